Background: an optimization exercise with open tools, aiming at small area, a short achievable clock period and few clock cycles per item. Do not read the settings as production practice.
Only simulation tests tie the RTL to the original design; equivalence was not proved.
The runs stand in the order in which they began. Some may have run side by side, so a run need not build on the results above it, and the first need not be the original design.
Not every run is shown, and edits may drop behaviour that the tests do not exercise.
Power and IR drop assume default switching activity.

**design/flow/config.mk**
```make
export PLATFORM = sky130hd
export DESIGN_NAME = lane_plan
export DESIGN_NICKNAME = lane_plan
export VERILOG_FILES = /design/flow/design.v
export SDC_FILE = /design/flow/constraint.sdc
export NUM_CORES = 4
export LEC_CHECK = 0
export CAP_MARGIN = 20
export CORE_MARGIN = 2
export CORE_UTILIZATION = 40
export SLEW_MARGIN = 20
```
**design/flow/constraint.sdc**
```tcl
create_clock -name core_clock -period 12.0 [get_ports {clk}]
set_input_delay 2.4000 -clock core_clock [delete_from_list [all_inputs] [get_ports {clk}]]
set_output_delay 2.4000 -clock core_clock [all_outputs]
set_load 0.01 [all_outputs]
```
**design/flow/design.v**
```verilog
module lane_plan_div #(
    parameter NW = 30,
    parameter DW = 17
) (
    input  wire          clk,
    input  wire          rst,
    input  wire          go,
    input  wire [NW-1:0] n,
    input  wire [DW-1:0] d,
    output reg           busy,
    output reg  [NW-1:0] q
);
    reg [DW:0]        rem;
    reg [DW-1:0]      dv;
    reg [$clog2(NW+1)-1:0] cnt;
    wire [DW:0] shifted = {rem[DW-1:0], q[NW-1]};
    wire [DW:0] diff    = shifted - {1'b0, dv};
    always @(posedge clk) begin
        if (rst) begin
            busy <= 1'b0;
        end else if (go) begin
            busy <= 1'b1;
            rem  <= {(DW+1){1'b0}};
            q    <= n;
            dv   <= d;
            cnt  <= NW[$clog2(NW+1)-1:0];
        end else if (busy) begin
            if (!diff[DW]) begin
                rem <= diff;
                q   <= {q[NW-2:0], 1'b1};
            end else begin
                rem <= shifted;
                q   <= {q[NW-2:0], 1'b0};
            end
            cnt <= cnt - 1'b1;
            if (cnt == 1) busy <= 1'b0;
        end
    end
endmodule
module lane_plan (
    input  wire               clk,
    input  wire               rst,
    input  wire               ld_valid,
    input  wire        [5:0]  ld_idx,
    input  wire signed [15:0] ld_score,
    input  wire        [15:0] ld_vmod,
    input  wire               ld_ranked,
    input  wire               ld_bok,
    input  wire               ld_set_state,
    input  wire        [1:0]  ld_state,
    input  wire               start,
    input  wire               lane_start,
    input  wire signed [23:0] vref,
    input  wire        [22:0] cap,
    input  wire        [15:0] w_stay,
    input  wire        [1:0]  swap_limit,
    input  wire        [11:0] t_frame,
    output reg                busy,
    output reg                done,
    output reg  signed [23:0] res_err,
    output reg                res_pol_neg,
    output reg                res_clamp,
    output reg                res_ceiling,
    output reg         [21:0] res_level,
    output reg         [15:0] res_vbar,
    output reg                res_edge,
    output reg         [5:0]  res_edge_node,
    output reg         [11:0] res_edge_off,
    input  wire        [5:0]  rd_idx,
    output wire               rd_event,
    output wire        [1:0]  rd_state
);
    localparam [1:0] BYP = 2'b00, POS = 2'b01, NEG = 2'b10, BLK = 2'b11;
    localparam [11:0] DWELL = 12'd200;
    reg signed [15:0] score_m [0:63];
    reg        [15:0] vmod_m  [0:63];
    reg               ranked_m[0:63];
    reg               bok_m   [0:63];
    reg        [1:0]  state_m [0:63];
    reg               chg_m   [0:63];
    assign rd_event = chg_m[rd_idx];
    assign rd_state = state_m[rd_idx];
    reg signed [23:0] err;
    reg               pol_neg;
    reg        [5:0]  rot;
    localparam [4:0]
        S_IDLE    = 5'd0,
        S_INIT    = 5'd1,
        S_PASS1   = 5'd2,
        S_VBAR    = 5'd3,
        S_VBARW   = 5'd4,
        S_EXO     = 5'd5,
        S_EXI     = 5'd6,
        S_EXDEC   = 5'd7,
        S_INT     = 5'd8,
        S_INTDEC  = 5'd9,
        S_EDGE    = 5'd10,
        S_EDGEDEC = 5'd11,
        S_DIVA    = 5'd12,
        S_DIVAW   = 5'd13,
        S_DIVM    = 5'd14,
        S_DIVMW   = 5'd15,
        S_ERR     = 5'd16,
        S_FINISH  = 5'd17;
    reg [4:0]         st;
    reg [1:0]         p;           
    reg signed [24:0] vstar;
    reg [22:0]        av;          
    reg [22:0]        v;           
    reg [22:0]        sumv;        
    reg [6:0]         cnt;         
    reg [1:0]         swaps;
    reg               ceiling;
    reg [22:0]        gap;
    reg [15:0]        vmod_f;
    reg [5:0]         f_idx;
    reg [11:0]        a_off;
    reg [22:0]        mean;
    reg [5:0]         k;
    reg               sc_high;     
    reg               sc_in;       
    reg               sc_bud;      
    reg               fnd;
    reg [5:0]         fnd_idx;
    reg signed [15:0] fnd_score;
    reg               o_fnd;
    reg [5:0]         o_idx;
    wire [5:0]         m_idx   = rot + k;
    wire signed [15:0] m_score = score_m[m_idx];
    wire [1:0]         m_state = state_m[m_idx];
    wire               m_is_in  = ranked_m[m_idx] && !chg_m[m_idx] && (m_state == p);
    wire               m_is_out = ranked_m[m_idx] && !chg_m[m_idx] &&
                                  (m_state == BYP || m_state == BLK);
    wire               m_cand  = (sc_in ? m_is_in : m_is_out) && (!sc_bud || bok_m[m_idx]);
    wire               m_better = !fnd ||
                                  (sc_high ? (m_score > fnd_score) : (m_score < fnd_score));
    reg         div_go;
    reg  [29:0] div_n;
    reg  [16:0] div_d;
    wire        div_busy;
    wire [29:0] div_q;
    lane_plan_div #(.NW(30), .DW(17)) u_div (
        .clk (clk),
        .rst (rst),
        .go  (div_go),
        .n   (div_n),
        .d   (div_d),
        .busy(div_busy),
        .q   (div_q)
    );
    wire signed [25:0] vsum   = vref + err;
    wire signed [25:0] capp   = {3'b000, cap};
    wire signed [25:0] vclamp = (vsum > capp) ? capp : (vsum < -capp) ? -capp : vsum;
    wire [15:0] fv     = vmod_m[fnd_idx];
    wire [15:0] ov     = vmod_m[o_idx];
    wire signed [17:0] o_sc = score_m[o_idx];
    wire signed [17:0] i_sc = fnd_score;
    wire signed [17:0] i_sc_stay = i_sc + $signed({2'b00, w_stay});
    wire               pol_neg_next = (p == NEG);
    wire signed [25:0] mean_s = pol_neg_next ? -$signed({3'b000, mean}) : $signed({3'b000, mean});
    wire signed [25:0] e_raw  = vstar - mean_s;
    wire signed [25:0] vbar_s = {10'd0, res_vbar};
    wire        [23:0] v_add  = {1'b0, v} + {8'd0, fv};
    wire        [23:0] av_add = {1'b0, av} + {8'd0, fv};
    integer j;
    always @(posedge clk) begin
        div_go <= 1'b0;
        done   <= 1'b0;
        if (rst) begin
            st      <= S_IDLE;
            busy    <= 1'b0;
            err     <= 24'sd0;
            pol_neg <= 1'b0;
            rot     <= 6'd0;
            for (j = 0; j < 64; j = j + 1)
                state_m[j] <= BYP;
        end else begin
            case (st)
            S_IDLE: begin
                if (ld_valid) begin
                    score_m[ld_idx]  <= ld_score;
                    vmod_m[ld_idx]   <= ld_vmod;
                    ranked_m[ld_idx] <= ld_ranked;
                    bok_m[ld_idx]    <= ld_bok;
                    if (ld_set_state)
                        state_m[ld_idx] <= ld_state;
                end else if (start) begin
                    busy <= 1'b1;
                    if (lane_start) begin
                        err     <= 24'sd0;
                        pol_neg <= 1'b0;
                        rot     <= 6'd0;
                    end else begin
                        rot <= rot + 1'b1;
                    end
                    for (j = 0; j < 64; j = j + 1)
                        chg_m[j] <= 1'b0;
                    st <= S_INIT;
                end
            end
            S_INIT: begin
                vstar <= vclamp[24:0];
                av    <= vclamp[25] ? -vclamp[22:0] : vclamp[22:0];
                if (vclamp > 0)      p <= POS;
                else if (vclamp < 0) p <= NEG;
                else                 p <= pol_neg ? NEG : POS;
                v     <= 23'd0;
                sumv  <= 23'd0;
                cnt   <= 7'd0;
                k     <= 6'd0;
                st    <= S_PASS1;
            end
            S_PASS1: begin
                if (!ranked_m[k]) begin
                    if (state_m[k] == POS || state_m[k] == NEG) begin
                        state_m[k] <= BYP;
                        chg_m[k]   <= 1'b1;
                    end
                end else begin
                    sumv <= sumv + vmod_m[k];
                    cnt  <= cnt + 1'b1;
                    if (state_m[k] != BYP && state_m[k] != BLK && state_m[k] != p) begin
                        state_m[k] <= BYP;
                        chg_m[k]   <= 1'b1;
                    end else if (state_m[k] == p) begin
                        v <= v + vmod_m[k];
                    end
                end
                k <= k + 1'b1;
                if (k == 6'd63) st <= S_VBAR;
            end
            S_VBAR: begin
                if (cnt == 7'd0) begin
                    res_vbar <= 16'd0;
                    st       <= S_EXO;
                end else begin
                    div_n  <= {7'd0, sumv};
                    div_d  <= {10'd0, cnt};
                    div_go <= 1'b1;
                    st     <= S_VBARW;
                end
                swaps   <= 2'd0;
                k       <= 6'd0;
                fnd     <= 1'b0;
                sc_high <= 1'b1;
                sc_in   <= 1'b0;
                sc_bud  <= 1'b1;
            end
            S_VBARW: begin
                if (!div_go && !div_busy) begin
                    res_vbar <= div_q[15:0];
                    st       <= S_EXO;
                end
            end
            S_EXO: begin
                if (swaps == swap_limit) begin
                    st <= S_INTDEC;
                    ceiling <= (v > av);
                    k   <= 6'd0;
                    fnd <= 1'b0;
                end else begin
                    if (m_cand && m_better) begin
                        fnd       <= 1'b1;
                        fnd_idx   <= m_idx;
                        fnd_score <= m_score;
                    end
                    k <= k + 1'b1;
                    if (k == 6'd63) begin
                        o_fnd   <= fnd || m_cand;
                        o_idx   <= (m_cand && m_better) ? m_idx : fnd_idx;
                        fnd     <= 1'b0;
                        sc_high <= 1'b0;
                        sc_in   <= 1'b1;
                        st      <= S_EXI;
                    end
                end
            end
            S_EXI: begin
                if (m_cand && m_better) begin
                    fnd       <= 1'b1;
                    fnd_idx   <= m_idx;
                    fnd_score <= m_score;
                end
                k <= k + 1'b1;
                if (k == 6'd63) st <= S_EXDEC;
            end
            S_EXDEC: begin
                if (o_fnd && fnd && (o_sc > i_sc_stay)) begin
                    state_m[fnd_idx] <= BYP;
                    chg_m[fnd_idx]   <= 1'b1;
                    state_m[o_idx]   <= p;
                    chg_m[o_idx]     <= 1'b1;
                    v       <= v + ov - vmod_m[fnd_idx];
                    swaps   <= swaps + 1'b1;
                    k       <= 6'd0;
                    fnd     <= 1'b0;
                    sc_high <= 1'b1;
                    sc_in   <= 1'b0;
                    sc_bud  <= 1'b1;
                    st      <= S_EXO;
                end else begin
                    ceiling <= (v > av);
                    k   <= 6'd0;
                    fnd <= 1'b0;
                    st  <= S_INTDEC;
                end
            end
            S_INTDEC: begin
                k       <= 6'd0;
                fnd     <= 1'b0;
                sc_high <= !ceiling;
                sc_in   <= ceiling;
                sc_bud  <= 1'b0;
                st      <= S_INT;
            end
            S_INT: begin
                if (m_cand && m_better) begin
                    fnd       <= 1'b1;
                    fnd_idx   <= m_idx;
                    fnd_score <= m_score;
                end
                k <= k + 1'b1;
                if (k == 6'd63) st <= S_EDGE;
            end
            S_EDGE: begin
                if (fnd && !ceiling && (v_add <= {1'b0, av})) begin
                    state_m[fnd_idx] <= p;
                    chg_m[fnd_idx]   <= 1'b1;
                    v  <= v + fv;
                    st <= S_INTDEC;
                end else if (fnd && ceiling && ({1'b0, v} >= av_add)) begin
                    state_m[fnd_idx] <= BYP;
                    chg_m[fnd_idx]   <= 1'b1;
                    v  <= v - fv;
                    st <= S_INTDEC;
                end else begin
                    k       <= 6'd0;
                    fnd     <= 1'b0;
                    sc_high <= !ceiling;
                    sc_in   <= ceiling;
                    sc_bud  <= 1'b1;
                    gap     <= ceiling ? (v - av) : (av - v);
                    st      <= S_EDGEDEC;
                end
            end
            S_EDGEDEC: begin
                if (m_cand && m_better) begin
                    fnd       <= 1'b1;
                    fnd_idx   <= m_idx;
                    fnd_score <= m_score;
                end
                k <= k + 1'b1;
                if (k == 6'd63) st <= S_DIVA;
            end
            S_DIVA: begin
                mean   <= v;
                vmod_f <= fv;
                f_idx  <= fnd_idx;
                res_edge <= 1'b0;
                if (fnd && fv != 16'd0 && gap != 23'd0) begin
                    if (gap >= {7'd0, fv}) begin
                        a_off <= 12'd0;
                        st    <= S_DIVM;
                    end else begin
                        div_n  <= ({14'd0, fv} - gap[15:0]) * {18'd0, t_frame} * 2 + {14'd0, fv};
                        div_d  <= {fv, 1'b0};
                        div_go <= 1'b1;
                        st     <= S_DIVAW;
                    end
                end else begin
                    st <= S_ERR;
                end
            end
            S_DIVAW: begin
                if (!div_go && !div_busy) begin
                    a_off <= div_q[11:0];
                    st    <= S_DIVM;
                end
            end
            S_DIVM: begin
                if (t_frame - a_off >= DWELL && a_off <= t_frame) begin
                    state_m[f_idx] <= ceiling ? BYP : p;
                    chg_m[f_idx]   <= 1'b1;
                    res_edge      <= 1'b1;
                    res_edge_node <= f_idx;
                    res_edge_off  <= a_off;
                    div_n  <= {14'd0, vmod_f} * {18'd0, t_frame - a_off};
                    div_d  <= {5'd0, t_frame};
                    div_go <= 1'b1;
                    st     <= S_DIVMW;
                end else begin
                    st <= S_ERR;
                end
            end
            S_DIVMW: begin
                if (!div_go && !div_busy) begin
                    mean <= ceiling ? (v - div_q[22:0]) : (v + div_q[22:0]);
                    st   <= S_ERR;
                end
            end
            S_ERR: begin
                if (e_raw > vbar_s) begin
                    err       <= vbar_s[23:0];
                    res_clamp <= 1'b1;
                end else if (e_raw < -vbar_s) begin
                    err       <= -vbar_s[23:0];
                    res_clamp <= 1'b1;
                end else begin
                    err       <= e_raw[23:0];
                    res_clamp <= 1'b0;
                end
                st <= S_FINISH;
            end
            S_FINISH: begin
                pol_neg     <= pol_neg_next;
                res_err     <= err;
                res_pol_neg <= pol_neg_next;
                res_ceiling <= ceiling;
                res_level   <= v[21:0];
                busy        <= 1'b0;
                done        <= 1'b1;
                st          <= S_IDLE;
            end
            default: st <= S_IDLE;
            endcase
        end
    end
endmodule
```
**design/flow/run.sh**
```bash
#!/bin/bash
# synth_recipe.tcl (not shown) runs the flow's synth.tcl, then flattens the netlist and writes it again
# the make line also repeats each setting of config.mk as NAME=value (left out here)
make -C /OpenROAD-flow-scripts/flow DESIGN_CONFIG=/design/flow/config.mk WORK_HOME=/design/flow/orfs CLKGATE_MAP_FILE= SYNTH_SCRIPT=/design/flow/synth_recipe.tcl finish
```
==> flow_summary.ini, run 1 <==
[floorplanning]
start_util_pct = 40.21
io_pins = 220
coreArea_um2 = 431500
fp.dieArea_um2 = 439000
rows = 241
die_x_um = 662.6
die_h_um = 662.6

[synthesis]
syn_area_um2 = 173500
syn-num-nets = 12720
synth.distinct_cells = 91
seq_area_frac_synth_pct = 48.62
synth_enable_flop_cells = 2728
postSynthAreaPerCell_um2 = 14.97
syn-instance-count = 11590
synth-seq-cells = 2850
async_flop_share_pct = 0
yosys_warnings = 2
synthFlopType = edfxtp_1

[detailed_routing]
vias_per_cell = 6.565
wire_per_inst_um = 34.31
drt-total-wl_um = 609400
ant_nets = 0
drt_iter0_drc = 16160
vias = 116600
drtPass1Iterations = 8
drc = 0

[sta]
hold_viol = 0
slew_viol_final = 0
timing.final.setup_violations = 0
tightestPinTransition_ns = 1.249
fin_crit_ns = 11.47
fin_skew_ns = 0.06716
timing.fmax_mhz = 87.15
slew_headroom_pct = 16.26
rsz0062_at_grt = false
fin_crit_sh_pct = 95.62
tns_ns = 0

[placement]
placedCellCount = 17160
port_buffers = 219
globalplace.congestion = 0.9472
hpwl_um = 396300

[min_path]
hp-class = reg2reg
hold_depth = 0
worstHoldEndpoint = u_div.dv[14]
worstHoldStart = div_d[14]

[worst_setup_path]
critPathLaunchType = flip-flop
end_kind = flip-flop
r2r_slack_ns = 0.53
critPathTopFamily = adder cells
cp.depth = 39
crit_required_ns = 12.71
crit_fanout = 34
r2r-end = div_n[21]
crit_top_cell = fa_1
cpMaxStageDelayCell = mux4_2
path_buf_inv = 6
crit_arrival_ns = 12.18
r2r_cells = 39
path_class = reg2reg
critPathMaxStageDelay_ns = 0.62

[clock_tree]
htreeDepth = 5
clkTransAtPathRegs_ns = 0.06
cts_hold_buf = 0
worstSkewPairLatency_ns = 0.99
clock_path_buffers = 4
root_buffer = clkbuf_16
cts.sinks = 2850
cts_buffers = 317
cts_tree = done

[cells_and_area]
regArea_um2 = 84420
layout-drive-gt1-share_pct = 24.60
area_delta_synth_final_pct = 11.96
multi_input_area_um2 = 84370
nNetsFinal = 12900
final_cells = 17760
fill_cells = 37280

[global_routing]
grt_util_all_layers_pct = 27.12
grt_pass1_wl_um = 861300
grt_overflow = 0
antenna_found_initial = 50
grt_pass1_vias = 116100
grt_max_degree = 137

[status]
status = no timing/DRC/antenna violations

[run]
maxCapViolations = 0
## state kept, by name, indices dropped and copies added (netlist names), 16 cells and up, named ones only
name       cells
fnd_score     16
mean          23
u_div.q       30
u_div.dv      17
vmod_m      1024
score_m     1024
u_div.rem     17
v             23
bok_m         64
err           24
ranked_m      64
vstar         25
div_n         30
res_level     22
res_err       24
state_m      128
div_d         17
vmod_f        16
av            22
chg_m         64
gap           23
sumv          23
res_vbar      16
## routing by layer
metal,GRT usage (%),wire [µm],vias up
met5,0,163,-
met4,13.48,33600,24
met3,5.924,62360,1572
met2,43.16,285400,7492
met1,35.21,227800,60860
li1,-,-,46650
## timing repair
| item | 4_1_cts | 5_1_grt |
|---|---|---|
| endpoints found under the setup margin | 0 | 7 |
| gates resized for setup | 0 | 11 |
| setup buffers | 0 | 1 |
## kinds of logic after synthesis
group	synth area share (%)
simple gates	5.965
fa+ha+maj	8.752
buf+inv	3.191
xor+xnor	2.161
compound gates	6.374
mux	24.93
flops	48.62
## per-stage QoR
| step | hold WS [ns] | util (%) | instance area [µm²] | worst slack (ns) |
|---|---|---|---|---|
| after floorplan | 0.4003 | - | 173500 | 0.3196 |
| after global placement | 0.4062 | 42.53 | 183500 | 0.4688 |
| after detailed placement | 0.4045 | 42.55 | 183600 | 0.3646 |
| after CTS | 0.3941 | 44.96 | 194000 | 0.3022 |
| after global routing | 0.4174 | 45.01 | 194200 | 0.07665 |
| final | 0.4035 | 45.02 | 194300 | 0.5262 |
## synth_stat cells, drive strengths merged (200+ instances only)
cell type,n,area (µm²)
edfxtp,2728,81920
mux4,1837,41370
inv,761,2856
nand2,678,2550
ha,644,8058
clkbuf,498,1869
nor2,493,1853
o21ai,389,1947
fa,356,7127
a21oi,348,1742
xnor2,301,2636
and2,206,1289
buf,200,803.3
## layout by cell type, fill, tap and decap left out, drive strengths merged, types with 122 or more instances in the layout
cell type / instances
edfxtp: 2728
mux4: 1837
inv: 782
nand2: 678
ha: 644
nor2: 493
o21ai: 389
clkbuf: 384
buf: 373
fa: 356
a21oi: 348
xnor2: 301
and2: 206
clkdlybuf4s50: 182
nor3: 155
o22ai: 145
nand3: 140
clkinv: 129
xor2: 127
a21o: 127
dfxtp: 122
## worst max path at each step
stage / startpoint / to / slack (ns)
CTS: flip-flop / div_n[29] / 0.30
finish: flip-flop / div_n[21] / 0.53
floorplan: flip-flop / div_n[29] / 0.32
global placement: flip-flop / div_n[29] / 0.47
global route: flip-flop / div_n[29] / 0.08
detailed placement: flip-flop / div_n[29] / 0.36
## layout make-up
type | instances | area share (%)
multi-input combinational | 7280 | 43.43
inverter | 763 | 1.474
timing repair buffer | 557 | 2.575
antenna | 24 | 0.03092
tap | 5710 | 3.678
clock inverter | 195 | 1.064
clock buffer | 382 | 4.287
sequential | 2850 | 43.46
Testbench counts, summed over its fixed seeds: cycles 476,771, frames 800.
Power of run 1 is left out: the tool's default activity adds up to more than one toggle a clock period on the data nets, which glitch-free logic cannot reach.
==> run 2: changes to the inputs <==
==> design/flow/design.v (replaced) <==
module lane_plan_node #(
    parameter IW = 1
) (
    input  wire               mn,
    input  wire               va,
    input  wire signed [15:0] sa,
    input  wire               ha,
    input  wire [IW-1:0]      ia,
    input  wire               vb,
    input  wire signed [15:0] sb,
    input  wire               hb,
    input  wire [IW-1:0]      ib,
    output wire               vo,
    output wire signed [15:0] so,
    output wire               ho,
    output wire [IW:0]        io
);
    wire gt = sa > sb;
    wire eq = sa == sb;
    wire pa = va & (~vb | (eq ? (ha | ~hb) : (gt ^ mn)));
    assign vo = va | vb;
    assign so = pa ? sa : sb;
    assign ho = pa ? ha : hb;
    assign io = pa ? {1'b0, ia} : {1'b1, ib};
endmodule
module lane_plan_dstep #(
    parameter RW = 17,
    parameter QW = 16,
    parameter K  = 4
) (
    input  wire [RW-1:0] rem,
    input  wire [QW-1:0] q,
    input  wire [RW-1:0] d,
    output wire [RW-1:0] rem_o,
    output wire [QW-1:0] q_o
);
    wire [RW-1:0] r [0:K];
    wire [QW-1:0] qq[0:K];
    assign r[0]  = rem;
    assign qq[0] = q;
    genvar g;
    generate
        for (g = 0; g < K; g = g + 1) begin : st
            wire [RW:0] sh   = {r[g], qq[g][QW-1]};
            wire [RW+1:0] df = {1'b0, sh} - {2'b00, d};
            assign r[g+1]  = df[RW+1] ? sh[RW-1:0] : df[RW-1:0];
            assign qq[g+1] = {qq[g][QW-2:0], ~df[RW+1]};
        end
    endgenerate
    assign rem_o = r[K];
    assign q_o   = qq[K];
endmodule
module lane_plan (
    input  wire               clk,
    input  wire               rst,
    input  wire               ld_valid,
    input  wire        [5:0]  ld_idx,
    input  wire signed [15:0] ld_score,
    input  wire        [15:0] ld_vmod,
    input  wire               ld_ranked,
    input  wire               ld_bok,
    input  wire               ld_set_state,
    input  wire        [1:0]  ld_state,
    input  wire               start,
    input  wire               lane_start,
    input  wire signed [23:0] vref,
    input  wire        [22:0] cap,
    input  wire        [15:0] w_stay,
    input  wire        [1:0]  swap_limit,
    input  wire        [11:0] t_frame,
    output reg                busy,
    output reg                done,
    output reg  signed [23:0] res_err,
    output reg                res_pol_neg,
    output reg                res_clamp,
    output reg                res_ceiling,
    output reg         [21:0] res_level,
    output reg         [15:0] res_vbar,
    output reg                res_edge,
    output reg         [5:0]  res_edge_node,
    output reg         [11:0] res_edge_off,
    input  wire        [5:0]  rd_idx,
    output wire               rd_event,
    output wire        [1:0]  rd_state
);
    localparam [1:0] BYP = 2'b00, POS = 2'b01, NEG = 2'b10, BLK = 2'b11;
    localparam [11:0] DWELL = 12'd200;
    localparam [3:0]
        S_IDLE = 4'd0,
        S_C1   = 4'd1,    
        S_C2   = 4'd2,    
        S_XO   = 4'd3,    
        S_XI   = 4'd4,    
        S_X3   = 4'd5,    
        S_X4   = 4'd6,    
        S_I0   = 4'd7,    
        S_I1   = 4'd8,    
        S_I2   = 4'd9,    
        S_I3   = 4'd10,   
        S_E    = 4'd11,   
        S_M1   = 4'd12,   
        S_DA   = 4'd13,   
        S_M2   = 4'd14,   
        S_DD   = 4'd15;   
    reg signed [15:0] score_m [0:63];
    reg        [15:0] vmod_m  [0:63];
    reg        [1:0]  state_m [0:63];
    reg        [63:0] ranked_m;
    reg        [63:0] bok_m;
    reg        [63:0] chg_m;
    reg        [63:0] wr_m;       
    assign rd_event = chg_m[rd_idx];
    assign rd_state = state_m[rd_idx];
    reg signed [23:0] err;
    reg               pol_neg;
    reg        [5:0]  rot;
    reg [3:0]         st;
    reg               fin;         
    wire              idle   = (st == S_IDLE) && !fin;
    wire              ld_go  = idle && ld_valid;
    wire              st_go  = idle && !ld_valid && start;
    reg               lq_v;
    reg        [5:0]  lq_idx;
    reg signed [15:0] lq_score;
    reg        [15:0] lq_vmod;
    reg               lq_rk, lq_bok;
    reg        [1:0]  lq_snew, lq_sold;
    wire       [1:0]  ld_sold = state_m[ld_idx];
    always @(posedge clk) begin
        if (rst) lq_v <= 1'b0;
        else     lq_v <= ld_go;
        lq_idx   <= ld_idx;
        lq_score <= ld_score;
        lq_vmod  <= ld_vmod;
        lq_rk    <= ld_ranked;
        lq_bok   <= ld_bok;
        lq_snew  <= ld_set_state ? ld_state : ld_sold;
        lq_sold  <= ld_sold;
    end
    reg               res_v;
    reg        [5:0]  res_idx;
    reg signed [15:0] res_sc;
    wire [5:0]  rp_idx = idle ? lq_idx : res_idx;
    wire [15:0] rv     = vmod_m[rp_idx];
    reg  [21:0] sum_rk, sum_pos, sum_neg;
    reg  [6:0]  cnt;
    wire        clr_sums = (st == S_C2);
    wire        old_in  = wr_m[lq_idx] & ranked_m[lq_idx];
    wire [15:0] old_v   = old_in ? rv : 16'd0;
    wire [15:0] old_pv  = (old_in && lq_sold == POS) ? rv : 16'd0;
    wire [15:0] old_nv  = (old_in && lq_sold == NEG) ? rv : 16'd0;
    wire [15:0] new_v   = lq_rk ? lq_vmod : 16'd0;
    wire [15:0] new_pv  = (lq_rk && lq_snew == POS) ? lq_vmod : 16'd0;
    wire [15:0] new_nv  = (lq_rk && lq_snew == NEG) ? lq_vmod : 16'd0;
    always @(posedge clk) begin
        if (rst || clr_sums) begin
            sum_rk  <= 22'd0;
            sum_pos <= 22'd0;
            sum_neg <= 22'd0;
            cnt     <= 7'd0;
            wr_m    <= 64'd0;
        end else if (lq_v) begin
            sum_rk  <= sum_rk  + {6'd0, new_v}  - {6'd0, old_v};
            sum_pos <= sum_pos + {6'd0, new_pv} - {6'd0, old_pv};
            sum_neg <= sum_neg + {6'd0, new_nv} - {6'd0, old_nv};
            cnt     <= cnt + {6'd0, lq_rk} - {6'd0, old_in};
            wr_m[lq_idx] <= 1'b1;
        end
    end
    always @(posedge clk) begin
        if (lq_v) begin
            score_m[lq_idx]  <= lq_score;
            vmod_m[lq_idx]   <= lq_vmod;
            ranked_m[lq_idx] <= lq_rk;
            bok_m[lq_idx]    <= lq_bok;
        end
    end
    reg signed [25:0] vsum;
    reg signed [25:0] vstar;
    reg        [22:0] av;
    reg        [1:0]  p;
    reg        [22:0] v;
    reg        [1:0]  swaps;
    reg               ceiling;
    reg               o_v;
    reg        [5:0]  o_idx;
    reg signed [15:0] o_sc;
    reg        [15:0] vo;
    reg               f_ok, f_big, edge_t;
    reg        [5:0]  f_idx;
    reg        [15:0] fv;
    reg        [15:0] xg;
    reg        [1:0]  dcnt;
    reg iss_in, iss_bud, iss_mn, iss_ex;
    always @(*) begin
        iss_in  = ceiling;
        iss_bud = 1'b0;
        iss_mn  = ceiling;
        iss_ex  = 1'b0;
        case (st)
            S_C1, S_XO: begin iss_in = 1'b0; iss_bud = 1'b1; iss_mn = 1'b0; end
            S_C2, S_XI: begin iss_in = 1'b1; iss_bud = 1'b1; iss_mn = 1'b1; end
            S_I1, S_I3: iss_bud = 1'b1;
            S_I2:       iss_ex  = 1'b1;
            default: ;
        endcase
    end
    wire [63:0]  lv;
    wire [1023:0] ls;
    wire [63:0]  lh;
    genvar g;
    generate
        for (g = 0; g < 64; g = g + 1) begin : leaf
            wire [1:0] s  = state_m[g];
            wire in_s  = (s == p);
            wire out_s = (s[1] == s[0]);
            assign lv[g] = ranked_m[g] & ~chg_m[g] & (iss_in ? in_s : out_s) &
                           (~iss_bud | bok_m[g]) & ~(iss_ex && res_idx == g);
            assign ls[g*16 +: 16] = score_m[g];
            assign lh[g] = (g >= rot);
        end
    endgenerate
    wire [31:0] v1; wire [511:0] s1; wire [31:0] h1; wire [63:0]  i1;
    wire [15:0] v2; wire [255:0] s2; wire [15:0] h2; wire [31:0]  i2;
    wire [7:0]  v3; wire [127:0] s3; wire [7:0]  h3; wire [23:0]  i3;
    generate
        for (g = 0; g < 32; g = g + 1) begin : l1
            lane_plan_node #(.IW(1)) n (
                .mn(iss_mn),
                .va(lv[2*g]),   .sa(ls[32*g +: 16]),      .ha(lh[2*g]),   .ia(1'b0),
                .vb(lv[2*g+1]), .sb(ls[32*g+16 +: 16]),   .hb(lh[2*g+1]), .ib(1'b0),
                .vo(v1[g]), .so(s1[16*g +: 16]), .ho(h1[g]), .io(i1[2*g +: 2]));
        end
        for (g = 0; g < 16; g = g + 1) begin : l2
            lane_plan_node #(.IW(1)) n (
                .mn(iss_mn),
                .va(v1[2*g]),   .sa(s1[32*g +: 16]),    .ha(h1[2*g]),   .ia(i1[4*g+1]),
                .vb(v1[2*g+1]), .sb(s1[32*g+16 +: 16]), .hb(h1[2*g+1]), .ib(i1[4*g+3]),
                .vo(v2[g]), .so(s2[16*g +: 16]), .ho(h2[g]), .io(i2[2*g +: 2]));
        end
        for (g = 0; g < 8; g = g + 1) begin : l3
            lane_plan_node #(.IW(2)) n (
                .mn(iss_mn),
                .va(v2[2*g]),   .sa(s2[32*g +: 16]),    .ha(h2[2*g]),   .ia(i2[4*g +: 2]),
                .vb(v2[2*g+1]), .sb(s2[32*g+16 +: 16]), .hb(h2[2*g+1]), .ib(i2[4*g+2 +: 2]),
                .vo(v3[g]), .so(s3[16*g +: 16]), .ho(h3[g]), .io(i3[3*g +: 3]));
        end
    endgenerate
    reg  [7:0]   q3v;
    reg  [127:0] q3s;
    reg  [7:0]   q3h;
    reg  [23:0]  q3i;
    reg          q3mn;
    always @(posedge clk) begin
        q3v  <= v3;
        q3s  <= s3;
        q3h  <= h3;
        q3i  <= i3;
        q3mn <= iss_mn;
    end
    wire [3:0] v4; wire [63:0] s4; wire [3:0] h4; wire [15:0] i4;
    wire [1:0] v5; wire [31:0] s5; wire [1:0] h5; wire [9:0]  i5;
    wire       v6; wire [15:0] s6; wire       h6; wire [5:0]  i6;
    generate
        for (g = 0; g < 4; g = g + 1) begin : l4
            lane_plan_node #(.IW(3)) n (
                .mn(q3mn),
                .va(q3v[2*g]),   .sa(q3s[32*g +: 16]),    .ha(q3h[2*g]),   .ia(q3i[6*g +: 3]),
                .vb(q3v[2*g+1]), .sb(q3s[32*g+16 +: 16]), .hb(q3h[2*g+1]), .ib(q3i[6*g+3 +: 3]),
                .vo(v4[g]), .so(s4[16*g +: 16]), .ho(h4[g]), .io(i4[4*g +: 4]));
        end
        for (g = 0; g < 2; g = g + 1) begin : l5
            lane_plan_node #(.IW(4)) n (
                .mn(q3mn),
                .va(v4[2*g]),   .sa(s4[32*g +: 16]),    .ha(h4[2*g]),   .ia(i4[8*g +: 4]),
                .vb(v4[2*g+1]), .sb(s4[32*g+16 +: 16]), .hb(h4[2*g+1]), .ib(i4[8*g+4 +: 4]),
                .vo(v5[g]), .so(s5[16*g +: 16]), .ho(h5[g]), .io(i5[5*g +: 5]));
        end
    endgenerate
    lane_plan_node #(.IW(5)) n6 (
        .mn(q3mn),
        .va(v5[0]), .sa(s5[15:0]),  .ha(h5[0]), .ia(i5[4:0]),
        .vb(v5[1]), .sb(s5[31:16]), .hb(h5[1]), .ib(i5[9:5]),
        .vo(v6), .so(s6), .ho(h6), .io(i6));
    always @(posedge clk) begin
        res_v   <= v6;
        res_idx <= i6;
        res_sc  <= s6;
    end
    wire signed [25:0] capp   = {3'b000, cap};
    wire signed [25:0] vclamp = (vsum > capp) ? capp : (vsum < -capp) ? -capp : vsum;
    wire [21:0] v_sel = (p == NEG) ? sum_neg : sum_pos;
    wire signed [17:0] i_sc_stay = res_sc + $signed({2'b00, w_stay});
    wire               do_swap   = o_v && res_v && (o_sc > i_sc_stay);
    wire        [22:0] v_swap    = v + vo - rv;
    wire        [23:0] v_add  = {1'b0, v} + {8'd0, rv};
    wire        [23:0] av_add = {1'b0, av} + {8'd0, rv};
    wire               accept = res_v && (ceiling ? ({1'b0, v} >= av_add) : (v_add <= {1'b0, av}));
    wire        [22:0] gap    = ceiling ? (v - av) : (av - v);
    reg         [15:0] mul_a;
    reg         [11:0] mul_b;
    wire        [27:0] mul_p  = mul_a * mul_b;
    reg         [16:0] dv_rem;
    reg         [15:0] dv_q;
    reg         [16:0] dv_d;
    wire        [16:0] dv_rem_n;
    wire        [15:0] dv_q_n;
    lane_plan_dstep #(.RW(17), .QW(16), .K(4)) u_dstep (
        .rem(dv_rem), .q(dv_q), .d(dv_d), .rem_o(dv_rem_n), .q_o(dv_q_n));
    wire        [11:0] a_val  = f_big ? 12'd0 : dv_q[11:0];
    wire        [11:0] u_val  = t_frame - a_val;
    wire               dwell  = (u_val >= DWELL) && (a_val <= t_frame);
    always @(*) begin
        if (st == S_M1) begin
            mul_a = xg;
            mul_b = t_frame;
        end else begin
            mul_a = fv;
            mul_b = u_val;
        end
    end
    wire [29:0] n_a = {1'b0, mul_p, 1'b0} + {14'd0, fv};
    reg  [6:0]  vb_rem;
    reg  [15:0] vb_q;
    reg  [6:0]  vb_d;
    reg  [2:0]  vb_cnt;
    reg         vb_zero;
    wire [6:0]  vb_rem_n;
    wire [15:0] vb_q_n;
    lane_plan_dstep #(.RW(7), .QW(16), .K(4)) u_vbstep (
        .rem(vb_rem), .q(vb_q), .d(vb_d), .rem_o(vb_rem_n), .q_o(vb_q_n));
    wire [15:0] vbar = vb_zero ? 16'd0 : vb_q;
    wire [22:0]        d_val  = dv_q[15:0];
    wire [22:0]        mean   = !edge_t ? v : ceiling ? (v - d_val) : (v + d_val);
    wire signed [25:0] mean_s = (p == NEG) ? -$signed({3'b000, mean}) : $signed({3'b000, mean});
    wire signed [25:0] e_raw  = vstar - mean_s;
    wire signed [25:0] vbar_s = {10'd0, vbar};
    reg        c1_en;
    reg [5:0]  c1_idx;
    reg [1:0]  c1_val;
    reg        c2_en;           
    reg [5:0]  c2_idx;
    always @(*) begin
        c1_en  = 1'b0;
        c1_idx = res_idx;
        c1_val = ceiling ? BYP : p;
        c2_en  = 1'b0;
        c2_idx = res_idx;
        case (st)
            S_X4: begin
                c1_en  = do_swap;
                c1_idx = o_idx;
                c1_val = p;
                c2_en  = do_swap;
            end
            S_I2: c1_en = accept;
            S_M2: begin
                c1_en  = f_ok && dwell;
                c1_idx = f_idx;
            end
            default: ;
        endcase
    end
    wire [1:0] opp = ~p;
    integer j;
    always @(posedge clk) begin
        for (j = 0; j < 64; j = j + 1) begin
            if (rst)
                state_m[j] <= BYP;
            else if (ld_go && ld_set_state && ld_idx == j)
                state_m[j] <= ld_state;
            else if (c1_en && c1_idx == j)
                state_m[j] <= c1_val;
            else if (c2_en && c2_idx == j)
                state_m[j] <= BYP;
            else if (st == S_C2 && (ranked_m[j] ? (state_m[j] == opp)
                                                : (state_m[j] == POS || state_m[j] == NEG)))
                state_m[j] <= BYP;
            if (st_go)
                chg_m[j] <= 1'b0;
            else if ((c1_en && c1_idx == j) || (c2_en && c2_idx == j) ||
                     (st == S_C2 && (ranked_m[j] ? (state_m[j] == opp)
                                                 : (state_m[j] == POS || state_m[j] == NEG))))
                chg_m[j] <= 1'b1;
        end
    end
    always @(posedge clk) begin
        done <= 1'b0;
        if (vb_cnt != 3'd0) begin
            vb_rem <= vb_rem_n;
            vb_q   <= vb_q_n;
            vb_cnt <= vb_cnt - 1'b1;
        end
        if (rst) begin
            st      <= S_IDLE;
            fin     <= 1'b0;
            busy    <= 1'b0;
            err     <= 24'sd0;
            pol_neg <= 1'b0;
            rot     <= 6'd0;
            vb_cnt  <= 3'd0;
        end else if (fin) begin
            if (vb_cnt == 3'd0) begin
                if (e_raw > vbar_s) begin
                    err       <= vbar_s[23:0];
                    res_err   <= vbar_s[23:0];
                    res_clamp <= 1'b1;
                end else if (e_raw < -vbar_s) begin
                    err       <= -vbar_s[23:0];
                    res_err   <= -vbar_s[23:0];
                    res_clamp <= 1'b1;
                end else begin
                    err       <= e_raw[23:0];
                    res_err   <= e_raw[23:0];
                    res_clamp <= 1'b0;
                end
                pol_neg     <= (p == NEG);
                res_pol_neg <= (p == NEG);
                res_ceiling <= ceiling;
                res_level   <= v[21:0];
                res_vbar    <= vbar;
                busy        <= 1'b0;
                done        <= 1'b1;
                fin         <= 1'b0;
            end
        end else begin
            case (st)
            S_IDLE: begin
                if (st_go) begin
                    busy <= 1'b1;
                    if (lane_start) begin
                        err     <= 24'sd0;
                        pol_neg <= 1'b0;
                        rot     <= 6'd0;
                        vsum    <= {{2{vref[23]}}, vref};
                    end else begin
                        rot     <= rot + 1'b1;
                        vsum    <= {{2{vref[23]}}, vref} + {{2{err[23]}}, err};
                    end
                    st <= S_C1;
                end
            end
            S_C1: begin
                vstar <= vclamp;
                av    <= vclamp[25] ? -vclamp[22:0] : vclamp[22:0];
                if (vclamp > 0)      p <= POS;
                else if (vclamp < 0) p <= NEG;
                else                 p <= pol_neg ? NEG : POS;
                swaps    <= 2'd0;
                res_edge <= 1'b0;
                edge_t   <= 1'b0;
                vb_zero <= (cnt == 7'd0);
                vb_rem  <= {1'b0, sum_rk[21:16]};
                vb_q    <= sum_rk[15:0];
                vb_d    <= cnt;
                vb_cnt  <= 3'd4;
                st <= S_C2;
            end
            S_C2: begin
                v <= {1'b0, v_sel};
                if (swap_limit == 2'd0) begin
                    ceiling <= ({1'b0, v_sel} > av);
                    st      <= S_I0;
                end else begin
                    st <= S_X3;
                end
            end
            S_XO: st <= S_XI;
            S_XI: st <= S_X3;
            S_X3: begin
                o_v   <= res_v;
                o_idx <= res_idx;
                o_sc  <= res_sc;
                vo    <= rv;
                st    <= S_X4;
            end
            S_X4: begin
                if (do_swap) begin
                    v     <= v_swap;
                    swaps <= swaps + 1'b1;
                end
                if (do_swap && (swaps + 2'd1 != swap_limit)) begin
                    st <= S_XO;
                end else begin
                    ceiling <= do_swap ? (v_swap > av) : (v > av);
                    st      <= S_I0;
                end
            end
            S_I0: st <= S_I1;
            S_I1: st <= S_I2;
            S_I2: begin
                if (accept) begin
                    v  <= ceiling ? (v - rv) : (v + rv);
                    st <= S_I3;
                end else begin
                    st <= S_E;
                end
            end
            S_I3: st <= S_I2;
            S_E: begin
                f_ok  <= res_v && (rv != 16'd0) && (gap != 23'd0);
                f_big <= (gap >= {7'd0, rv});
                f_idx <= res_idx;
                fv    <= rv;
                xg    <= rv - gap[15:0];
                st    <= S_M1;
            end
            S_M1: begin
                if (!f_ok) begin
                    fin <= 1'b1;
                    st  <= S_IDLE;
                end else if (f_big) begin
                    st <= S_M2;
                end else begin
                    dv_rem <= n_a[28:12];
                    dv_q   <= {n_a[11:0], 4'b0000};
                    dv_d   <= {fv, 1'b0};
                    dcnt   <= 2'd2;
                    st     <= S_DA;
                end
            end
            S_DA: begin
                dv_rem <= dv_rem_n;
                dv_q   <= dv_q_n;
                dcnt   <= dcnt - 1'b1;
                if (dcnt == 2'd0) st <= S_M2;
            end
            S_M2: begin
                if (f_ok && dwell) begin
                    res_edge      <= 1'b1;
                    res_edge_node <= f_idx;
                    res_edge_off  <= a_val;
                    edge_t        <= 1'b1;
                    dv_rem        <= {5'd0, mul_p[27:16]};
                    dv_q          <= mul_p[15:0];
                    dv_d          <= {5'd0, t_frame};
                    dcnt          <= 2'd3;
                    st            <= S_DD;
                end else begin
                    fin <= 1'b1;
                    st  <= S_IDLE;
                end
            end
            S_DD: begin
                dv_rem <= dv_rem_n;
                dv_q   <= dv_q_n;
                dcnt   <= dcnt - 1'b1;
                if (dcnt == 2'd0) begin
                    fin <= 1'b1;
                    st  <= S_IDLE;
                end
            end
            default: st <= S_IDLE;
            endcase
        end
    end
endmodule
==> run 2 against run 1 <==
Routed wire length grew 27%. Synthesized cell count up 58%. Count of clock-buffer cells in the layout is 84 higher. Synthesized area rose by 13%. Final cell count grew 44%. Non-clock buffer count up 264. Setup slack better by 0.067 ns. Final area rose by 14%. Highest routed layer unchanged. Still clean. Register-to-register slack better by 0.07 ns. Die area increased by 12%. First-iteration DRC count increased by 12%. Global-route usage increased by 3.2 points.
==> flow_summary.ini, run 2 <==
[cells_and_area]
fill_cells = 45130
final_common_cell = edfxtp_1
fin_area_um2 = 220600
area_delta_synth_final_pct = 12.97
layout-drive-gt1-share_pct = 10.37
layout_common_cells = edfxtp_1 (2,500), inv_1 (1,862), ha_1 (1,726), nand2_1 (1,311), a21oi_1 (1,141)
reg_top3 = score_m (1024), vmod_m (1024)
nNetsFinal = 20870

[clock_tree]
cts_tree = done
cts.sinks = 3130
htreeDepth = 5
cts_buffers = 352
clkTransAtPathRegs_ns = 0.06
clock_path_buffers = 4
cts_hold_buf = 0
root_buffer = clkbuf_16
worstSkewPairLatency_ns = 1.06

[synthesis]
yosysMostFrequentCell = edfxtp_1
synth_enable_flop_cells = 2500
syn-instance-count = 18290
netlist.area_leader.share_pct = 38.44
seq_area_frac_synth_pct = 44.90
yosys_warnings = 4
synth.area.top_cells = edfxtp_1 (38%), ha_1 (11%), dfxtp_1 (6.5%)
async_flop_share_pct = 0
postSynthAreaPerCell_um2 = 10.68
synth_commonest_cells = edfxtp_1 (2,500), inv_1 (1,862), ha_1 (1,729)
synth_top_area_cell = edfxtp_1
synth.distinct_cells = 110
synthFlopType = edfxtp_1
synth-seq-cells = 3130
syn-num-nets = 20370
syn_area_um2 = 195300

[worst_setup_path]
cpMaxStageDelayCell = a2bb2oi_1
path_class = reg2reg
r2r_slack_ns = 0.59
crit_top_cell = a21oi_1
r2r-end = state_m[15][1]
r2r_cells = 34
r2r-start = st[0]
critPathLaunchType = flip-flop
crit_fanout = 60
end_kind = flip-flop
crit_arrival_ns = 12.27
crit_required_ns = 12.87
critPathMaxStageDelay_ns = 0.86

[sta]
timing.fmax_mhz = 87.66
slew_viol_final = 0
rsz0062_at_grt = false
tns_ns = 0
hold_viol = 0
fin_crit_sh_pct = 95.06
slew_headroom_pct = 14.65
tightestPinTransition_ns = 1.276
timing.final.setup_violations = 0
fin_skew_ns = 0.1157
fin_crit_ns = 11.41

[min_path]
hold_depth = 0
worstHoldStart = res_sc[14]
worstHoldEndpoint = o_sc[14]
hp-class = reg2reg

[global_routing]
grt_use_met3_pct = 5.715
use_met2_pct = 47.46
grt_pass1_vias = 145800
busiest_layer = met2
antenna_found_initial = 86
grt_overflow = 0
grt_pass1_wl_um = 1077000
grt_util_all_layers_pct = 30.35
grt_max_degree = 99
use_met1_pct = 40.23

[run]
maxCapViolations = 0

[detailed_routing]
drt_iter0_drc = 18160
drtPass1Iterations = 8
wire_per_inst_um = 30.15
ant_nets = 0
vias_per_cell = 5.962
vias = 152500
drt-total-wl_um = 771200
drc = 0

[floorplanning]
fp.dieArea_um2 = 493800
die_h_um = 702.7
start_util_pct = 40.16
die_x_um = 702.7
rows = 256
io_pins = 220
coreArea_um2 = 486200

[placement]
dpl-instance-area_um2 = 208700
port_buffers = 219
hpwl_um = 575500
globalplace.congestion = 1.051

[status]
status = no timing/DRC/antenna violations
-- run 2: area by class of cell --
| type | count | area [µm²] | share of cell area (%) |
|---|---|---|---|
| clock buffer | 466 | 9679 | 4.387 |
| multi-input combinational | 12610 | 99140 | 44.94 |
| sequential | 3130 | 87770 | 39.79 |
| clock inverter | 190 | 1982 | 0.8984 |
| antenna | 40 | 100.1 | 0.04537 |
| timing repair buffer | 821 | 6824 | 3.093 |
| inverter | 1875 | 7042 | 3.192 |
| tap | 6450 | 8070 | 3.658 |
-- run 2: worst max path at each step --
stage	start	endpoint	slack, ns	cells past startpoint
final	st[0]	state_m[15][1]	0.59	34
after detailed placement	dv_q[15]	dv_rem[16]	0.21	48
after floorplan	dv_q[15]	dv_rem[7]	0.13	52
after global routing	dv_q[15]	dv_rem[16]	0.07	50
after CTS	dv_q[15]	dv_rem[16]	0.14	48
after global placement	dv_q[15]	dv_rem[16]	0.25	48
-- run 2: cell families (layout without fill, tap and decap cells) --
| family | after synthesis | in the layout | synth area share, % |
|---|---|---|---|
| buffers and inverters | 2550 | 3352 | 5.049 |
| flip-flops | 3130 | 3130 | 44.90 |
| XOR/XNOR | 707 | 707 | 3.171 |
| other | 0 | 40 | 0 |
| multiplexers | 1533 | 1533 | 9.468 |
| AND/OR/NAND/NOR | 4438 | 4438 | 10.76 |
| AO/OA/AOI/OAI | 3971 | 3971 | 13.26 |
| adder cells (fa/ha/maj) | 1956 | 1956 | 13.39 |
-- run 2: critical path, delay by kind of cell, from the launching register on --
family / cells / cell delay, ns
buf+inv: 1 / 0.39
flops: 1 / 0.31
xor+xnor: 1 / 0.15
fa+ha+maj: 2 / 0.84
compound gates: 17 / 4.48
mux: 6 / 2.21
simple gates: 7 / 2.68
-- run 2: timing repair --
item	4_1_cts	5_1_grt
setup buffers	0	3
resized for setup	0	15
setup endpoints to repair	0	18
-- run 2: per-stage QoR --
| stage | worst slack (ns) | utilization (%) | hold WS (ns) | std cells |
|---|---|---|---|---|
| finish | 0.5929 | 45.37 | 0.4303 | 25580 |
| global route | 0.06838 | 45.35 | 0.4544 | 25540 |
| CTS | 0.1372 | 45.32 | 0.4293 | 25530 |
| detailed placement | 0.2066 | 42.92 | 0.4288 | 24880 |
| global placement | 0.2502 | 42.92 | 0.4241 | 24870 |
| floorplan | 0.1318 | - | 0.4123 | 18290 |
-- run 2: per-layer routing --
layer | vias to the layer above | share of wire, %
met5 | - | 0.026
met4 | 28 | 6.1
met3 | 1640 | 8.8
met2 | 7039 | 44
met1 | 75700 | 41
li1 | 68090 | -
Testbench counts for the RTL of run 2, summed over its fixed seeds: cycles 68,312, frames 800.
Power of run 2 is not shown: the default activity estimate is doubtful for this run.
==> run 3: changes to the inputs <==
--- a/design/flow/design.v
+++ b/design/flow/design.v
@@ -17,4 +17,14 @@
 );
-    wire gt = sa > sb;
-    wire eq = sa == sb;
+    wire [15:0] ua = {~sa[15], sa[14:0]};
+    wire [15:0] ub = {~sb[15], sb[14:0]};
+    wire [3:0]  ng, ne;
+    genvar k;
+    generate
+        for (k = 0; k < 4; k = k + 1) begin : nb
+            assign ng[k] = ua[4*k +: 4] > ub[4*k +: 4];
+            assign ne[k] = ua[4*k +: 4] == ub[4*k +: 4];
+        end
+    endgenerate
+    wire gt = ng[3] | (ne[3] & ng[2]) | (ne[3] & ne[2] & ng[1]) | (ne[3] & ne[2] & ne[1] & ng[0]);
+    wire eq = &ne;
     wire pa = va & (~vb | (eq ? (ha | ~hb) : (gt ^ mn)));
@@ -52,2 +62,34 @@
 endmodule
+module lane_plan_dstep4 #(
+    parameter RW = 17,
+    parameter QW = 16,
+    parameter K  = 2
+) (
+    input  wire [RW-1:0] rem,
+    input  wire [QW-1:0] q,
+    input  wire [RW-1:0] d,
+    input  wire [RW+1:0] d3,
+    output wire [RW-1:0] rem_o,
+    output wire [QW-1:0] q_o
+);
+    wire [RW-1:0] r [0:K];
+    wire [QW-1:0] qq[0:K];
+    assign r[0]  = rem;
+    assign qq[0] = q;
+    genvar g;
+    generate
+        for (g = 0; g < K; g = g + 1) begin : st
+            wire [RW+1:0] sh = {r[g], qq[g][QW-1:QW-2]};
+            wire [RW+2:0] s1 = {1'b0, sh} - {3'b000, d};
+            wire [RW+2:0] s2 = {1'b0, sh} - {2'b00, d, 1'b0};
+            wire [RW+2:0] s3 = {1'b0, sh} - {1'b0, d3};
+            wire [1:0]    dg = !s3[RW+2] ? 2'd3 : !s2[RW+2] ? 2'd2 : !s1[RW+2] ? 2'd1 : 2'd0;
+            assign r[g+1]  = !s3[RW+2] ? s3[RW-1:0] : !s2[RW+2] ? s2[RW-1:0] :
+                             !s1[RW+2] ? s1[RW-1:0] : sh[RW-1:0];
+            assign qq[g+1] = {qq[g][QW-3:0], dg};
+        end
+    endgenerate
+    assign rem_o = r[K];
+    assign q_o   = qq[K];
+endmodule
 module lane_plan (
@@ -87,6 +129,8 @@
     localparam [11:0] DWELL = 12'd200;
-    localparam [3:0]
+    localparam [4:0]
+        S_XW   = 5'd16,   
+        S_IW   = 5'd17,   
         S_IDLE = 4'd0,
         S_C1   = 4'd1,    
-        S_C2   = 4'd2,    
+        S_C1L  = 4'd2,    
         S_XO   = 4'd3,    
@@ -116,3 +160,3 @@
     reg        [5:0]  rot;
-    reg [3:0]         st;
+    reg [4:0]         st;
     reg               fin;         
@@ -121,7 +165,11 @@
     wire              st_go  = idle && !ld_valid && start;
+    reg               res_v;
+    reg        [5:0]  res_idx;
+    reg signed [15:0] res_sc;
+    wire [5:0]  rp_idx = lq_v ? lq_idx : res_idx;
+    wire [15:0] rv     = vmod_m[rp_idx];
     reg               lq_v;
     reg        [5:0]  lq_idx;
-    reg signed [15:0] lq_score;
     reg        [15:0] lq_vmod;
-    reg               lq_rk, lq_bok;
+    reg               lq_rk, lq_oldin;
     reg        [1:0]  lq_snew, lq_sold;
@@ -131,19 +179,13 @@
         else     lq_v <= ld_go;
-        lq_idx   <= ld_idx;
-        lq_score <= ld_score;
         lq_vmod  <= ld_vmod;
         lq_rk    <= ld_ranked;
-        lq_bok   <= ld_bok;
         lq_snew  <= ld_set_state ? ld_state : ld_sold;
         lq_sold  <= ld_sold;
+        lq_idx   <= ld_idx;
+        lq_oldin <= wr_m[ld_idx] & ranked_m[ld_idx];
     end
-    reg               res_v;
-    reg        [5:0]  res_idx;
-    reg signed [15:0] res_sc;
-    wire [5:0]  rp_idx = idle ? lq_idx : res_idx;
-    wire [15:0] rv     = vmod_m[rp_idx];
     reg  [21:0] sum_rk, sum_pos, sum_neg;
     reg  [6:0]  cnt;
-    wire        clr_sums = (st == S_C2);
-    wire        old_in  = wr_m[lq_idx] & ranked_m[lq_idx];
+    wire        clr_sums = (st == S_C1) || (st == S_C1L);
+    wire        old_in  = lq_oldin;
     wire [15:0] old_v   = old_in ? rv : 16'd0;
@@ -161,8 +203,11 @@
             wr_m    <= 64'd0;
-        end else if (lq_v) begin
-            sum_rk  <= sum_rk  + {6'd0, new_v}  - {6'd0, old_v};
-            sum_pos <= sum_pos + {6'd0, new_pv} - {6'd0, old_pv};
-            sum_neg <= sum_neg + {6'd0, new_nv} - {6'd0, old_nv};
-            cnt     <= cnt + {6'd0, lq_rk} - {6'd0, old_in};
-            wr_m[lq_idx] <= 1'b1;
+        end else begin
+            if (lq_v) begin
+                sum_rk  <= sum_rk  + {6'd0, new_v}  - {6'd0, old_v};
+                sum_pos <= sum_pos + {6'd0, new_pv} - {6'd0, old_pv};
+                sum_neg <= sum_neg + {6'd0, new_nv} - {6'd0, old_nv};
+                cnt     <= cnt + {6'd0, lq_rk} - {6'd0, old_in};
+            end
+            if (ld_go)
+                wr_m[ld_idx] <= 1'b1;
         end
@@ -170,7 +215,10 @@
     always @(posedge clk) begin
-        if (lq_v) begin
-            score_m[lq_idx]  <= lq_score;
-            vmod_m[lq_idx]   <= lq_vmod;
-            ranked_m[lq_idx] <= lq_rk;
-            bok_m[lq_idx]    <= lq_bok;
+        if (lq_v)
+            vmod_m[lq_idx] <= lq_vmod;
+    end
+    always @(posedge clk) begin
+        if (ld_go) begin
+            score_m[ld_idx]  <= ld_score;
+            ranked_m[ld_idx] <= ld_ranked;
+            bok_m[ld_idx]    <= ld_bok;
         end
@@ -178,3 +226,6 @@
     reg signed [25:0] vsum;
-    reg signed [25:0] vstar;
+    reg        [11:0] tq;          
+    reg        [1:0]  slq;         
+    reg signed [17:0] osw;         
+    reg        [22:0] capq;        
     reg        [22:0] av;
@@ -183,2 +234,6 @@
     reg        [1:0]  swaps;
+    reg        [22:0] gap;         
+    reg               c0;          
+    reg        [22:0] g0;          
+    reg signed [24:0] d0;          
     reg               ceiling;
@@ -188,3 +243,4 @@
     reg        [15:0] vo;
-    reg               f_ok, f_big, edge_t;
+    reg               f_ok, f_big;
+    reg               e_div, e_big, sg_neg;
     reg        [5:0]  f_idx;
@@ -193,3 +249,4 @@
     reg        [1:0]  dcnt;
-    reg iss_in, iss_bud, iss_mn, iss_ex;
+    wire ceil_spec = c0;
+    reg iss_in, iss_bud, iss_mn, iss_ex, iss_eo;
     always @(*) begin
@@ -199,5 +256,7 @@
         iss_ex  = 1'b0;
+        iss_eo  = 1'b0;
         case (st)
-            S_C1, S_XO: begin iss_in = 1'b0; iss_bud = 1'b1; iss_mn = 1'b0; end
-            S_C2, S_XI: begin iss_in = 1'b1; iss_bud = 1'b1; iss_mn = 1'b1; end
+            S_X4: begin iss_in = ceil_spec; iss_mn = ceil_spec; iss_ex = 1'b1; iss_eo = 1'b1; end
+            S_IDLE, S_XO, S_C1L: begin iss_in = 1'b0; iss_bud = 1'b1; iss_mn = 1'b0; end
+            S_C1, S_XI:   begin iss_in = 1'b1; iss_bud = 1'b1; iss_mn = 1'b1; end
             S_I1, S_I3: iss_bud = 1'b1;
@@ -207,2 +266,3 @@
     end
+    wire [5:0]   hg_rot = idle ? rot + 6'd1 : rot;
     wire [63:0]  lv;
@@ -216,6 +276,7 @@
             wire out_s = (s[1] == s[0]);
-            assign lv[g] = ranked_m[g] & ~chg_m[g] & (iss_in ? in_s : out_s) &
-                           (~iss_bud | bok_m[g]) & ~(iss_ex && res_idx == g);
+            assign lv[g] = ranked_m[g] & (idle | ~chg_m[g]) & (iss_in ? in_s : out_s) &
+                           (~iss_bud | bok_m[g]) & ~(iss_ex && res_idx == g) &
+                           ~(iss_eo && o_idx == g);
             assign ls[g*16 +: 16] = score_m[g];
-            assign lh[g] = (g >= rot);
+            assign lh[g] = (g >= hg_rot);
         end
@@ -240,7 +301,21 @@
         end
+    endgenerate
+    reg  [15:0]  q2v;
+    reg  [255:0] q2s;
+    reg  [15:0]  q2h;
+    reg  [31:0]  q2i;
+    reg          q2mn;
+    always @(posedge clk) begin
+        q2v  <= v2;
+        q2s  <= s2;
+        q2h  <= h2;
+        q2i  <= i2;
+        q2mn <= iss_mn;
+    end
+    generate
         for (g = 0; g < 8; g = g + 1) begin : l3
             lane_plan_node #(.IW(2)) n (
-                .mn(iss_mn),
-                .va(v2[2*g]),   .sa(s2[32*g +: 16]),    .ha(h2[2*g]),   .ia(i2[4*g +: 2]),
-                .vb(v2[2*g+1]), .sb(s2[32*g+16 +: 16]), .hb(h2[2*g+1]), .ib(i2[4*g+2 +: 2]),
+                .mn(q2mn),
+                .va(q2v[2*g]),   .sa(q2s[32*g +: 16]),    .ha(q2h[2*g]),   .ia(q2i[4*g +: 2]),
+                .vb(q2v[2*g+1]), .sb(q2s[32*g+16 +: 16]), .hb(q2h[2*g+1]), .ib(q2i[4*g+2 +: 2]),
                 .vo(v3[g]), .so(s3[16*g +: 16]), .ho(h3[g]), .io(i3[3*g +: 3]));
@@ -248,14 +323,2 @@
     endgenerate
-    reg  [7:0]   q3v;
-    reg  [127:0] q3s;
-    reg  [7:0]   q3h;
-    reg  [23:0]  q3i;
-    reg          q3mn;
-    always @(posedge clk) begin
-        q3v  <= v3;
-        q3s  <= s3;
-        q3h  <= h3;
-        q3i  <= i3;
-        q3mn <= iss_mn;
-    end
     wire [3:0] v4; wire [63:0] s4; wire [3:0] h4; wire [15:0] i4;
@@ -266,12 +329,26 @@
             lane_plan_node #(.IW(3)) n (
-                .mn(q3mn),
-                .va(q3v[2*g]),   .sa(q3s[32*g +: 16]),    .ha(q3h[2*g]),   .ia(q3i[6*g +: 3]),
-                .vb(q3v[2*g+1]), .sb(q3s[32*g+16 +: 16]), .hb(q3h[2*g+1]), .ib(q3i[6*g+3 +: 3]),
+                .mn(q2mn),
+                .va(v3[2*g]),   .sa(s3[32*g +: 16]),    .ha(h3[2*g]),   .ia(i3[6*g +: 3]),
+                .vb(v3[2*g+1]), .sb(s3[32*g+16 +: 16]), .hb(h3[2*g+1]), .ib(i3[6*g+3 +: 3]),
                 .vo(v4[g]), .so(s4[16*g +: 16]), .ho(h4[g]), .io(i4[4*g +: 4]));
         end
+    endgenerate
+    reg  [3:0]   q4v;
+    reg  [63:0]  q4s;
+    reg  [3:0]   q4h;
+    reg  [15:0]  q4i;
+    reg          q4mn;
+    always @(posedge clk) begin
+        q4v  <= v4;
+        q4s  <= s4;
+        q4h  <= h4;
+        q4i  <= i4;
+        q4mn <= q2mn;
+    end
+    generate
         for (g = 0; g < 2; g = g + 1) begin : l5
             lane_plan_node #(.IW(4)) n (
-                .mn(q3mn),
-                .va(v4[2*g]),   .sa(s4[32*g +: 16]),    .ha(h4[2*g]),   .ia(i4[8*g +: 4]),
-                .vb(v4[2*g+1]), .sb(s4[32*g+16 +: 16]), .hb(h4[2*g+1]), .ib(i4[8*g+4 +: 4]),
+                .mn(q4mn),
+                .va(q4v[2*g]),   .sa(q4s[32*g +: 16]),    .ha(q4h[2*g]),   .ia(q4i[8*g +: 4]),
+                .vb(q4v[2*g+1]), .sb(q4s[32*g+16 +: 16]), .hb(q4h[2*g+1]), .ib(q4i[8*g+4 +: 4]),
                 .vo(v5[g]), .so(s5[16*g +: 16]), .ho(h5[g]), .io(i5[5*g +: 5]));
@@ -280,3 +357,3 @@
     lane_plan_node #(.IW(5)) n6 (
-        .mn(q3mn),
+        .mn(q4mn),
         .va(v5[0]), .sa(s5[15:0]),  .ha(h5[0]), .ia(i5[4:0]),
@@ -289,15 +366,13 @@
     end
-    wire signed [25:0] capp   = {3'b000, cap};
-    wire signed [25:0] vclamp = (vsum > capp) ? capp : (vsum < -capp) ? -capp : vsum;
+    wire signed [25:0] vsum_c = {{2{vref[23]}}, vref} + (lane_start ? 26'sd0 : {{2{err[23]}}, err});
+    wire               cap_nz = (cap != 23'd0);
+    wire        [25:0] vabs   = vsum[25] ? (26'd0 - vsum) : vsum;
+    wire        [22:0] av_c   = (vabs > {3'b000, capq}) ? capq : vabs[22:0];
     wire [21:0] v_sel = (p == NEG) ? sum_neg : sum_pos;
-    wire signed [17:0] i_sc_stay = res_sc + $signed({2'b00, w_stay});
-    wire               do_swap   = o_v && res_v && (o_sc > i_sc_stay);
+    wire               do_swap   = (swaps != slq) && o_v && res_v && (osw > res_sc);
     wire        [22:0] v_swap    = v + vo - rv;
-    wire        [23:0] v_add  = {1'b0, v} + {8'd0, rv};
-    wire        [23:0] av_add = {1'b0, av} + {8'd0, rv};
-    wire               accept = res_v && (ceiling ? ({1'b0, v} >= av_add) : (v_add <= {1'b0, av}));
-    wire        [22:0] gap    = ceiling ? (v - av) : (av - v);
-    reg         [15:0] mul_a;
-    reg         [11:0] mul_b;
-    wire        [27:0] mul_p  = mul_a * mul_b;
+    wire signed [24:0] t_sw   = d0 - $signed({9'd0, rv});    
+    wire               t_pos  = !t_sw[24] && (t_sw != 25'sd0);
+    wire               accept = res_v && ({7'd0, rv} <= gap);
+    wire        [27:0] mul_p  = xg * tq;
     reg         [16:0] dv_rem;
@@ -305,21 +380,16 @@
     reg         [16:0] dv_d;
+    reg         [18:0] dv_d3;       
     wire        [16:0] dv_rem_n;
     wire        [15:0] dv_q_n;
-    lane_plan_dstep #(.RW(17), .QW(16), .K(4)) u_dstep (
-        .rem(dv_rem), .q(dv_q), .d(dv_d), .rem_o(dv_rem_n), .q_o(dv_q_n));
+    lane_plan_dstep4 #(.RW(17), .QW(16), .K(2)) u_dstep (
+        .rem(dv_rem), .q(dv_q), .d(dv_d), .d3(dv_d3), .rem_o(dv_rem_n), .q_o(dv_q_n));
     wire        [11:0] a_val  = f_big ? 12'd0 : dv_q[11:0];
-    wire        [11:0] u_val  = t_frame - a_val;
-    wire               dwell  = (u_val >= DWELL) && (a_val <= t_frame);
-    always @(*) begin
-        if (st == S_M1) begin
-            mul_a = xg;
-            mul_b = t_frame;
-        end else begin
-            mul_a = fv;
-            mul_b = u_val;
-        end
-    end
+    wire        [11:0] u_val  = tq - a_val;
+    wire               dwell  = (u_val >= DWELL) && (a_val <= tq);
+    wire        [17:0] sd     = {2'b00, fv} - {1'b0, dv_rem};
+    wire        [15:0] sg     = sd[16:1];
+    wire        [15:0] dvd    = sd[17] ? (16'd0 - sg) : (sg + {4'd0, tq} - 16'd1);
     wire [29:0] n_a = {1'b0, mul_p, 1'b0} + {14'd0, fv};
     reg  [6:0]  vb_rem;
-    reg  [15:0] vb_q;
+    reg  [17:0] vb_q;
     reg  [6:0]  vb_d;
@@ -328,10 +398,10 @@
     wire [6:0]  vb_rem_n;
-    wire [15:0] vb_q_n;
-    lane_plan_dstep #(.RW(7), .QW(16), .K(4)) u_vbstep (
+    wire [17:0] vb_q_n;
+    lane_plan_dstep #(.RW(7), .QW(18), .K(3)) u_vbstep (
         .rem(vb_rem), .q(vb_q), .d(vb_d), .rem_o(vb_rem_n), .q_o(vb_q_n));
-    wire [15:0] vbar = vb_zero ? 16'd0 : vb_q;
-    wire [22:0]        d_val  = dv_q[15:0];
-    wire [22:0]        mean   = !edge_t ? v : ceiling ? (v - d_val) : (v + d_val);
-    wire signed [25:0] mean_s = (p == NEG) ? -$signed({3'b000, mean}) : $signed({3'b000, mean});
-    wire signed [25:0] e_raw  = vstar - mean_s;
+    wire [15:0] vbar = vb_zero ? 16'd0 : vb_q[15:0];
+    wire signed [25:0] kq     = sg_neg ? -$signed({10'd0, dv_q}) : $signed({10'd0, dv_q});
+    wire signed [25:0] kk     = e_div ? kq :
+                                e_big ? $signed({3'b000, gap} - {10'd0, fv}) : $signed({3'b000, gap});
+    wire signed [25:0] e_raw  = (ceiling ^ (p == NEG)) ? -kk : kk;
     wire signed [25:0] vbar_s = {10'd0, vbar};
@@ -375,3 +445,3 @@
                 state_m[j] <= BYP;
-            else if (st == S_C2 && (ranked_m[j] ? (state_m[j] == opp)
+            else if ((st == S_C1 || st == S_C1L) && (ranked_m[j] ? (state_m[j] == opp)
                                                 : (state_m[j] == POS || state_m[j] == NEG)))
@@ -381,3 +451,3 @@
             else if ((c1_en && c1_idx == j) || (c2_en && c2_idx == j) ||
-                     (st == S_C2 && (ranked_m[j] ? (state_m[j] == opp)
+                     ((st == S_C1 || st == S_C1L) && (ranked_m[j] ? (state_m[j] == opp)
                                                  : (state_m[j] == POS || state_m[j] == NEG))))
@@ -434,37 +504,33 @@
                         rot     <= 6'd0;
-                        vsum    <= {{2{vref[23]}}, vref};
                     end else begin
                         rot     <= rot + 1'b1;
-                        vsum    <= {{2{vref[23]}}, vref} + {{2{err[23]}}, err};
                     end
-                    st <= S_C1;
+                    vsum <= vsum_c;
+                    tq   <= t_frame;
+                    capq <= cap;
+                    slq  <= swap_limit;
+                    if (cap_nz && !vsum_c[25] && vsum_c != 26'sd0) p <= POS;
+                    else if (cap_nz && vsum_c[25])                 p <= NEG;
+                    else                     p <= (!lane_start && pol_neg) ? NEG : POS;
+                    st <= lane_start ? S_C1L : S_C1;
                 end
             end
-            S_C1: begin
-                vstar <= vclamp;
-                av    <= vclamp[25] ? -vclamp[22:0] : vclamp[22:0];
-                if (vclamp > 0)      p <= POS;
-                else if (vclamp < 0) p <= NEG;
-                else                 p <= pol_neg ? NEG : POS;
+            S_C1, S_C1L: begin
+                av    <= av_c;
+                v     <= {1'b0, v_sel};
                 swaps    <= 2'd0;
                 res_edge <= 1'b0;
-                edge_t   <= 1'b0;
+                e_div    <= 1'b0;
+                e_big    <= 1'b0;
                 vb_zero <= (cnt == 7'd0);
-                vb_rem  <= {1'b0, sum_rk[21:16]};
-                vb_q    <= sum_rk[15:0];
+                vb_rem  <= {3'b000, sum_rk[21:18]};
+                vb_q    <= sum_rk[17:0];
                 vb_d    <= cnt;
-                vb_cnt  <= 3'd4;
-                st <= S_C2;
-            end
-            S_C2: begin
-                v <= {1'b0, v_sel};
-                if (swap_limit == 2'd0) begin
-                    ceiling <= ({1'b0, v_sel} > av);
-                    st      <= S_I0;
-                end else begin
-                    st <= S_X3;
-                end
+                vb_cnt  <= 3'd6;
+                st <= (st == S_C1L) ? S_XI : S_XW;
             end
             S_XO: st <= S_XI;
-            S_XI: st <= S_X3;
+            S_XI: st <= S_XW;
+            S_XW: st <= S_X3;
+            S_IW: st <= S_I2;
             S_X3: begin
@@ -473,3 +539,7 @@
                 o_sc  <= res_sc;
+                osw   <= res_sc - $signed({2'b00, w_stay});
                 vo    <= rv;
+                c0    <= (v > av);
+                g0    <= (v > av) ? (v - av) : (av - v);
+                d0    <= $signed({2'b00, v}) + $signed({9'd0, rv}) - $signed({2'b00, av});
                 st    <= S_X4;
@@ -481,7 +551,8 @@
                 end
-                if (do_swap && (swaps + 2'd1 != swap_limit)) begin
+                if (do_swap && (swaps + 2'd1 != slq)) begin
                     st <= S_XO;
                 end else begin
-                    ceiling <= do_swap ? (v_swap > av) : (v > av);
-                    st      <= S_I0;
+                    ceiling <= do_swap ? t_pos : c0;
+                    gap     <= do_swap ? (t_sw[24] ? -t_sw[22:0] : t_sw[22:0]) : g0;
+                    st      <= (do_swap && (t_pos == c0)) ? S_I1 : S_I0;
                 end
@@ -489,6 +560,7 @@
             S_I0: st <= S_I1;
-            S_I1: st <= S_I2;
+            S_I1: st <= S_IW;
             S_I2: begin
                 if (accept) begin
-                    v  <= ceiling ? (v - rv) : (v + rv);
+                    v   <= ceiling ? (v - rv) : (v + rv);
+                    gap <= gap - {7'd0, rv};
                     st <= S_I3;
@@ -498,3 +570,3 @@
             end
-            S_I3: st <= S_I2;
+            S_I3: st <= S_IW;
             S_E: begin
@@ -517,2 +589,3 @@
                     dv_d   <= {fv, 1'b0};
+                    dv_d3  <= {1'b0, fv, 1'b0} + {fv, 2'b00};
                     dcnt   <= 2'd2;
@@ -532,8 +605,16 @@
                     res_edge_off  <= a_val;
-                    edge_t        <= 1'b1;
-                    dv_rem        <= {5'd0, mul_p[27:16]};
-                    dv_q          <= mul_p[15:0];
-                    dv_d          <= {5'd0, t_frame};
-                    dcnt          <= 2'd3;
-                    st            <= S_DD;
+                    sg_neg        <= sd[17];
+                    dv_d          <= {5'd0, tq};
+                    dv_d3         <= {7'd0, tq} + {6'd0, tq, 1'b0};
+                    if (f_big) begin
+                        e_big <= 1'b1;
+                        fin   <= 1'b1;
+                        st    <= S_IDLE;
+                    end else begin
+                        e_div  <= 1'b1;
+                        dv_rem <= {9'd0, dvd[15:8]};
+                        dv_q   <= {dvd[7:0], 8'd0};
+                        dcnt   <= 2'd1;
+                        st     <= S_DD;
+                    end
                 end else begin
--- a/design/flow/config.mk
+++ b/design/flow/config.mk
@@ -7,5 +7,7 @@
 export LEC_CHECK = 0
+export ABC_CLOCK_PERIOD_IN_PS = 6000
 export CAP_MARGIN = 20
 export CORE_MARGIN = 2
-export CORE_UTILIZATION = 40
+export CORE_UTILIZATION = 55
+export SETUP_SLACK_MARGIN = 5
 export SLEW_MARGIN = 20
==> run 3 against run 2 <==
Core utilization rose by 18 points. Global-route usage rose by 9.0 points. Synthesized area rose by 7.4%.
==> flow_summary.ini, run 3 <==
[status]
status = no timing/DRC/antenna violations

[detailed_routing]
ant_nets = 0
drtPass1Iterations = 14
drc = 0
vias = 170200
drt_iter0_drc = 22920
vias_per_cell = 6.510
drt-total-wl_um = 793900
wire_per_inst_um = 30.37

[floorplanning]
start_util_pct = 55.30
die_h_um = 621.5
die_x_um = 621.5
io_pins = 220
fp.dieArea_um2 = 386200
coreArea_um2 = 379200
rows = 226

[synthesis]
synthFlopType = edfxtp_1
synthAdderAreaFrac_pct = 12.47
synth_comb_area_leader = compound AO/OA/AOI/OAI gates
syn-num-nets = 22250
synth_enable_flop_cells = 2608
synth.distinct_cells = 112
synth_compound_area_share_pct = 15.80
synth-seq-cells = 3466
synth_mux_area_share_pct = 6.897
yosysMostFrequentCell = edfxtp_1
synth-xor-area-share_pct = 2.778
netlist.area_leader.share_pct = 37.35
synth_commonest_cells = edfxtp_1 (2,608), inv_1 (2,041), ha_1 (1,686)
postSynthAreaPerCell_um2 = 10.39
syn_area_um2 = 209700
synth_top_area_cell = edfxtp_1
yosys_warnings = 4
synthSimpleGateAreaFrac_pct = 11.14
seq_area_frac_synth_pct = 45.54
synth.area.top_cells = edfxtp_1 (37%), ha_1 (10%), dfxtp_1 (8.2%)
async_flop_share_pct = 0
syn-instance-count = 20180

[sta]
timing.fmax_mhz = 140.7
slew_headroom_pct = 7.136
fin_crit_sh_pct = 59.22
tightestPinTransition_ns = 1.393
timing.final.setup_violations = 0
fin_crit_ns = 7.106
tns_ns = 0
slew_viol_final = 0
rsz0062_at_grt = true
whs_ns = 0.4457
fin_skew_ns = 0.09734
hold_viol = 0

[cells_and_area]
final_common_cell = edfxtp_1
layout_common_cells = edfxtp_1 (2,608), inv_1 (2,018), ha_1 (1,662), nor2_1 (1,412), a21oi_1 (1,352)
nNetsFinal = 22810
layout-drive-gt1-share_pct = 12.14
area_delta_synth_final_pct = 14.22
reg_top3 = score_m (1024), vmod_m (1024), q2s (256)
fill_cells = 30870

[run]
maxCapViolations = 0

[worst_setup_path]
cpMaxStageDelayCell = a311oi_1
crit_arrival_ns = 8.03
crit_required_ns = 12.92
endpoint = state_m[42][0]
r2r_slack_ns = 4.89
crit_start = lq_v
critPathMaxStageDelay_ns = 0.90
r2r_cells = 23
critPathLaunchType = flip-flop
crit_top_cell = buf_4
path_class = reg2reg
crit_chain = buf_4 -> mux2i_4 -> buf_12 -> bufbuf_16 -> mux4_2 -> and2_1 -> a211oi_1 -> a311oi_1 -> a211oi_2 -> a21oi_2 -> buf_4 -> inv_1 -> ha_1 -> nand4_1 -> or4_1 -> nand4_1 -> a31o_4 -> o21ai_0 -> buf_4 -> nor2_1 -> buf_4 -> a32oi_1 -> a21oi_1
crit_fanout = 55
r2r-end = state_m[42][0]
r2r-start = lq_v
end_kind = flip-flop

[clock_tree]
cts.sinks = 3466
root_buffer = clkbuf_16
clkTransAtPathRegs_ns = 0.06
htreeDepth = 5
worstSkewPairLatency_ns = 1.04
clock_path_buffers = 4
cts_buffers = 381
cts_tree = done

[global_routing]
grt_max_degree = 78
grt_util_all_layers_pct = 39.35
grt_pass1_wl_um = 1108000
antenna_found_initial = 83
grt_pass1_vias = 157400
grt_overflow = 0

[power_and_ir_drop]
power_density_nw_per_um2 = 294.9
peakVddDrop_mv = 0.3528
power.leakage_nw = 95.72
power_mw = 70.63

[placement]
globalplace.congestion = 1.145
hpwl_um = 554600
port_buffers = 219

[min_path]
hp-class = reg2reg
==> run 3: cell count changes after synthesis, moves of 124 or more <==
| cell | before | now |
|---|---|---|
| o21ai_0 | 701 | 1064 |
| mux2i_1 | 1046 | 800 |
| nand3_1 | 426 | 263 |
| a21o_1 | 374 | 212 |
| a21oi_1 | 1148 | 1410 |
| inv_1 | 1862 | 2041 |
| clkbuf_1 | 442 | 660 |
| a211oi_1 | 143 | 426 |
| o22ai_1 | 69 | 193 |
| dfxtp_1 | 630 | 858 |
| nor2_1 | 1214 | 1452 |
==> run 3: cell families after synthesis <==
kind of cell,Yosys count
compound gates,5144
xor+xnor,665
fa+ha+maj,1939
buf+inv,2941
flops,3466
mux,1176
simple gates,4852
==> run 3: area by class of cell <==
| cell class | instances | area [µm²] | share of cell area [%] |
|---|---|---|---|
| Antenna cell | 53 | 132.6 | 0.05538 |
| Clock buffer | 511 | 10550 | 4.405 |
| Clock inverter | 204 | 2331 | 0.9733 |
| Inverter | 2050 | 7821 | 3.266 |
| Multi-Input combinational cell | 13790 | 106500 | 44.47 |
| Sequential cell | 3466 | 95560 | 39.90 |
| Tap cell | 5016 | 6276 | 2.621 |
| Timing Repair Buffer | 1058 | 10310 | 4.306 |
| Timing Repair inverter | 2 | 15.01 | 0.006269 |
==> run 3: worst min-delay path by stage <==
stage / to / cells past startpoint / slack, ns / from
final: err[19] / 2 / 0.45 / err[19]
after global routing: err[8] / 2 / 0.48 / err[8]
after CTS: err[19] / 2 / 0.44 / err[19]
after detailed placement: err[19] / 2 / 0.44 / err[19]
after global placement: err[17] / 2 / 0.43 / err[17]
after floorplan: q4mn / 0 / 0.37 / q2mn
==> run 3: repair_timing <==
action,in CTS,in global routing
gates cloned,37,21
pin swaps,56,129
setup endpoints to repair,719,653
endpoints found under the hold margin,0,0
setup buffers,147,140
hold buffers,0,0
gates resized for setup,393,400
==> run 3: worst max-delay path, delay by kind of cell (launching register included) <==
| kind | cells | cell delay [ns] |
|---|---|---|
| compound gates | 8 | 2.07 |
| fa+ha+maj | 1 | 0.49 |
| buf+inv | 7 | 1.93 |
| flops | 1 | 0.45 |
| mux | 2 | 0.56 |
| simple gates | 5 | 1.40 |
==> run 3: per-stage QoR <==
step                      setup slack (ns)  instance area (µm²)  std cells  utilization, %
after floorplan                      5.001               209700      20180               -
after detailed placement             2.980               219200      25030           57.80
final                                4.894               239500      26150           63.16
after global placement               3.213               219100      25030           57.79
after global routing                 4.788               239400      26100           63.13
after CTS                            4.991               236100      25930           62.26
==> run 3: power breakdown <==
| group | leakage, nW | internal (mW) | switching, mW |
|---|---|---|---|
| registers | 30.7 | 15.0 | 1.64 |
| clock network | 6.27 | 7.04 | 5.17 |
| logic | 58.8 | 15.9 | 25.9 |
| total | 95.7 | 37.9 | 32.7 |
==> run 3: routing by layer <==
| metal | global-route usage [%] | wire (µm) |
|---|---|---|
| met1 | 52.83 | 316500 |
| met2 | 57.83 | 333200 |
| met3 | 12.40 | 96030 |
| met4 | 18.43 | 46730 |
| met5 | 1.235 | 1475 |
Testbench counts for the RTL of run 3, summed over its fixed seeds: cycles 69,057, frames 800.
==> run 4: changes to the inputs <==
--- a/design/flow/design.v
+++ b/design/flow/design.v
@@ -115,7 +115,7 @@
     output reg  signed [23:0] res_err,
-    output reg                res_pol_neg,
+    output wire               res_pol_neg,
     output reg                res_clamp,
-    output reg                res_ceiling,
-    output reg         [21:0] res_level,
-    output reg         [15:0] res_vbar,
+    output wire               res_ceiling,
+    output wire        [21:0] res_level,
+    output wire        [15:0] res_vbar,
     output reg                res_edge,
@@ -157,4 +157,2 @@
     assign rd_state = state_m[rd_idx];
-    reg signed [23:0] err;
-    reg               pol_neg;
     reg        [5:0]  rot;
@@ -168,3 +166,3 @@
     reg signed [15:0] res_sc;
-    wire [5:0]  rp_idx = lq_v ? lq_idx : res_idx;
+    reg  [5:0]  rp_idx;
     wire [15:0] rv     = vmod_m[rp_idx];
@@ -244,3 +242,3 @@
     reg               f_ok, f_big;
-    reg               e_div, e_big, sg_neg;
+    reg               e_div, sg_neg;
     reg        [5:0]  f_idx;
@@ -259,2 +257,4 @@
             S_X4: begin iss_in = ceil_spec; iss_mn = ceil_spec; iss_ex = 1'b1; iss_eo = 1'b1; end
+            S_XW: begin iss_in = c0; iss_mn = c0; end
+            S_X3: begin iss_in = c0; iss_mn = c0; iss_bud = 1'b1; end
             S_IDLE, S_XO, S_C1L: begin iss_in = 1'b0; iss_bud = 1'b1; iss_mn = 1'b0; end
@@ -365,4 +365,5 @@
         res_sc  <= s6;
+        rp_idx  <= ld_go ? ld_idx : i6;
     end
-    wire signed [25:0] vsum_c = {{2{vref[23]}}, vref} + (lane_start ? 26'sd0 : {{2{err[23]}}, err});
+    wire signed [25:0] vsum_c = {{2{vref[23]}}, vref} + (lane_start ? 26'sd0 : {{2{res_err[23]}}, res_err});
     wire               cap_nz = (cap != 23'd0);
@@ -402,7 +403,20 @@
     wire [15:0] vbar = vb_zero ? 16'd0 : vb_q[15:0];
-    wire signed [25:0] kq     = sg_neg ? -$signed({10'd0, dv_q}) : $signed({10'd0, dv_q});
-    wire signed [25:0] kk     = e_div ? kq :
-                                e_big ? $signed({3'b000, gap} - {10'd0, fv}) : $signed({3'b000, gap});
-    wire signed [25:0] e_raw  = (ceiling ^ (p == NEG)) ? -kk : kk;
+    wire               e_sgn  = ceiling ^ (p == NEG);
+    wire signed [25:0] e_gap  = e_sgn ? -$signed({3'b000, gap}) : $signed({3'b000, gap});
+    wire signed [25:0] e_gfv  = e_sgn ? -$signed({3'b000, gap} - {10'd0, fv})
+                                      : $signed({3'b000, gap} - {10'd0, fv});
+    reg  signed [25:0] e_pre;
+    wire signed [25:0] e_raw  = !e_div ? e_pre :
+                                (e_sgn ^ sg_neg) ? -$signed({10'd0, dv_q}) : $signed({10'd0, dv_q});
     wire signed [25:0] vbar_s = {10'd0, vbar};
+    wire signed [25:0] e_now    = (st == S_M2 && f_big && dwell) ? e_gfv : e_gap;
+    wire signed [25:0] e_sel    = fin ? e_raw : e_now;
+    wire               clamp_hi = (e_sel > vbar_s);
+    wire               clamp_lo = (e_sel < -vbar_s);
+    wire signed [23:0] err_c    = clamp_hi ? vbar_s[23:0] : clamp_lo ? -vbar_s[23:0] : e_sel[23:0];
+    wire               vb_ok    = (vb_cnt == 3'd0);
+    assign res_pol_neg = (p == NEG);
+    assign res_ceiling = ceiling;
+    assign res_level   = v[21:0];
+    assign res_vbar    = vbar;
     reg        c1_en;
@@ -467,4 +481,3 @@
             busy    <= 1'b0;
-            err     <= 24'sd0;
-            pol_neg <= 1'b0;
+            res_err <= 24'sd0;
             rot     <= 6'd0;
@@ -472,24 +485,8 @@
         end else if (fin) begin
-            if (vb_cnt == 3'd0) begin
-                if (e_raw > vbar_s) begin
-                    err       <= vbar_s[23:0];
-                    res_err   <= vbar_s[23:0];
-                    res_clamp <= 1'b1;
-                end else if (e_raw < -vbar_s) begin
-                    err       <= -vbar_s[23:0];
-                    res_err   <= -vbar_s[23:0];
-                    res_clamp <= 1'b1;
-                end else begin
-                    err       <= e_raw[23:0];
-                    res_err   <= e_raw[23:0];
-                    res_clamp <= 1'b0;
-                end
-                pol_neg     <= (p == NEG);
-                res_pol_neg <= (p == NEG);
-                res_ceiling <= ceiling;
-                res_level   <= v[21:0];
-                res_vbar    <= vbar;
-                busy        <= 1'b0;
-                done        <= 1'b1;
-                fin         <= 1'b0;
+            if (vb_ok) begin
+                res_err   <= err_c;
+                res_clamp <= clamp_hi | clamp_lo;
+                busy      <= 1'b0;
+                done      <= 1'b1;
+                fin       <= 1'b0;
             end
@@ -501,4 +498,2 @@
                     if (lane_start) begin
-                        err     <= 24'sd0;
-                        pol_neg <= 1'b0;
                         rot     <= 6'd0;
@@ -513,3 +508,3 @@
                     else if (cap_nz && vsum_c[25])                 p <= NEG;
-                    else                     p <= (!lane_start && pol_neg) ? NEG : POS;
+                    else                     p <= (!lane_start && p == NEG) ? NEG : POS;
                     st <= lane_start ? S_C1L : S_C1;
@@ -519,2 +514,3 @@
                 av    <= av_c;
+                c0    <= ({1'b0, v_sel} > av_c);
                 v     <= {1'b0, v_sel};
@@ -523,3 +519,2 @@
                 e_div    <= 1'b0;
-                e_big    <= 1'b0;
                 vb_zero <= (cnt == 7'd0);
@@ -541,4 +536,3 @@
                 vo    <= rv;
-                c0    <= (v > av);
-                g0    <= (v > av) ? (v - av) : (av - v);
+                g0    <= c0 ? (v - av) : (av - v);
                 d0    <= $signed({2'b00, v}) + $signed({9'd0, rv}) - $signed({2'b00, av});
@@ -552,2 +546,3 @@
                 if (do_swap && (swaps + 2'd1 != slq)) begin
+                    c0 <= t_pos;
                     st <= S_XO;
@@ -556,3 +551,3 @@
                     gap     <= do_swap ? (t_sw[24] ? -t_sw[22:0] : t_sw[22:0]) : g0;
-                    st      <= (do_swap && (t_pos == c0)) ? S_I1 : S_I0;
+                    st      <= !do_swap ? S_I2 : (t_pos == c0) ? S_I1 : S_I0;
                 end
@@ -580,4 +575,12 @@
             S_M1: begin
+                e_pre <= e_gap;
                 if (!f_ok) begin
-                    fin <= 1'b1;
+                    if (vb_ok) begin
+                        res_err   <= err_c;
+                        res_clamp <= clamp_hi | clamp_lo;
+                        busy      <= 1'b0;
+                        done      <= 1'b1;
+                    end else begin
+                        fin <= 1'b1;
+                    end
                     st  <= S_IDLE;
@@ -609,4 +612,11 @@
                     if (f_big) begin
-                        e_big <= 1'b1;
-                        fin   <= 1'b1;
+                        e_pre <= e_gfv;
+                        if (vb_ok) begin
+                        res_err   <= err_c;
+                        res_clamp <= clamp_hi | clamp_lo;
+                        busy      <= 1'b0;
+                        done      <= 1'b1;
+                    end else begin
+                        fin <= 1'b1;
+                    end
                         st    <= S_IDLE;
@@ -620,3 +630,10 @@
                 end else begin
-                    fin <= 1'b1;
+                    if (vb_ok) begin
+                        res_err   <= err_c;
+                        res_clamp <= clamp_hi | clamp_lo;
+                        busy      <= 1'b0;
+                        done      <= 1'b1;
+                    end else begin
+                        fin <= 1'b1;
+                    end
                     st  <= S_IDLE;
==> run 4 against run 3 <==
Non-clock buffer count is 19 lower. Via count is 3.9% lower. Worst hold slack better by 0.012 ns. Critical path depth is 9 lower. Highest routed layer unchanged.
==> flow_summary.ini, run 4 <==
[status]
status = no timing/DRC/antenna violations

[synthesis]
synth.distinct_cells = 129
seq_area_frac_synth_pct = 45.61
synth_compound_area_share_pct = 13.72
syn-num-nets = 21440
postSynthAreaPerCell_um2 = 10.70
netlist.area_leader.share_pct = 37.26
synth-seq-cells = 3432
yosys_warnings = 4
synth-xor-area-share_pct = 3.032
async_flop_share_pct = 0
synthAdderAreaFrac_pct = 12.76
syn_area_um2 = 207000
synthSimpleGateAreaFrac_pct = 11.10
syn-instance-count = 19350
synth_top_area_cell = edfxtp_1
synth_comb_area_leader = compound AO/OA/AOI/OAI gates
synth.area.top_cells = edfxtp_1 (37%), ha_1 (10%), dfxtp_1 (8.3%)
synth_mux_area_share_pct = 8.508
synth_enable_flop_cells = 2569
yosysMostFrequentCell = edfxtp_1
synth_commonest_cells = edfxtp_1 (2,569), inv_1 (1,999), ha_1 (1,710)
synthFlopType = edfxtp_1

[worst_setup_path]
end_kind = output pin
path_class = in2out
crit_arrival_ns = 4.71
crit_chain = buf_12 -> buf_12 -> clkinvlp_4 -> buf_12 -> nor2_4 -> a22o_1 -> a221oi_2 -> a21oi_1 -> a22o_1 -> a221o_1 -> a21oi_2 -> o211ai_1 -> mux2_4 -> buf_6
crit_top_cell = buf_12
cpMaxStageDelayCell = mux2_4
critPathMaxStageDelay_ns = 0.32
crit_fanout = 5
crit_required_ns = 9.60
critPathLaunchType = primary input

[sta]
fin_crit_ns = 7.107
slew_viol_final = 0
slew_headroom_pct = 10.13
tns_ns = 0
timing.fmax_mhz = 140.7
rsz0062_at_grt = true
tightestPinTransition_ns = 1.343
fin_crit_sh_pct = 59.23
whs_ns = 0.4572
timing.final.setup_violations = 0
hold_viol = 0
fin_skew_ns = 0.1623

[floorplanning]
rows = 225
fp.dieArea_um2 = 381300
coreArea_um2 = 375300
io_pins = 220
die_h_um = 617.5
die_x_um = 617.5
start_util_pct = 55.17

[global_routing]
antenna_found_initial = 98
grt_overflow = 0
grt_util_all_layers_pct = 40.26
grt_pass1_wl_um = 1104000
grt_pass1_vias = 153600
grt_max_degree = 90

[detailed_routing]
met2_length_um = 336400
vias_per_cell = 6.446
dr_wl_met3_um = 86450
drt-met1-wl_um = 318000
vias = 163600
drc = 0
ant_nets = 0
drtPass1Iterations = 7
drt-total-wl_um = 793300
drt_iter0_drc = 20490
wire_per_inst_um = 31.25
top_layer = met5

[placement]
globalplace.congestion = 1.093
placedCellCount = 24320
hpwl_um = 563400
port_buffers = 219

[power_and_ir_drop]
power.leakage_nw = 94.79
power_density_nw_per_um2 = 282.7
peakVddDrop_mv = 0.2696
power_mw = 66.59

[cells_and_area]
reg_top3 = score_m (1024), vmod_m (1024), q2s (256)
area_delta_synth_final_pct = 13.78
layout_common_cells = edfxtp_1 (2,569), inv_1 (1,977), ha_1 (1,696), nor2_1 (1,576), a21oi_1 (1,232)
fill_cells = 29990
layout-drive-gt1-share_pct = 12.56
regArea_um2 = 94480
multi_input_area_um2 = 104300
nNetsFinal = 22100
final_common_cell = edfxtp_1
final_cells = 25380

[clock_tree]
cts_tree = done
clkTransAtPathRegs_ns = 0.06
cts_buffers = 373
clock_path_buffers = 4
cts.sinks = 3432
worstSkewPairLatency_ns = 1.05
htreeDepth = 5
root_buffer = clkbuf_16

[min_path]
hp-class = reg2reg

[run]
maxCapViolations = 0
run 4: cell count changes after synthesis, sizes merged, moves of 54 or more:
cell | before | now
a211oi | 426 | 257
a21oi | 1412 | 1279
a22oi | 139 | 195
a31oi | 214 | 131
and2 | 200 | 135
clkbuf | 660 | 514
mux4 | 197 | 357
nand2 | 1225 | 1146
nand3 | 263 | 209
nor2 | 1453 | 1622
o211ai | 193 | 125
o21ai | 1110 | 974
o22ai | 194 | 69
run 4: power by group:
part           internal, mW  switching, mW  total (mW)
clock                  6.92           5.22        12.1
sequential             14.8           1.68        16.5
combinational          14.7           23.3        38.0
total                  36.4           30.2        66.6
run 4: area by class of cell:
| class | instances | area share, % |
|---|---|---|
| Inverter | 2009 | 3.232 |
| Sequential cell | 3432 | 40.11 |
| Clock inverter | 215 | 1.108 |
| Tap cell | 4994 | 2.653 |
| Multi-Input combinational cell | 13150 | 44.27 |
| Antenna cell | 59 | 0.06268 |
| Timing Repair Buffer | 1039 | 4.221 |
| Clock buffer | 485 | 4.340 |
| Timing Repair inverter | 1 | 0.003718 |
run 4: worst max-delay path, delay by kind of cell:
kind | cells | cell delay [ns]
and+or+nand+nor | 1 | 0.04
buffers and inverters | 5 | 0.65
AOI/OAI and AO/OA | 7 | 1.30
muxes | 1 | 0.32
run 4: kinds of logic (layout without fill, tap and decap cells):
group / Yosys count / in the layout
flops: 3432 / 3432
compound gates: 4379 / 4386
mux: 1293 / 1293
buf+inv: 2781 / 3749
fa+ha+maj: 1961 / 1961
simple gates: 4792 / 4793
xor+xnor: 714 / 714
other cells: 0 / 59
run 4: path summary, 6_finish.rpt:
path,from,end,slack [ns],cells after the start
max,rd_idx[1],rd_state[0],4.89,14
max reg2reg,flip-flop,state_m[23][0],4.95,28
min,f_idx[3],res_edge_node[3],0.46,0
min reg2reg,f_idx[3],res_edge_node[3],0.46,0
run 4: metal layers:
layer,track usage (%),vias to the layer above
met2,59.56,9206
met3,9.376,2031
met1,54.84,80370
li1,-,71970
met4,21.90,38
met5,0.05051,-
run 4: repair_timing:
action / in CTS / in global routing
gates resized for setup: 215 / 371
setup buffers: 119 / 149
gates cloned: 18 / 18
setup endpoints to repair: 664 / 526
pin swaps: 19 / 90
hold buffers: 0 / 0
run 4: metrics by stage:
stage,util [%],worst slack [ns],instance area [µm²]
finish,62.77,4.893,235500
global route,62.74,4.712,235400
CTS,61.82,4.834,232000
detailed placement,57.77,3.057,216800
global placement,57.76,3.011,216800
floorplan,-,4.941,207100
Testbench counts for the RTL of run 4, summed over its fixed seeds: cycles 67,268, frames 800.
==> run 5: changes to the inputs <==
--- a/design/flow/config.mk
+++ b/design/flow/config.mk
@@ -11,2 +11,4 @@
 export CORE_UTILIZATION = 55
+export CTS_CLUSTER_DIAMETER = 70
+export CTS_CLUSTER_SIZE = 20
 export SETUP_SLACK_MARGIN = 5
==> run 5 against run 4 <==
Critical path depth decreased by 8. Synthesized area is the same. Register-to-register slack improved by 0.10 ns. Highest routed layer unchanged. Maximum frequency about the same. Core utilization down 1.1 points. Critical endpoint is now rd_event. Combinational power about the same. Total power is 4.4% lower. Count of clock-buffer cells in the layout decreased by 137. Clock power shrank 22%. Sequential share of layout area is 0.74 points higher.
==> flow_summary.ini, run 5 <==
[status]
status = no timing/DRC/antenna violations

[floorplanning]
start_util_pct = 55.17
rows = 225
coreArea_um2 = 375300
die_h_um = 617.5
die_x_um = 617.5
fp.dieArea_um2 = 381300
io_pins = 220

[power_and_ir_drop]
p_seq_share_pct = 25.9
internal_power_mw = 34.06
peakVddDrop_mv = 0.2387
power.leakage_nw = 92.75
switching_share_pct = 46.49
p_switching_mw = 29.58
power_frac_comb_pct = 59.3
p_clk_share_pct = 14.8
power_density_nw_per_um2 = 275.1

[clock_tree]
clock_path_buffers = 4
cts_buffers = 266
cts_tree = done
clkTransAtPathRegs_ns = 0.07
worstSkewPairLatency_ns = 1.00
root_buffer = clkbuf_16
cts.sinks = 3432
cts_hold_buf = 0
htreeDepth = 5

[min_path]
hold_depth = 0
hp-class = reg2reg
worstHoldEndpoint = res_edge_node[2]
worstHoldStart = f_idx[2]

[worst_setup_path]
critPathTopFamily = multiplexers
r2r_cells = 25
crit_chain = buf_16 -> buf_12 -> mux4_2 -> mux4_2 -> mux4_2 -> buf_6
path_class = in2out
cpMaxStageDelayCell = mux4_2
crit_top_cell = mux4_2
end_kind = output pin
r2r_slack_ns = 5.05
critPathMaxStageDelay_ns = 0.63
crit_fanout = 7
crit_arrival_ns = 4.71
critPathLaunchType = primary input
r2r-end = state_m[19][1]
crit_required_ns = 9.60
path_buf_inv = 3

[synthesis]
syn-instance-count = 19350
synth_enable_flop_cells = 2569
yosys_warnings = 4
synthFlopType = edfxtp_1
synth-seq-cells = 3432
synth.distinct_cells = 129
synthSimpleGateAreaFrac_pct = 11.10
syn-num-nets = 21440
synthAdderAreaFrac_pct = 12.76
synth-xor-area-share_pct = 3.032
yosysMostFrequentCell = edfxtp_1
synth_commonest_cells = edfxtp_1 (2,569), inv_1 (1,999), ha_1 (1,710)
synth_compound_area_share_pct = 13.72
netlist.area_leader.share_pct = 37.26
synth_top_area_cell = edfxtp_1
seq_area_frac_synth_pct = 45.61
synth.area.top_cells = edfxtp_1 (37%), ha_1 (10%), dfxtp_1 (8.3%)
async_flop_share_pct = 0
synth_mux_area_share_pct = 8.508
syn_area_um2 = 207000
postSynthAreaPerCell_um2 = 10.70
synth_comb_area_leader = compound AO/OA/AOI/OAI gates

[detailed_routing]
wire_per_inst_um = 30.97
drt_iter0_drc = 20410
drtPass1Iterations = 11
ant_nets = 0
vias_per_cell = 6.423
vias = 161500
drt-total-wl_um = 778500
drc = 0

[global_routing]
grt_pass1_vias = 151300
grt_overflow = 0
grt_pass1_wl_um = 1087000
antenna_found_initial = 77
grt_util_all_layers_pct = 39.65
grt_max_degree = 90

[sta]
slew_headroom_pct = 8.515
tns_ns = 0
rsz0062_at_grt = true
slew_viol_final = 0
fin_crit_sh_pct = 59.26
timing.final.setup_violations = 0
tightestPinTransition_ns = 1.367
hold_viol = 0
whs_ns = 0.4585
fin_crit_ns = 7.111
timing.fmax_mhz = 140.6
fin_skew_ns = 0.09633

[cells_and_area]
layout-drive-gt1-share_pct = 11.70
nNetsFinal = 21970
final_common_cell = edfxtp_1
area_delta_synth_final_pct = 11.73
fill_cells = 30550
layout_common_cells = edfxtp_1 (2,569), inv_1 (1,980), ha_1 (1,700), nor2_1 (1,573), a21oi_1 (1,235)
final_cells = 25140
reg_top3 = score_m (1024), vmod_m (1024), q2s (256)

[placement]
globalplace.congestion = 1.093
port_buffers = 219
placedCellCount = 24320
hpwl_um = 563400

[run]
maxCapViolations = 0
-- run 5: final cells by class --
type | instances | area [µm²] | share of cell area (%)
multi-input combinational | 13150 | 104300 | 45.08
sequential | 3432 | 94480 | 40.85
timing repair buffer | 1019 | 9646 | 4.170
inverter | 2009 | 7605 | 3.288
clock buffer | 348 | 7261 | 3.139
tap | 4994 | 6248 | 2.701
clock inverter | 131 | 1635 | 0.7070
antenna | 56 | 140.1 | 0.06058
timing repair inverter | 2 | 13.76 | 0.005950
-- run 5: logic make-up after synthesis --
group / count (synthesis)
buffers and inverters: 2781
DFF: 3432
AOI/OAI and AO/OA: 4379
xor gates and xnor gates: 714
muxes: 1293
and+or+nand+nor: 4792
adders and majority gates: 1961
-- run 5: stage by stage --
stage	worst slack, ns	util (%)	power (mW)	area [µm²]
2_1_floorplan	4.941	-	39.57	207100
3_3_place_gp	3.011	57.76	50.57	216800
3_5_place_dp	3.057	57.77	50.99	216800
4_1_cts	4.695	60.81	61.33	228200
5_1_grt	4.896	61.61	66.88	231200
6_report	4.889	61.64	63.64	231300
-- run 5: worst max path at each step --
| stage | from | to | slack (ns) | depth (start not counted) |
|---|---|---|---|---|
| 6_report | rd_idx[0] | rd_event | 4.89 | 6 |
| 5_1_grt | tq[11] | dv_rem[16] | 4.90 | 23 |
| 4_1_cts | rd_idx[1] | rd_state[1] | 4.70 | 13 |
| 3_5_place_dp | rd_idx[2] | rd_state[1] | 3.06 | 11 |
| 3_3_place_gp | rd_idx[2] | rd_state[1] | 3.01 | 11 |
| 2_1_floorplan | rd_idx[0] | rd_event | 4.94 | 5 |
-- run 5: power by group through the flow --
| stage | Clock [mW] | Sequential, mW | Combinational [mW] |
|---|---|---|---|
| 4_1_cts | 9.50 | 16.3 | 35.5 |
| 6_report | 9.43 | 16.5 | 37.7 |
| 5_1_grt | 9.89 | 16.5 | 40.5 |
| 3_3_place_gp | 0 | 16.7 | 33.9 |
| 3_5_place_dp | 0 | 16.7 | 34.3 |
| 2_1_floorplan | 0 | 15.7 | 23.9 |
-- run 5: routing by layer --
layer / vias to the layer above / share of wire (%) / GRT usage (%)
li1: 71620 / - / -
met1: 79530 / 40 / 54.33
met2: 8485 / 42 / 58.43
met3: 1788 / 11 / 9.326
met4: 44 / 6.4 / 21.12
met5: - / 0.046 / 0.05051
-- run 5: timing repair --
| item | in CTS | in global routing |
|---|---|---|
| gates resized for setup | 219 | 362 |
| pin swaps | 14 | 84 |
| setup endpoints to repair | 665 | 516 |
| gates cloned | 19 | 17 |
| setup buffers | 126 | 124 |
-- run 5: worst reg2reg max path, stage by stage (launching register included) --
cell	delay [ns]
dfxtp_4	0.38
buf_12	0.18
buf_8	0.19
buf_16	0.17
mux4_2	0.55
mux4_2	0.60
mux4_2	0.66
buf_4	0.22
buf_4	0.15
ha_1	0.23
nor2b_1	0.12
o21ai_1	0.09
a21oi_1	0.21
o21ai_1	0.12
a21boi_1	0.30
o31ai_1	0.12
a21boi_1	0.23
o21a_1	0.19
or4_4	0.22
a31oi_4	0.13
buf_12	0.22
buf_4	0.16
nor3_2	0.66
a221oi_1	0.28
a22oi_1	0.26
a211oi_1	0.10
==> run 6: changes to the inputs <==
--- a/design/flow/config.mk
+++ b/design/flow/config.mk
@@ -11,4 +11,4 @@
 export CORE_UTILIZATION = 55
-export CTS_CLUSTER_DIAMETER = 70
-export CTS_CLUSTER_SIZE = 20
+export CTS_CLUSTER_DIAMETER = 60
+export CTS_CLUSTER_SIZE = 16
 export SETUP_SLACK_MARGIN = 5
==> run 6 against run 5 <==
Still clean. Global-route usage up 0.19 points. Sequential share of layout area down 0.47 points. Total power up 2.8%. Critical path type unchanged. Largest power group unchanged. Highest routed layer unchanged.
==> flow_summary.ini, run 6 <==
[status]
status = no timing/DRC/antenna violations

[detailed_routing]
drc = 0
wire_per_inst_um = 30.91
vias = 162200
drtPass1Iterations = 7
drt-total-wl_um = 781200
drt_iter0_drc = 20380
ant_nets = 0
vias_per_cell = 6.416

[worst_setup_path]
r2r_slack_ns = 5.05
critPathLaunchType = primary input
end_kind = output pin
crit_top_cell = buf_12
path_buf_inv = 5
cpMaxStageDelayCell = mux2_4
cp.depth = 14
crit_arrival_ns = 4.71
critPathTopFamily = compound AO/OA/AOI/OAI gates
crit_required_ns = 9.60
r2r_cells = 26
critPathMaxStageDelay_ns = 0.32
crit_chain = buf_12 -> buf_12 -> clkinvlp_4 -> buf_12 -> nor2_4 -> a22o_1 -> a221oi_2 -> a21oi_1 -> a22o_1 -> a221o_1 -> a21oi_2 -> o211ai_1 -> mux2_4 -> buf_6
path_class = in2out
r2r-end = state_m[43][1]
crit_fanout = 5

[clock_tree]
clkTransAtPathRegs_ns = 0.06
htreeDepth = 5
cts_buffers = 350
cts.sinks = 3432
cts_tree = done
clock_path_buffers = 4
cts_hold_buf = 0
root_buffer = clkbuf_16
worstSkewPairLatency_ns = 1.03

[sta]
fin_crit_sh_pct = 59.22
hold_viol = 0
fin_crit_ns = 7.107
tightestPinTransition_ns = 1.387
timing.fmax_mhz = 140.7
slew_headroom_pct = 7.172
fin_skew_ns = 0.1172
timing.final.setup_violations = 0
whs_ns = 0.4586
tns_ns = 0
slew_viol_final = 0
rsz0062_at_grt = true
fin_ws_ns = 4.893

[synthesis]
syn-instance-count = 19350
synthFlopType = edfxtp_1
yosys_warnings = 4
synth-seq-cells = 3432
syn-num-nets = 21440
seq_area_frac_synth_pct = 45.61
synth.distinct_cells = 129
synth.area.top_cells = edfxtp_1 (37%), ha_1 (10%), dfxtp_1 (8.3%)
netlist.area_leader.share_pct = 37.26
synth_commonest_cells = edfxtp_1 (2,569), inv_1 (1,999), ha_1 (1,710)
synth_top_area_cell = edfxtp_1
async_flop_share_pct = 0
synth_enable_flop_cells = 2569
postSynthAreaPerCell_um2 = 10.70
yosysMostFrequentCell = edfxtp_1
syn_area_um2 = 207000

[cells_and_area]
nNetsFinal = 22030
final_common_cell = edfxtp_1
area_delta_synth_final_pct = 13.03
layout-drive-gt1-share_pct = 12.16
fin_area_um2 = 234000
layout_common_cells = edfxtp_1 (2,569), inv_1 (1,979), ha_1 (1,702), nor2_1 (1,575), a21oi_1 (1,237)
reg_top3 = score_m (1024), vmod_m (1024), q2s (256)
final_cells = 25280

[floorplanning]
rows = 225
fp.dieArea_um2 = 381300
coreArea_um2 = 375300
die_h_um = 617.5
start_util_pct = 55.17
io_pins = 220
die_x_um = 617.5

[global_routing]
grt_overflow = 0
grt_pass1_vias = 152300
grt_pass1_wl_um = 1093000
grt_util_all_layers_pct = 39.84
antenna_found_initial = 92
grt_max_degree = 90

[min_path]
worstHoldStart = f_idx[3]
hp-class = reg2reg
hold_depth = 0
worstHoldEndpoint = res_edge_node[3]

[power_and_ir_drop]
power_density_nw_per_um2 = 279.7
peakVddDrop_mv = 0.2437
power.leakage_nw = 94.06

[placement]
dpl_worst_slack_ns = 3.057
placedCellCount = 24320
port_buffers = 219
hpwl_um = 563400
globalplace.congestion = 1.093
dpl-instance-area_um2 = 216800

[run]
maxCapViolations = 0
-- run 6: cell types whose count changed in the layout (fill, tap and decap cells not counted), sizes merged --
cell           delta
clkbuf           +98
clkdlybuf4s50     +1
bufinv            +7
bufbuf            +2
a21oi             +1
clkinvlp          +3
clkinv           +28
diode            -13
buf              -18
inv              +30
dlymetal6s2s      -1
o21ba             -1
a31oi             +1
-- run 6: cell type report --
cell class / count / area [µm²]
flip-flops and latches: 3432 / 94480
multi-input cells: 13150 / 104200
fillers: 30240 / 141300
clock buffers: 448 / 9355
repair inverters: 1 / 8.758
well taps: 4994 / 6248
inverters: 2009 / 7601
repair buffers: 1001 / 9548
clock inverters: 200 / 2462
diodes: 43 / 107.6
-- run 6: worst max path at each step --
stage | start | to | slack [ns]
global route | rd_idx[1] | rd_state[0] | 4.84
global placement | rd_idx[2] | rd_state[1] | 3.01
CTS | rd_idx[1] | rd_state[1] | 4.76
finish | rd_idx[1] | rd_state[0] | 4.89
detailed placement | rd_idx[2] | rd_state[1] | 3.06
floorplan | rd_idx[0] | rd_event | 4.94
-- run 6: stage by stage --
step | utilization (%) | total power [mW]
floorplan | - | 39.57
global placement | 57.76 | 50.57
detailed placement | 57.77 | 50.99
CTS | 61.58 | 63.21
global route | 62.33 | 68.68
finish | 62.35 | 65.44
-- run 6: power by group --
part	switching [mW]	internal, mW
clock	5.30	6.07
sequential	1.68	14.8
combinational	23.1	14.5
-- run 6: metal layers --
metal  share of wire [%]  vias up  track usage [%]
met3                  11     1894            9.981
met2                  42     8577            58.85
met5               0.050        -          0.05051
met4                 6.3       56            20.93
li1                    -    71840                -
met1                  40    79790            54.17
-- run 6: repair_timing --
action / 4_1_cts / 5_1_grt
setup endpoints to repair: 661 / 520
gates cloned: 21 / 16
setup buffers: 116 / 114
gates resized for setup: 219 / 327
endpoints found under the hold margin: 0 / 0
pin swaps: 17 / 77
-- run 6: cell families after synthesis --
logic type               after synthesis  share of synthesized area (%)
adder cells (fa/ha/maj)             1961                          12.76
AO/OA/AOI/OAI                       4379                          13.72
buffers and inverters               2781                          5.269
XOR/XNOR                             714                          3.032
multiplexers                        1293                          8.508
AND/OR/NAND/NOR                     4792                          11.10
flip-flops                          3432                          45.61

[port drivers added, routing unchanged]
Ports are ideal in the flow. The routed layouts listed here were re-timed in OpenROAD. Step 1 sets driving cells, clkbuf_16 on the clock port and buf_2 on the other inputs (assumed; they add their load-dependent delay and slew). Step 2 also shifts input and output timing later by t, the mid clock arrival at the registers, as if the neighbouring blocks saw the same clock. Three values: no drivers, after step 1, after step 2; two values: the first two.
run | t (ns) | setup slack, ns | worst slew at a driven data input, ns | cell pins on the clock port's net
run 1 | 1.077 | 0.526 / 0.526 / 0.526 | 0.42 | 1
run 2 | 1.117 | 0.593 / 0.593 / 0.499 | 0.25 | 1
run 3 | 1.111 | 4.894 / 4.801 / 4.277 | 0.19 | 1
run 4 | 1.099 | 4.893 / 4.756 / 4.305 | 0.21 | 1
run 5 | 1.063 | 4.889 / 4.699 / 4.501 | 0.21 | 1
run 6 | 1.088 | 4.893 / 4.749 / 4.430 | 0.19 | 1
After both steps every run listed still meets setup and hold. The setup slack of run 3, which loses most, moves by -0.093 ns with the drivers and by -0.617 ns with both steps.
